From an optimization exercise on the open Yosys and OpenROAD flow, aimed at small area; shortcuts taken in it are not production practice.
At most, simulation tests tie the RTL to the original design; equivalence was not proved.
Order is by start time. A run may have started before the one above it ended, and the first run may already hold edits.
The series may have gaps, and a smaller design here may also do less where the tests do not look.
For runs 5 and 6, only the layout was checked, not whether the RTL still works.
Power figures rest on the tool's default switching activity, not on a simulated workload.

==> design/flow/design.v <==
module podlink_rx (
    input  wire         clk,
    input  wire         rst,             
    input  wire         cfg_dir,         
    input  wire         cfg_side,        
    input  wire         bit_en,          
    input  wire         bit_in,          
    output reg  [1:0]   rx_state,        
    output reg          frame_valid,     
    output reg  [11:0]  frame_seq,
    output reg  [47:0]  frame_hdr,
    output reg  [47:0]  frame_mid,
    output reg  [127:0] frame_payload,
    output reg  [31:0]  bad_frames,
    output reg  [15:0]  degraded_count,
    output reg  [15:0]  hunt_count
);
    localparam [9:0]  SYNC      = 10'b11_0000_0101;
    localparam [10:0] SCR_SEED  = 11'h7FF;
    localparam [1:0]  ST_HUNT   = 2'd0;
    localparam [1:0]  ST_GOOD   = 2'd1;
    localparam [1:0]  ST_DEGR   = 2'd2;
    function [15:0] crc_step;
        input [15:0] c;
        input        b;
        begin
            crc_step = {c[14:0], 1'b0} ^ ((c[15] ^ b) ? 16'h1021 : 16'h0000);
        end
    endfunction
    function [15:0] prefix_full;
        input [15:0] p;
        reg   [15:0] c;
        integer      i;
        begin
            c = 16'hFFFF;
            for (i = 15; i >= 0; i = i - 1)
                c = crc_step(c, p[i]);
            for (i = 0; i < 224; i = i + 1)
                c = crc_step(c, 1'b0);
            prefix_full = c;
        end
    endfunction
    function [255:0] prefix_cols;
        input integer dummy;
        integer i;
        begin
            for (i = 0; i < 16; i = i + 1)
                prefix_cols[16*i +: 16] = prefix_full(16'h0001 << i) ^ prefix_full(16'h0000);
        end
    endfunction
    localparam [15:0]  PFX_G0   = prefix_full(16'h0000);
    localparam [255:0] PFX_COLS = prefix_cols(0);
    function [15:0] prefix_term;
        input        dir;
        input        side;
        input [11:0] seq;
        reg   [15:0] p;
        reg   [15:0] c;
        integer      i;
        begin
            p = {dir, side, 2'b00, seq};
            c = PFX_G0;
            for (i = 0; i < 16; i = i + 1)
                c = c ^ (PFX_COLS[16*i +: 16] & {16{p[i]}});
            prefix_term = c;
        end
    endfunction
    reg  [9:0]   win;            
    reg          in_frame;       
    reg  [7:0]   bitcnt;         
    reg          sync_ok;        
    reg          adjacent;       
    reg  [10:0]  scr;
    reg  [239:0] sr;             
    reg  [15:0]  cm;             
    reg          frame_end;      
    wire [9:0]   win_n   = {win[8:0], bit_in};
    wire [10:0]  scr_cur = (bitcnt == 8'd10) ? SCR_SEED : scr;
    wire         scr_key = scr_cur[10] ^ scr_cur[8];
    wire         dbit    = bit_in ^ scr_key;
    wire [15:0]  cm_cur  = (bitcnt == 8'd10) ? 16'h0000 : cm;
    wire         locked  = (rx_state != ST_HUNT);
    wire [223:0] f_data  = sr[239:16];
    wire [15:0]  f_fcs   = sr[15:0];
    wire [47:0]  f_hdr   = f_data[223:176];
    wire [47:0]  f_mid   = f_data[175:128];
    wire [127:0] f_pay   = f_data[127:0];
    wire [3:0]   f_type  = f_hdr[47:44];
    wire [3:0]   f_seqlo = f_hdr[43:40];
    wire         f_type_ok = cfg_dir ? (f_type <= 4'd1) : (f_type <= 4'd5);
    wire [15:0]  f_target  = f_fcs ^ cm;
    reg  [11:0]  last_seq;       
    reg  [4:0]   bad_run;
    reg  [4:0]   good_run;
    reg          cand_valid;
    reg  [11:0]  cand_seq;
    reg          srch_active;
    reg  [7:0]   srch_hi;
    reg  [15:0]  srch_target;
    reg  [3:0]   srch_lo;
    wire [11:0]  seq_exp = (f_seqlo > last_seq[3:0]) ? {last_seq[11:4], f_seqlo}
                                                     : {last_seq[11:4] + 8'd1, f_seqlo};
    wire         locked_good = sync_ok && f_type_ok &&
                               (f_target == prefix_term(cfg_dir, cfg_side, seq_exp));
    wire [11:0]  cand_next  = cand_seq + 12'd1;
    wire         hunt_confirm = cand_valid && adjacent && f_type_ok &&
                                (f_seqlo == cand_next[3:0]) &&
                                (f_target == prefix_term(cfg_dir, cfg_side, cand_next));
    wire [7:0]   srch_hi_b = srch_hi + 8'd1;
    wire         srch_hit_a = (srch_target == prefix_term(cfg_dir, cfg_side, {srch_hi,   srch_lo}));
    wire         srch_hit_b = (srch_target == prefix_term(cfg_dir, cfg_side, {srch_hi_b, srch_lo}));
    always @(posedge clk) begin
        if (rst) begin
            win         <= 10'd0;
            in_frame    <= 1'b0;
            bitcnt      <= 8'd0;
            sync_ok     <= 1'b0;
            adjacent    <= 1'b0;
            frame_end   <= 1'b0;
        end else begin
            frame_end <= 1'b0;
            if (bit_en) begin
                win <= win_n;
                if (!in_frame) begin
                    if (win_n == SYNC) begin
                        in_frame <= 1'b1;
                        bitcnt   <= 8'd10;
                        sync_ok  <= 1'b1;
                        adjacent <= 1'b0;
                    end
                end else begin
                    if (bitcnt == 8'd9) begin
                        sync_ok <= (win_n == SYNC);
                        if (!locked) begin
                            if (win_n == SYNC) begin
                                adjacent <= 1'b1;
                            end else begin
                                in_frame <= 1'b0;    
                                adjacent <= 1'b0;
                            end
                        end
                    end
                    if (bitcnt >= 8'd10) begin
                        scr <= {scr_cur[9:0], scr_key};
                        sr  <= {sr[238:0], dbit};
                        if (bitcnt <= 8'd233)
                            cm <= crc_step(cm_cur, dbit);
                    end
                    if (bitcnt == 8'd249) begin
                        bitcnt    <= 8'd0;
                        frame_end <= 1'b1;
                    end else if (!(bitcnt == 8'd9 && !locked && win_n != SYNC)) begin
                        bitcnt <= bitcnt + 8'd1;
                    end
                end
            end
        end
    end
    always @(posedge clk) begin
        if (rst) begin
            rx_state       <= ST_HUNT;
            frame_valid    <= 1'b0;
            bad_frames     <= 32'd0;
            degraded_count <= 16'd0;
            hunt_count     <= 16'd0;
            last_seq       <= 12'd0;
            bad_run        <= 5'd0;
            good_run       <= 5'd0;
            cand_valid     <= 1'b0;
            srch_active    <= 1'b0;
        end else begin
            frame_valid <= 1'b0;
            if (srch_active) begin
                if (srch_hit_a) begin
                    cand_valid  <= 1'b1;
                    cand_seq    <= {srch_hi, srch_lo};
                    srch_active <= 1'b0;
                end else if (srch_hit_b) begin
                    cand_valid  <= 1'b1;
                    cand_seq    <= {srch_hi_b, srch_lo};
                    srch_active <= 1'b0;
                end else if (srch_hi == 8'd254) begin
                    srch_active <= 1'b0;
                end else begin
                    srch_hi <= srch_hi + 8'd2;
                end
            end
            if (bit_en && in_frame && !locked && bitcnt == 8'd9 && win_n != SYNC) begin
                cand_valid  <= 1'b0;
                srch_active <= 1'b0;
            end
            if (frame_end) begin
                if (!locked) begin
                    if (hunt_confirm) begin
                        rx_state    <= ST_GOOD;
                        last_seq    <= cand_next;
                        bad_run     <= 5'd0;
                        good_run    <= 5'd0;
                        cand_valid  <= 1'b0;
                        srch_active <= 1'b0;
                    end else begin
                        cand_valid  <= 1'b0;
                        srch_active <= f_type_ok;
                        srch_hi     <= 8'd0;
                        srch_target <= f_target;
                        srch_lo     <= f_seqlo;
                    end
                end else if (locked_good) begin
                    frame_valid   <= 1'b1;
                    frame_seq     <= seq_exp;
                    frame_hdr     <= f_hdr;
                    frame_mid     <= f_mid;
                    frame_payload <= f_pay;
                    last_seq      <= seq_exp;
                    bad_run       <= 5'd0;
                    if (rx_state == ST_DEGR) begin
                        if (good_run == 5'd15) begin
                            rx_state <= ST_GOOD;
                            good_run <= 5'd0;
                        end else begin
                            good_run <= good_run + 5'd1;
                        end
                    end
                end else begin
                    if (bad_frames != 32'hFFFF_FFFF)
                        bad_frames <= bad_frames + 32'd1;
                    good_run <= 5'd0;
                    if (bad_run == 5'd15) begin
                        rx_state   <= ST_HUNT;
                        bad_run    <= 5'd0;
                        cand_valid <= 1'b0;
                        if (hunt_count != 16'hFFFF)
                            hunt_count <= hunt_count + 16'd1;
                    end else begin
                        bad_run <= bad_run + 5'd1;
                        if (rx_state == ST_GOOD && bad_run == 5'd2) begin
                            rx_state <= ST_DEGR;
                            if (degraded_count != 16'hFFFF)
                                degraded_count <= degraded_count + 16'd1;
                        end
                    end
                end
            end
        end
    end
endmodule
==> design/flow/run.sh <==
#!/bin/bash
# synth_recipe.tcl (not shown) runs the flow's synth.tcl, then flattens the netlist and writes it again
# the make line also repeats each setting of config.mk as NAME=value (left out here)
make -C /OpenROAD-flow-scripts/flow DESIGN_CONFIG=/design/flow/config.mk WORK_HOME=/design/flow/orfs CLKGATE_MAP_FILE= SYNTH_SCRIPT=/design/flow/synth_recipe.tcl finish
==> design/flow/config.mk <==
export PLATFORM = sky130hd
export DESIGN_NAME = podlink_rx
export DESIGN_NICKNAME = podlink_rx
export VERILOG_FILES = /design/flow/design.v
export SDC_FILE = /design/flow/constraint.sdc
export NUM_CORES = 4
export LEC_CHECK = 0
export CAP_MARGIN = 20
export CORE_MARGIN = 2
export CORE_UTILIZATION = 40
export PLACE_DENSITY = 0.6
export SLEW_MARGIN = 20
==> design/flow/constraint.sdc <==
create_clock -name core_clock -period 8.0 [get_ports {clk}]
set_input_delay 1.6000 -clock core_clock [delete_from_list [all_inputs] [get_ports {clk}]]
set_output_delay 1.6000 -clock core_clock [all_outputs]
set_load 0.01 [all_outputs]
==> results of run 1 <==
-- where the power goes --
group / switching [mW] / internal (mW)
clock network: 1.33 / 1.89
logic: 0.0692 / 0.0561
registers: 0.00772 / 3.61
-- worst reg2reg max path, stage by stage (launching register included) --
cell      delay [ns]
edfxtp_1        0.33
buf_4           0.22
inv_1           0.08
ha_1            0.20
nor2b_1         0.18
o211ai_2        0.23
a21oi_2         0.55
nor2_1          0.25
xnor2_1         0.41
xnor3_1         0.40
xnor2_1         0.27
mux2_4          0.38
nor3_1          0.61
and3_4          0.73
buf_12          0.49
-- cell type report --
cell class,count,area (µm²)
fill,5546,32900
sequential,650,18400
multi-input combinational,1036,7590
timing repair buffer,327,3270
clock buffer,82,1840
tap,864,1080
clock inverter,44,484
inverter,35,131
-- kinds of logic (layout without fill, tap and decap cells) --
| family | after synthesis | after routing | synth area share (%) |
|---|---|---|---|
| DFF | 650 | 650 | 69.3 |
| buffers and inverters | 129 | 488 | 2.18 |
| AOI/OAI and AO/OA | 261 | 261 | 6.48 |
| adders and majority gates | 18 | 18 | 0.839 |
| xor gates and xnor gates | 214 | 214 | 9.01 |
| muxes | 41 | 41 | 1.65 |
| and+or+nand+nor | 502 | 502 | 10.5 |
-- cell usage in the layout (no fill, tap or decap), types with 17 or more instances in the layout --
cell	n
edfxtp_1	538
clkdlybuf4s50_1	307
xnor2_1	118
dfxtp_1	112
nand2_1	84
nor2_1	82
a21oi_1	72
clkbuf_16	71
xor2_1	57
nand3_1	52
o21ai_0	48
inv_1	34
o31ai_1	33
nand4_1	31
and2_1	31
nor3_1	30
xnor3_1	30
or4_1	30
or3_1	27
nor2b_1	23
mux2i_1	23
and3_1	22
ha_1	17
clkinv_2	17
-- registers in the layout, summed over array words and instances (netlist names), 2 cells and up --
signal and flops:
srch_target 16, cm 16, cand_seq 12, frame_seq 8, frame_mid 48, srch_hi 7, bad_frames 32, hunt_count 16
bad_run 5, frame_hdr 48, win 9, frame_payload 128, last_seq 12, sr 240, bitcnt 8, srch_lo 4
scr 11, good_run 5, degraded_count 16, rx_state 2
-- metrics by stage --
step | cell area, µm² | hold slack, ns
finish | 32800 | 0.430
global route | 32800 | 0.449
CTS | 32800 | 0.429
detailed placement | 30500 | 0.421
global placement | 30500 | 0.415
floorplan | 26600 | 0.409
-- metal layers --
metal,vias up,track usage (%)
met5,-,0
met3,123,3.16
met2,431,29.9
met1,7948,23.2
met4,0,6.58
li1,7455,-
-- worst paths after layout --
check,from,end
worst min-delay path,good_run[4],good_run[4]
worst min register to register,good_run[4],good_run[4]
worst max register to register,sr[232],frame_payload[101]
worst max-delay path,cfg_dir,frame_payload[101]
==> flow_summary.ini, run 1 <==
[place]
place_congestion = 0.876
hpwlAfterDp_um = 42700
dp.cells = 2912
port-buffer-count = 308
place_ws_ns = 1.51

[yosys]
yosys_warnings = 1
ys_types = 92
synth_fp_nets = 1838
synthTopCellsByArea = edfxtp_1 61%, dfxtp_1 8.4%, xnor2_1 3.9%, xnor3_1 2.5%, xor2_1 1.9%
ys_seq_area_share_pct = 69.3
synth_cells = 1815
synth_common_cells = 538 x edfxtp_1, 118 x xnor2_1, 112 x dfxtp_1
syn_area_um2 = 26500
syn_area_per_cell_um2 = 14.6
yosys_register_bits = 650
async_flop_share_pct = 0
synth_area_leader_cell = edfxtp_1
synth_top_area_share_pct = 60.9
synth_ff_type = edfxtp_1
synth_edf_count = 538
synth_most_common_cell = edfxtp_1

[worst_setup_path]
critPathMaxStageDelay_ns = 0.74
crit_fanout = 85
path_class = in -> reg
rrSetupSlack_ns = 2.24
cp_num_cells = 11
cp_num_buf_inv = 2
path_common_cell = xnor2_1
start_kind = input pin
crit_path_cell_trace = clkdlybuf4s50_1 -> xnor2_4 -> xor2_1 -> xnor2_1 -> xnor2_1 -> xnor2_1 -> nand3_1 -> or3_1 -> nor3_1 -> and3_4 -> buf_12
r2r_cells = 14
critical-path-top-delay-family = simple AND/OR/NAND/NOR gates
worst-endpoint-arrival_ns = 6.16
slowest_stage = clkdlybuf4s50_1
cp.required_ns = 8.24
endpoint_kind = flop

[layout]
layout.cells.non_filler = 3038
fin_nets = 2142
area_growth_pct = 23.6
antenna_cells = 0
drive_above_1_share_pct = 8.00
utilization_pct = 49.9

[drt]
wl_met3_um = 2640
drc = 0
drt-met1-wl_um = 26200
wl_per_cell_um = 20.4
dr_wl_met2_um = 31100
vias = 16000
route.top_layer_used = met4
ant_nets = 0
drtIter0Drc = 1367
vias_per_cell = 5.25
drt_first_pass_iters = 5
postRouteWirelength_um = 62100

[grt]
antenna_found_initial = 0
grt_pass1_wl_um = 93700
grt_max_degree = 193
grt_pass1_vias = 15400
gr-total-overflow = 0
grt_usage_pct = 17.9

[timing]
setup_slack_ns = 2.08
setup-violations-final = 0
finalSetupTns_ns = 0
rsz0062_at_grt = no
slew_viol_final = 0
slew_headroom_pct = 21.2
period_needed_ns = 5.92
fmax_mhz = 169
fin_crit_sh_pct = 74.0
finalHoldViolCount = 0
worst_pin_slew_ns = 1.18
fin_skew_ns = 0.0239

[die]
die_w_um = 262
rows = 94
start_util_pct = 40.4
coreArea_um2 = 65700
die_area_um2 = 68400
io_pins = 309
die_h_um = 262

[power]
power_density_nw_per_um2 = 213
leakagePower_nw = 9.79
fin_total_pwr_mw = 6.97
peakVddDrop_mv = 0.169

[clocking]
clkTransAtPathRegs_ns = 0.06
cts-root-buf = clkbuf_16
insertion_delay_ns = 0.61
cts_tree = built
cts.sinks = 650
post_cts_buffers = 0
cts.path.max_buffers = 3
htree_levels = 3
hold_buffers = 0
post_cts_resized = 0
numCtsBuffers = 69

[min_path]
holdPathStages = 2
worstHoldPathType = reg -> reg

[status]
status = no timing/DRC/antenna violations

[flow_run]
max_cap_viol_count = 0
==> run 2, diff against run 1 <==
==> design/flow/design.v (replaced) <==
module podlink_rx (
    input  wire         clk,
    input  wire         rst,             
    input  wire         cfg_dir,         
    input  wire         cfg_side,        
    input  wire         bit_en,          
    input  wire         bit_in,          
    output reg  [1:0]   rx_state,        
    output reg          frame_valid,     
    output wire [11:0]  frame_seq,
    output wire [47:0]  frame_hdr,
    output wire [47:0]  frame_mid,
    output wire [127:0] frame_payload,
    output reg  [31:0]  bad_frames,
    output reg  [15:0]  degraded_count,
    output reg  [15:0]  hunt_count
);
    localparam [9:0]  SYNC     = 10'b11_0000_0101;
    localparam [10:0] SCR_SEED = 11'h7FF;      
    localparam [10:0] LF_T0    = 11'h199;      
    localparam [15:0] CRC_W    = 16'h0DAA;     
    localparam [15:0] CRC_S0   = 16'h447A;     
    localparam [1:0]  ST_HUNT  = 2'd0;
    localparam [1:0]  ST_GOOD  = 2'd1;
    localparam [1:0]  ST_DEGR  = 2'd2;
    localparam [1:0]  PH_SLIDE = 2'd0;         
    localparam [1:0]  PH_SYNC  = 2'd1;         
    localparam [1:0]  PH_DATA  = 2'd2;         
    localparam [1:0]  PH_FCS   = 2'd3;         
    reg          bd;             
    reg          bed;            
    reg  [1:0]   phase;
    reg  [10:0]  lf;             
    reg  [223:0] sr;             
    reg  [15:0]  crc;
    reg          sync_ok;        
    wire         locked  = (rx_state != ST_HUNT);
    wire         t9      = lf[7] & lf[9];
    wire         t233    = ~lf[0] & ~lf[1] & ~lf[2] & lf[9] & ~lf[10];
    wire         t249    = lf[2] & lf[8] & lf[10];
    wire         scr_key = lf[10] ^ lf[8];
    wire         dbit    = bd ^ (scr_key & (phase == PH_DATA));
    wire         match   = ({sr[8:0], bd} == SYNC);
    wire [15:0]  crc_n   = {crc[14:0], 1'b0} ^ (crc[15] ? 16'h1021 : 16'h0000)
                                             ^ (bd ? CRC_W : 16'h0000);
    wire         fe      = bed & (phase == PH_FCS) & t249;    
    always @(posedge clk) begin
        bd  <= bit_in;
        bed <= bit_en & ~rst;
        if (bed && phase != PH_FCS)
            sr <= {sr[222:0], dbit};
        if (phase[1]) begin
            if (bed)
                crc <= crc_n;
        end else begin
            crc <= CRC_S0;
        end
        if (bed && phase == PH_SYNC && t9)
            sync_ok <= match;
        if (rst || fe)
            lf <= LF_T0;
        else if (phase == PH_SLIDE)
            lf <= SCR_SEED;
        else if (bed)
            lf <= {lf[9:0], scr_key};
        if (rst) begin
            phase <= PH_SYNC;
        end else if (bed) begin
            case (phase)
                PH_SLIDE: if (match) phase <= PH_DATA;
                PH_SYNC:  if (t9) phase <= (locked || match) ? PH_DATA : PH_SLIDE;
                PH_DATA:  if (t233) phase <= PH_FCS;
                default:  if (t249) phase <= PH_SYNC;
            endcase
        end
    end
    reg  [11:0]  last_seq;       
    reg          cand_valid;
    reg  [3:0]   run;            
    reg          run_bad;        
    assign frame_seq     = last_seq;
    assign frame_hdr     = sr[223:176];
    assign frame_mid     = sr[175:128];
    assign frame_payload = sr[127:0];
    wire [3:0]   f_type  = sr[223:220];
    wire [3:0]   f_seqlo = sr[219:216];
    wire         f_type_ok = cfg_dir ? (f_type <= 4'd1) : (f_type <= 4'd5);
    wire         hdr_ok  = f_type_ok && (crc_n[15:12] == {cfg_dir, cfg_side, 2'b00}) &&
                           (crc_n[3:0] == f_seqlo);
    wire         seq_hi_ok = (crc_n[11:4] == last_seq[11:4] +
                                             {7'd0, (f_seqlo <= last_seq[3:0])});
    wire         seq_ok  = hdr_ok && seq_hi_ok;
    wire         good    = sync_ok && seq_ok;
    wire         confirm = cand_valid && seq_ok && (f_seqlo == last_seq[3:0] + 4'd1);
    wire [3:0]   bad_run  = run_bad ? run : 4'd0;
    wire [3:0]   good_run = run_bad ? 4'd0 : run;
    always @(posedge clk) begin
        if (rst) begin
            rx_state       <= ST_HUNT;
            frame_valid    <= 1'b0;
            bad_frames     <= 32'd0;
            degraded_count <= 16'd0;
            hunt_count     <= 16'd0;
            cand_valid     <= 1'b0;
        end else begin
            frame_valid <= 1'b0;
            if (bed && phase == PH_SYNC && t9 && !locked && !match)
                cand_valid <= 1'b0;
            if (fe) begin
                if (!locked || good)
                    last_seq <= crc_n[11:0];
                if (!locked) begin
                    cand_valid <= hdr_ok && !confirm;
                    if (confirm) begin
                        rx_state <= ST_GOOD;
                        run      <= 4'd0;
                        run_bad  <= 1'b0;
                    end
                end else if (good) begin
                    cand_valid  <= 1'b0;
                    frame_valid <= 1'b1;
                    run_bad     <= 1'b0;
                    if (rx_state == ST_DEGR) begin
                        if (good_run == 4'd15) begin
                            rx_state <= ST_GOOD;
                            run      <= 4'd0;
                        end else begin
                            run      <= good_run + 4'd1;
                        end
                    end else begin
                        run <= 4'd0;
                    end
                end else begin
                    cand_valid <= 1'b0;
                    if (bad_frames != 32'hFFFF_FFFF)
                        bad_frames <= bad_frames + 32'd1;
                    run_bad <= 1'b1;
                    if (bad_run == 4'd15) begin
                        rx_state <= ST_HUNT;
                        run      <= 4'd0;
                        if (hunt_count != 16'hFFFF)
                            hunt_count <= hunt_count + 16'd1;
                    end else begin
                        run <= bad_run + 4'd1;
                        if (rx_state == ST_GOOD && bad_run == 4'd2) begin
                            rx_state <= ST_DEGR;
                            if (degraded_count != 16'hFFFF)
                                degraded_count <= degraded_count + 16'd1;
                        end
                    end
                end
            end
        end
    end
endmodule
==> run 2 against run 1 <==
Effect of this change: highest routed layer unchanged; clock-buffer cell count shrank 27; synthesized cell count shrank 49%; largest cell class unchanged; first-iteration DRC count shrank 59%; cell count shrank 44%.
==> flow_summary.ini, run 2 <==
[die]
io_pins = 309
die_area_um2 = 34000
die_w_um = 184
rows = 66
start_util_pct = 40.3
coreArea_um2 = 32300
die_h_um = 184

[timing]
setup-violations-final = 0
slew_headroom_pct = 36.5
rsz0062_at_grt = no
period_needed_ns = 4.76
fmax_mhz = 210
finalSetupTns_ns = 0
slew_viol_final = 0
worst_pin_slew_ns = 0.947
fin_skew_ns = 0.0184
finalHoldViolCount = 0
fin_crit_sh_pct = 59.5

[worst_setup_path]
start_kind = input pin
worst-endpoint-arrival_ns = 4.90
rrSetupSlack_ns = 3.25
cp.required_ns = 8.14
r2r_cells = 15
rr_endpoint = last_seq[2]
critical_path.startpoint = cfg_dir
path_class = in -> reg
r2r_start = sr[217]
crit_fanout = 12
endpoint_kind = flop

[clocking]
clkTransAtPathRegs_ns = 0.06
cts-root-buf = clkbuf_16
hold_buffers = 0
cts.path.max_buffers = 3
cts.sinks = 341
post_cts_resized = 0
insertion_delay_ns = 0.53
numCtsBuffers = 38
post_cts_buffers = 0
cts_tree = built
htree_levels = 2

[yosys]
synth_area_leader_cell = edfxtp_1
synth_most_common_cell = edfxtp_1
synth_fp_nets = 946
syn_area_per_cell_um2 = 14.0
ys_types = 71
synth_cells = 926
syn_area_um2 = 13000
synth_common_cells = 242 x edfxtp_1, 99 x dfxtp_1, 58 x a21oi_1
synth_edf_count = 242
async_flop_share_pct = 0
synth_ff_type = edfxtp_1
synthTopCellsByArea = edfxtp_1 56%, dfxtp_1 15%, a21oi_1 2.2%, mux2i_1 2.0%, or3_1 1.6%
ys_seq_area_share_pct = 71.1
synth_top_area_share_pct = 55.9
yosys_warnings = 1
yosys_register_bits = 341

[place]
dp.cells = 1640
port-buffer-count = 308
place_congestion = 0.784
hpwlAfterDp_um = 20900

[grt]
grt_pass1_wl_um = 46300
grt_pass1_vias = 8054
grt_max_degree = 223
grt_usage_pct = 17.5
gr-total-overflow = 0
antenna_found_initial = 0

[min_path]
holdPathStages = 0
worstHoldPathType = reg -> reg
min_to = sr[139]
hold_start = sr[138]

[drt]
wl_per_cell_um = 18.0
vias_per_cell = 5.04
vias = 8606
drt_first_pass_iters = 4
drc = 0
ant_nets = 0
drtIter0Drc = 554
postRouteWirelength_um = 30800

[power]
leakagePower_nw = 6.07
power_density_nw_per_um2 = 212
peakVddDrop_mv = 0.183

[status]
status = no timing/DRC/antenna violations

[flow_run]
max_cap_viol_count = 0

[layout]
fillers = 2706
area_growth_pct = 35.9
mostFrequentLayoutCells = 307 x clkdlybuf4s50_1, 242 x edfxtp_1, 98 x dfxtp_1, 58 x a21oi_1, 45 x nand2_1
drive_above_1_share_pct = 5.92
fin_nets = 1259
largest_register = sr
layout.cells.non_filler = 1708
reg_top3 = sr: 224 flops, bad_frames: 32 flops
final_common_cell = clkdlybuf4s50_1
antenna_cells = 0
largest_reg_flops = 224
[run 2: changes by cell type in the layout (fill, tap and decap cells not counted), moves of 21 or more]
cell,delta
and2_1,-24
clkbuf_16,-33
edfxtp_1,-296
nand2_1,-39
nand3_1,-28
nor2_1,-44
nor3_1,-21
xnor2_1,-105
xnor3_1,-29
xor2_1,-46
[run 2: final cells by class]
type                            instances  area [µm²]  area share (%)
Clock buffer                           55        1030            5.85
Clock inverter                         12         101           0.573
Inverter                               26        97.6           0.552
Multi-Input combinational cell        520        3500            19.8
Sequential cell                       341        9250            52.3
Tap cell                              442         553            3.13
Timing Repair Buffer                  312        3140            17.8
[run 2: cell families after synthesis]
| family | synth area share, % |
|---|---|
| flip-flops | 71.1 |
| AND/OR/NAND/NOR | 12.2 |
| AO/OA/AOI/OAI | 7.28 |
| buffers and inverters | 2.18 |
| multiplexers | 3.30 |
| XOR/XNOR | 2.59 |
| adder cells (fa/ha/maj) | 1.35 |
[run 2: critical path, cell delays in order]
cell and delay [ns]:
clkdlybuf4s50_1 0.47, nor3b_1 0.18, o22ai_1 0.11, a211oi_1 0.62, or4b_1 0.72, nor2_2 0.35
nor2_1 0.11, nor3_2 0.73
[run 2: metrics by stage]
step                      utilization [%]  setup slack, ns  instance area [µm²]  hold slack (ns)  power (mW)
after global placement               51.1             2.65                16500            0.429        2.18
after detailed placement             51.1             2.63                16500            0.430        2.19
after global routing                 54.7             2.92                17700            0.456        3.88
final                                54.7             3.24                17700            0.442        3.75
after floorplan                         -            0.455                13000            0.441        2.09
after CTS                            54.6             3.11                17600            0.443        3.80
[run 2: how the worst max path moves through the flow]
stage | to | slack, ns
3_3_place_gp | degraded_count[13] | 2.65
6_report | last_seq[2] | 3.24
5_1_grt | last_seq[0] | 2.92
3_5_place_dp | degraded_count[14] | 2.63
4_1_cts | degraded_count[2] | 3.11
2_1_floorplan | sr[0] | 0.46
[run 2: report_power, final]
| group | leakage, nW | switching [mW] | total (mW) | internal (mW) |
|---|---|---|---|---|
| clock network | 0.550 | 0.693 | 1.60 | 0.908 |
| logic | 2.47 | 0.0857 | 0.171 | 0.0848 |
| registers | 3.06 | 0.0327 | 1.98 | 1.94 |
| total | 6.07 | 0.811 | 3.75 | 2.94 |
[run 2: per-layer routing]
layer	part of all wire [%]	wire length [µm]	global-route usage [%]
met5	0	0	0
met3	5.2	1600	3.73
met1	43	13300	23.2
met2	49	15000	28.9
met4	2.8	869	5.73
==> run 3, diff against run 2 <==
--- a/design/flow/design.v
+++ b/design/flow/design.v
@@ -75,9 +75,9 @@
         end
     end
     reg  [11:0]  last_seq;       
-    reg          cand_valid;
     reg  [3:0]   run;            
     reg          run_bad;        
+    wire         cand_valid = run_bad;
     assign frame_seq     = last_seq;
     assign frame_hdr     = sr[223:176];
     assign frame_mid     = sr[175:128];
@@ -94,30 +94,52 @@
     wire         confirm = cand_valid && seq_ok && (f_seqlo == last_seq[3:0] + 4'd1);
     wire [3:0]   bad_run  = run_bad ? run : 4'd0;
     wire [3:0]   good_run = run_bad ? 4'd0 : run;
+    wire         judge_bad = fe && locked && !good;
+    wire         to_degr   = judge_bad && rx_state == ST_GOOD && bad_run == 4'd2;
+    wire         to_hunt   = judge_bad && bad_run == 4'd15;
+    wire [32:0]  bf_c;
+    wire [16:0]  dc_c;
+    wire [16:0]  hc_c;
+    assign bf_c[0] = judge_bad && !(&bad_frames);
+    assign dc_c[0] = to_degr && !(&degraded_count);
+    assign hc_c[0] = to_hunt && !(&hunt_count);
+    genvar gi;
+    generate
+        for (gi = 0; gi < 32; gi = gi + 1) begin : g_bf
+            if (gi == 15)
+                assign bf_c[gi+1] = bf_c[0] & (&bad_frames[15:0]);
+            else
+                assign bf_c[gi+1] = bf_c[gi] & bad_frames[gi];
+        end
+        for (gi = 0; gi < 16; gi = gi + 1) begin : g_dh
+            assign dc_c[gi+1] = dc_c[gi] & degraded_count[gi];
+            assign hc_c[gi+1] = hc_c[gi] & hunt_count[gi];
+        end
+    endgenerate
+    always @(posedge clk) begin
+        bad_frames     <= (bad_frames ^ bf_c[31:0]) & {32{~rst}};
+        degraded_count <= (degraded_count ^ dc_c[15:0]) & {16{~rst}};
+        hunt_count     <= (hunt_count ^ hc_c[15:0]) & {16{~rst}};
+    end
     always @(posedge clk) begin
         if (rst) begin
             rx_state       <= ST_HUNT;
             frame_valid    <= 1'b0;
-            bad_frames     <= 32'd0;
-            degraded_count <= 16'd0;
-            hunt_count     <= 16'd0;
-            cand_valid     <= 1'b0;
+            run_bad        <= 1'b0;
         end else begin
             frame_valid <= 1'b0;
             if (bed && phase == PH_SYNC && t9 && !locked && !match)
-                cand_valid <= 1'b0;
+                run_bad <= 1'b0;
             if (fe) begin
                 if (!locked || good)
                     last_seq <= crc_n[11:0];
                 if (!locked) begin
-                    cand_valid <= hdr_ok && !confirm;
+                    run_bad <= hdr_ok && !confirm;
                     if (confirm) begin
                         rx_state <= ST_GOOD;
                         run      <= 4'd0;
-                        run_bad  <= 1'b0;
                     end
                 end else if (good) begin
-                    cand_valid  <= 1'b0;
                     frame_valid <= 1'b1;
                     run_bad     <= 1'b0;
                     if (rx_state == ST_DEGR) begin
@@ -131,22 +153,15 @@
                         run <= 4'd0;
                     end
                 end else begin
-                    cand_valid <= 1'b0;
-                    if (bad_frames != 32'hFFFF_FFFF)
-                        bad_frames <= bad_frames + 32'd1;
-                    run_bad <= 1'b1;
                     if (bad_run == 4'd15) begin
                         rx_state <= ST_HUNT;
                         run      <= 4'd0;
-                        if (hunt_count != 16'hFFFF)
-                            hunt_count <= hunt_count + 16'd1;
+                        run_bad  <= 1'b0;
                     end else begin
-                        run <= bad_run + 4'd1;
-                        if (rx_state == ST_GOOD && bad_run == 4'd2) begin
+                        run      <= bad_run + 4'd1;
+                        run_bad  <= 1'b1;
+                        if (to_degr)
                             rx_state <= ST_DEGR;
-                            if (degraded_count != 16'hFFFF)
-                                degraded_count <= degraded_count + 16'd1;
-                        end
                     end
                 end
             end
==> design/flow/flow/run.sh (new file) <==
#!/bin/bash
# The standard ORFS layout (standard.sh) with two changes:
#  - port buffers are buf_1 rather than the resizer's default pick
#  - clock tree built from clkbuf_16 with larger sink clusters, no dummy loads
# ORFS writes each step's full log under orfs/logs/; make's own output goes
# to flow_make.log in this folder.
set -euo pipefail
export BUFFER_PORTS_ARGS="-buffer_cell sky130_fd_sc_hd__buf_1"
export CTS_ARGS="-sink_clustering_enable -repair_clock_nets -dont_use_dummy_load -buf_list sky130_fd_sc_hd__clkbuf_16 -sink_clustering_size 20 -sink_clustering_max_diameter 60"
bash standard.sh finish > flow_make.log 2>&1
==> design/flow/standard.sh (new file) <==
#!/bin/bash
# synth_recipe.tcl (not shown) runs the flow's synth.tcl, then flattens the netlist and writes it again
# the make line also repeats each setting of config.mk as NAME=value (left out here)
make -C /OpenROAD-flow-scripts/flow DESIGN_CONFIG=/design/flow/config.mk WORK_HOME=/design/flow/orfs CLKGATE_MAP_FILE= SYNTH_SCRIPT=/design/flow/synth_recipe.tcl "${@:-finish}"
removed: design/flow/run.sh
==> run 3 against run 2 <==
Effect of this change: maximum frequency fell by 25%; core utilization shrank 6.5 points; synthesized area is 5.4% lower; power is 11% lower; sequential power hardly changed; clock skew rose by 0.037 ns; sequential cell count is 1 lower; critical path type is now reg -> reg.
==> flow_summary.ini, run 3 <==
[grt]
grt_max_degree = 184
grt_usage_pct = 15.3
grt_pass1_vias = 6454
grt_pass1_wl_um = 37700
antenna_found_initial = 0
gr-total-overflow = 0

[worst_setup_path]
slowest_stage = edfxtp_1
cp.required_ns = 8.38
worst-endpoint-arrival_ns = 6.75
start_kind = flop
crit_fanout = 10
critPathMaxStageDelay_ns = 0.48
path_class = reg -> reg
path_common_cell = ha_1
endpoint_kind = flop

[drt]
wl_per_cell_um = 18.0
vias_per_cell = 4.87
ant_nets = 0
drc = 0
vias = 7093
drt_first_pass_iters = 4
postRouteWirelength_um = 26300
drtIter0Drc = 499

[power]
leakagePower_nw = 5.33
pwr-share-seq_pct = 59.5
p_int_mw = 2.64
swShare_pct = 21.0
p_clk_share_pct = 36.6
p_sw_uw = 700
fin_total_pwr_mw = 3.34
peakVddDrop_mv = 0.163
pwr-share-comb_pct = 4.0
power_density_nw_per_um2 = 228

[status]
status = no timing/DRC/antenna violations

[die]
coreArea_um2 = 30400
rows = 64
die_w_um = 179
start_util_pct = 40.4
die_area_um2 = 32200
die_h_um = 179
io_pins = 309

[yosys]
ys_types = 51
synth-compound-area-share_pct = 2.55
synth_comb_area_leader = simple AND/OR/NAND/NOR gates
synth-adder-area-share_pct = 7.22
synth_mux_area_share_pct = 1.88
ys_seq_area_share_pct = 74.9
synth_cells = 739
synth_top_area_share_pct = 58.8
synth_most_common_cell = edfxtp_1
synth_edf_count = 241
syn_area_per_cell_um2 = 16.6
synth_fp_nets = 816
yosys_register_bits = 340
yosys_warnings = 1
synthTopCellsByArea = edfxtp_1 59%, dfxtp_1 16%, ha_1 7.2%, nor2b_1 3.8%, mux2i_1 1.8%
async_flop_share_pct = 0
synth_common_cells = 241 x edfxtp_1, 99 x dfxtp_1, 74 x nor2b_1
synthSimpleGateAreaFrac_pct = 9.17
synth_xor_area_share_pct = 3.22
syn_area_um2 = 12300
synth_ff_type = edfxtp_1
synth_area_leader_cell = edfxtp_1

[timing]
period_needed_ns = 6.37
slew_headroom_pct = 33.2
fin_skew_ns = 0.0554
finalSetupTns_ns = 0
setup-violations-final = 0
slew_viol_final = 0
setup_slack_ns = 1.63
fin_crit_sh_pct = 79.6
fmax_mhz = 157
worst_pin_slew_ns = 1.00
rsz0062_at_grt = no
finalHoldViolCount = 0

[layout]
reg_top3 = sr: 224 flops, bad_frames: 32 flops
largest_reg_flops = 224
utilization_pct = 48.2
area_growth_pct = 19.3
final_common_cell = buf_1
stdcell_area_um2 = 14700
drive_above_1_share_pct = 4.43
fin_nets = 1139
mostFrequentLayoutCells = 307 x buf_1, 241 x edfxtp_1, 99 x dfxtp_1, 74 x nor2b_1, 71 x ha_1
largest_register = sr
antenna_cells = 0

[flow_run]
max_cap_viol_count = 0

[clocking]
clkTransAtPathRegs_ns = 0.08
hold_buffers = 0
post_cts_buffers = 0
numCtsBuffers = 30
post_cts_resized = 0
cts_tree = built
cts-root-buf = clkbuf_16
cts.path.max_buffers = 3
cts.sinks = 340
insertion_delay_ns = 0.56
htree_levels = 1

[place]
hpwlAfterDp_um = 18700
place_ws_ns = 1.54
place_congestion = 0.774
port-buffer-count = 308
post_dp_cell_area_um2 = 13900

[min_path]
worstHoldPathType = reg -> reg
[run 3: cell types whose count changed after synthesis, sizes merged, moves of 29 or more]
cell and change:
nor2 -29, nor2b +48, or3 -31, ha +57, o21ai -30, a21oi -44
[run 3: critical path: cells and delay by family, from the launching register on]
kind	cells	cell delay [ns]
XOR/XNOR	1	0.22
flip-flops	1	0.48
adder cells (fa/ha/maj)	18	3.49
AO/OA/AOI/OAI	3	0.47
AND/OR/NAND/NOR	9	1.54
[run 3: area by class of cell]
cell class,count,area (µm²)
clock buffer,30,751
multi-input combinational,368,2970
fill,2695,15800
tap,396,495
inverter,11,41.3
timing repair buffer,311,1190
sequential,340,9220
[run 3: per-layer routing]
metal	track usage, %	vias up	wire, µm
li1	-	3361	-
met1	20.5	3440	11200
met2	24.7	258	12200
met3	3.97	34	2260
met4	4.00	0	583
met5	0	-	0
[run 3: cell families after synthesis]
group                      Yosys count
muxes                               23
DFF                                340
AOI/OAI and AO/OA                   46
xor gates and xnor gates            36
and+or+nand+nor                    192
buffers and inverters               31
adders and majority gates           71
[run 3: through the flow]
stage | instances | hold slack, ns
CTS | 1456 | 0.411
detailed placement | 1426 | 0.432
finish | 1456 | 0.405
global route | 1456 | 0.408
global placement | 1426 | 0.429
floorplan | 739 | 0.441
[run 3: path summary, 6_finish.rpt]
kind / depth (start not counted) / to / slack [ns] / from
max reg2reg: 31 / hunt_count[14] / 1.63 / sr[217]
min reg2reg: 0 / sr[102] / 0.41 / sr[101]
max: 31 / hunt_count[14] / 1.63 / sr[217]
min: 0 / sr[102] / 0.41 / sr[101]
[run 3: power by group through the flow]
stage               registers, mW  clock network [mW]  logic [mW]
floorplan                    2.05                   0      0.0608
global placement             2.02                   0       0.135
detailed placement           2.02                   0       0.136
CTS                          1.99                1.26       0.135
global route                 1.99                1.33       0.146
finish                       1.99                1.22       0.132
==> run 4, diff against run 3 <==
==> design/flow/flow/run.sh (replaced) <==
#!/bin/bash
# The standard ORFS layout (standard.sh) with two changes:
#  - port buffers are buf_1 rather than the resizer's default pick
#  - clock tree built from clkbuf_8 with small sink clusters, no dummy loads
# ORFS writes each step's full log under orfs/logs/; make's own output goes
# to flow_make.log in this folder.
set -euo pipefail
export BUFFER_PORTS_ARGS="-buffer_cell sky130_fd_sc_hd__buf_1"
export CTS_ARGS="-sink_clustering_enable -repair_clock_nets -dont_use_dummy_load -buf_list sky130_fd_sc_hd__clkbuf_8 -sink_clustering_size 12 -sink_clustering_max_diameter 50"
bash standard.sh finish > flow_make.log 2>&1
==> run 4 against run 3 <==
Effect of this change: global-route usage up 0.22 points; critical endpoint is now bad_frames[30]; register-to-register slack better by 0.02 ns; highest routed layer unchanged; worst setup slack better by 0.018 ns; still clean on timing, DRC and antenna; critical path type unchanged.
==> flow_summary.ini, run 4 <==
[status]
status = no timing/DRC/antenna violations

[grt]
grt_usage_pct = 15.5
antenna_found_initial = 0
grt_pass1_wl_um = 37900
gr-total-overflow = 0
grt_pass1_vias = 6529
grt_max_degree = 184

[clocking]
htree_levels = 2
cts-root-buf = clkbuf_8
post_cts_resized = 0
numCtsBuffers = 40
post_cts_buffers = 0
clkTransAtPathRegs_ns = 0.08
cts_tree = built
hold_buffers = 0
insertion_delay_ns = 0.54
cts.sinks = 340
cts.path.max_buffers = 3

[die]
rows = 64
die_w_um = 179
coreArea_um2 = 30400
die_area_um2 = 32200
io_pins = 309
start_util_pct = 40.4
die_h_um = 179

[worst_setup_path]
rr_endpoint = bad_frames[30]
start_kind = flop
r2r_cells = 31
critical_path.startpoint = sr[217]
critPathMaxStageDelay_ns = 0.48
r2r_start = sr[217]
setup.worst_path.end = bad_frames[30]
cp.required_ns = 8.38
endpoint_kind = flop
path_class = reg -> reg
worst-endpoint-arrival_ns = 6.73
crit_fanout = 10
path_common_cell = ha_1
slowest_stage = edfxtp_1
rrSetupSlack_ns = 1.65

[drt]
drc = 0
drtIter0Drc = 504
vias_per_cell = 4.84
ant_nets = 0
wl_per_cell_um = 18.0
drt_first_pass_iters = 4
vias = 7100
postRouteWirelength_um = 26400

[timing]
rsz0062_at_grt = no
fin_crit_sh_pct = 79.4
fmax_mhz = 158
slew_viol_final = 0
setup_slack_ns = 1.65
setup-violations-final = 0
slew_headroom_pct = 33.6
worst_pin_slew_ns = 0.996
period_needed_ns = 6.35
finalHoldViolCount = 0
finalSetupTns_ns = 0
fin_skew_ns = 0.0687

[yosys]
synth_edf_count = 241
async_flop_share_pct = 0
synth_cells = 739
synth_common_cells = 241 x edfxtp_1, 99 x dfxtp_1, 74 x nor2b_1
synthTopCellsByArea = edfxtp_1 59%, dfxtp_1 16%, ha_1 7.2%, nor2b_1 3.8%, mux2i_1 1.8%
syn_area_per_cell_um2 = 16.6
yosys_warnings = 1
synth_ff_type = edfxtp_1
syn_area_um2 = 12300
synth_top_area_share_pct = 58.8
ys_seq_area_share_pct = 74.9
synth_fp_nets = 816
synth_area_leader_cell = edfxtp_1
synth_most_common_cell = edfxtp_1
yosys_register_bits = 340
ys_types = 51

[layout]
largest_register = sr
mostFrequentLayoutCells = 307 x buf_1, 241 x edfxtp_1, 99 x dfxtp_1, 74 x nor2b_1, 71 x ha_1
reg_top3 = sr: 224 flops, bad_frames: 32 flops
final_common_cell = buf_1
largest_reg_flops = 224
stdcell_area_um2 = 14500
layout.cells.non_filler = 1466
area_growth_pct = 17.6
fin_nets = 1149
drive_above_1_share_pct = 5.33
antenna_cells = 0

[power]
fin_total_pwr_mw = 3.12
leakagePower_nw = 5.25
power_density_nw_per_um2 = 215
peakVddDrop_mv = 0.0978

[place]
place_ws_ns = 1.54
dp.cells = 1426
hpwlAfterDp_um = 18700
port-buffer-count = 308
post_dp_cell_area_um2 = 13900
place_congestion = 0.774

[min_path]
worstHoldPathType = reg -> reg
hold_start = sr[15]

[flow_run]
max_cap_viol_count = 0
## run 4: cell types whose count changed in the layout (fill, tap and decap cells not counted)
cell and change:
clkbuf_16 -30, clkbuf_8 +40
## run 4: final cells by class
cell class | instances | area, µm²
fill | 2720 | 16000
sequential | 340 | 9220
multi-input combinational | 368 | 2970
timing repair buffer | 311 | 1190
clock buffer | 40 | 551
tap | 396 | 495
inverter | 11 | 41.3
## run 4: critical path, delay by kind of cell (launching register included)
kind	cells	cell delay, ns
compound gates	3	0.46
simple gates	9	1.54
xor+xnor	1	0.22
fa+ha+maj	18	3.49
flops	1	0.48
## run 4: per-stage QoR
step | hold WS, ns | utilization, %
after detailed placement | 0.432 | 45.7
after CTS | 0.404 | 47.5
after floorplan | 0.441 | -
after global routing | 0.415 | 47.6
final | 0.413 | 47.6
after global placement | 0.429 | 45.7
## run 4: report_power, final
group | total [mW] | switching (mW) | internal (mW)
registers | 1.99 | 0.0386 | 1.95
logic | 0.132 | 0.0929 | 0.0392
clock network | 0.998 | 0.554 | 0.444
## run 4: worst min path at each step
stage / endpoint / slack [ns] / cells after the start
6_report: sr[16] / 0.41 / 0
3_5_place_dp: sr[86] / 0.43 / 0
3_3_place_gp: sr[60] / 0.43 / 0
2_1_floorplan: lf[3] / 0.44 / 2
4_1_cts: sr[16] / 0.40 / 0
5_1_grt: sr[16] / 0.42 / 0
## run 4: metal layers
layer,part of all wire (%),GRT usage (%),up-vias
li1,-,-,3372
met1,42,20.3,3415
met2,46,24.7,270
met3,9.8,4.98,43
met4,2.0,4.40,0
met5,0,0,-
## run 4: cell families after synthesis
family	count (synthesis)	share of synthesized area, %
adder cells (fa/ha/maj)	71	7.22
XOR/XNOR	36	3.22
flip-flops	340	74.9
AND/OR/NAND/NOR	192	9.17
multiplexers	23	1.88
buffers and inverters	31	1.01
AO/OA/AOI/OAI	46	2.55
==> run 5, diff against run 4 <==
--- a/design/flow/design.v
+++ b/design/flow/design.v
@@ -16,15 +16,13 @@
     output reg  [15:0]  hunt_count
 );
     localparam [9:0]  SYNC     = 10'b11_0000_0101;
-    localparam [10:0] SCR_SEED = 11'h7FF;      
     localparam [10:0] LF_T0    = 11'h199;      
     localparam [15:0] CRC_W    = 16'h0DAA;     
     localparam [15:0] CRC_S0   = 16'h447A;     
     localparam [1:0]  ST_HUNT  = 2'd0;
     localparam [1:0]  ST_GOOD  = 2'd1;
     localparam [1:0]  ST_DEGR  = 2'd2;
-    localparam [1:0]  PH_SLIDE = 2'd0;         
-    localparam [1:0]  PH_SYNC  = 2'd1;         
+    localparam [1:0]  PH_SYNC  = 2'd0;         
     localparam [1:0]  PH_DATA  = 2'd2;         
     localparam [1:0]  PH_FCS   = 2'd3;         
     reg          bd;             
@@ -44,6 +42,7 @@
     wire [15:0]  crc_n   = {crc[14:0], 1'b0} ^ (crc[15] ? 16'h1021 : 16'h0000)
                                              ^ (bd ? CRC_W : 16'h0000);
     wire         fe      = bed & (phase == PH_FCS) & t249;    
+    wire         hold9   = (phase == PH_SYNC) & t9 & !locked & !match;
     always @(posedge clk) begin
         bd  <= bit_in;
         bed <= bit_en & ~rst;
@@ -59,18 +58,16 @@
             sync_ok <= match;
         if (rst || fe)
             lf <= LF_T0;
-        else if (phase == PH_SLIDE)
-            lf <= SCR_SEED;
-        else if (bed)
+        else if (bed && !hold9)
             lf <= {lf[9:0], scr_key};
         if (rst) begin
             phase <= PH_SYNC;
         end else if (bed) begin
             case (phase)
-                PH_SLIDE: if (match) phase <= PH_DATA;
-                PH_SYNC:  if (t9) phase <= (locked || match) ? PH_DATA : PH_SLIDE;
+                PH_SYNC:  if (t9 && (locked || match)) phase <= PH_DATA;
                 PH_DATA:  if (t233) phase <= PH_FCS;
-                default:  if (t249) phase <= PH_SYNC;
+                PH_FCS:   if (t249) phase <= PH_SYNC;
+                default:  ;
             endcase
         end
     end
==> design/flow/flow/run.sh (replaced) <==
#!/bin/bash
# The standard ORFS layout (standard.sh) with two changes:
#  - port buffers are buf_1 rather than the resizer's default pick
#  - clock tree built from clkbuf_4 with small sink clusters, no dummy loads
# ORFS writes each step's full log under orfs/logs/; make's own output goes
# to flow_make.log in this folder.
set -euo pipefail
export BUFFER_PORTS_ARGS="-buffer_cell sky130_fd_sc_hd__buf_1"
export CTS_ARGS="-sink_clustering_enable -repair_clock_nets -dont_use_dummy_load -buf_list sky130_fd_sc_hd__clkbuf_4 -sink_clustering_size 8 -sink_clustering_max_diameter 200"
bash standard.sh finish > flow_make.log 2>&1
==> run 5 against run 4 <==
Effect of this change: non-clock buffer count grew 2; critical path depth did not move; first-iteration DRC count down 24%; largest power group unchanged; cell count increased by 0.68%; power decreased by 7.0%; sequential share of layout area grew 0.67 points; routed wire length shrank 0.16%; clock power decreased by 18%; synthesized cell count decreased by 0.14%; core utilization fell by 0.50 points; clock skew fell by 0.034 ns.
==> flow_summary.ini, run 5 <==
[worst_setup_path]
start_kind = flop
slowest_stage = edfxtp_1
endpoint_kind = flop
cp.required_ns = 8.51
crit_fanout = 7
worst-endpoint-arrival_ns = 6.81
critical-path-top-delay-family = adder cells
cp_num_buf_inv = 0
critPathMaxStageDelay_ns = 0.49
path_class = reg -> reg
path_common_cell = ha_1
critical_path.startpoint = sr[217]
r2r_start = sr[217]

[drt]
drtIter0Drc = 385
drc = 0
postRouteWirelength_um = 26400
wl_per_cell_um = 17.9
drt_first_pass_iters = 4
vias = 7266
ant_nets = 0
vias_per_cell = 4.92

[yosys]
synth_ff_type = edfxtp_1
synth_top_area_share_pct = 58.7
yosys_register_bits = 340
yosys_warnings = 1
synth_common_cells = 241 x edfxtp_1, 99 x dfxtp_1, 71 x ha_1, 71 x nor2b_1, 25 x mux2i_1
syn_area_per_cell_um2 = 16.7
synthTopCellsByArea = edfxtp_1 59%, dfxtp_1 16%, ha_1 7.2%, nor2b_1 3.6%, mux2i_1 2.0%
async_flop_share_pct = 0
synth_most_common_cell = edfxtp_1
syn_area_um2 = 12300
ys_types = 57
ys_seq_area_share_pct = 74.8
synth_area_leader_cell = edfxtp_1
synth_fp_nets = 815
synth_edf_count = 241
synth_cells = 738

[timing]
slew_viol_final = 0
period_needed_ns = 6.30
finalSetupTns_ns = 0
finalHoldViolCount = 0
fin_crit_sh_pct = 78.8
fmax_mhz = 159
slew_headroom_pct = 33.4
rsz0062_at_grt = no
setup-violations-final = 0
worst_pin_slew_ns = 0.999
fin_skew_ns = 0.0343

[layout]
fillers = 2808
largest_reg_flops = 224
largest_register = sr
fin_nets = 1158
mostFrequentLayoutCells = 307 x buf_1, 241 x edfxtp_1, 99 x dfxtp_1, 71 x nor2b_1, 71 x ha_1
area_growth_pct = 16.2
stdcell_area_um2 = 14300
drive_above_1_share_pct = 6.21
final_common_cell = buf_1
reg_top3 = sr: 224 flops, bad_frames: 32 flops

[power]
pwr-share-comb_pct = 3.9
fin_total_pwr_mw = 2.90
peakVddDrop_mv = 0.102
p_clk_share_pct = 28.4
leakagePower_nw = 5.23
swShare_pct = 22.7
pwr-share-seq_pct = 67.7
p_int_mw = 2.24
p_sw_uw = 657
power_density_nw_per_um2 = 202

[grt]
antenna_found_initial = 1
grt_max_degree = 186
grt_pass1_vias = 7066
grt_usage_pct = 15.9
grt_pass1_wl_um = 40900
gr-total-overflow = 0

[place]
hpwlAfterDp_um = 18100
post_dp_cell_area_um2 = 14000
place_congestion = 0.785
port-buffer-count = 308

[clocking]
cts.sinks = 340
htree_levels = 2
cts.path.max_buffers = 3
numCtsBuffers = 48
insertion_delay_ns = 0.65
cts_tree = built
post_cts_resized = 0
cts-root-buf = clkbuf_4
hold_buffers = 0
post_cts_buffers = 0
clkTransAtPathRegs_ns = 0.09

[die]
die_h_um = 180
die_w_um = 180
coreArea_um2 = 30400
rows = 64
start_util_pct = 40.5
die_area_um2 = 32200
io_pins = 309

[min_path]
hold_start = sr[155]
worstHoldPathType = reg -> reg

[status]
status = no timing/DRC/antenna violations

[flow_run]
max_cap_viol_count = 0
run 5: cell types whose count changed in the layout (fill, tap and decap cells not counted), moves of 5 or more:
cell,before,now
a21oi_1,14,7
clkbuf_4,0,48
clkbuf_8,40,0
nand2_1,29,24
nand3_1,13,8
nand3b_1,2,7
nor2_1,10,20
nor3b_1,6,1
run 5: per-layer routing:
layer,vias to the layer above,global-route usage (%),part of all wire [%]
li1,3418,-,-
met4,0,5.85,3.0
met3,61,5.09,8.0
met1,3513,21.5,45
met2,274,24.1,44
met5,-,0,0
run 5: final cells by class:
cell class                 count  area (µm²)  share of cell area, %
sequential                   340        9220                   64.4
multi-input combinational    367        3000                   20.9
timing repair buffer         313        1210                   8.43
tap                          396         495                   3.46
clock buffer                  48         360                   2.52
inverter                      11        41.3                  0.288
antenna                        1        2.50                 0.0175
run 5: worst paths after layout:
kind	to	slack [ns]	depth (start not counted)
worst min-delay path	sr[156]	0.44	0
worst min register to register	sr[156]	0.44	0
worst max register to register	bad_frames[30]	1.70	31
worst max-delay path	bad_frames[30]	1.70	31
run 5: stage by stage:
step | setup slack (ns) | util [%] | instances | hold WS [ns]
after floorplan | 0.443 | - | 738 | 0.403
after global placement | 1.78 | 45.8 | 1426 | 0.428
after detailed placement | 1.63 | 45.9 | 1427 | 0.430
after CTS | 1.72 | 47.1 | 1475 | 0.416
after global routing | 1.23 | 47.1 | 1476 | 0.438
final | 1.70 | 47.1 | 1476 | 0.437
run 5: kinds of logic after synthesis:
logic type	Yosys count	share of synthesized area, %
XOR/XNOR	34	3.01
multiplexers	25	2.03
buffers and inverters	31	1.10
adder cells (fa/ha/maj)	71	7.21
AO/OA/AOI/OAI	47	2.89
flip-flops	340	74.8
AND/OR/NAND/NOR	190	8.94
run 5: power groups by stage:
stage	clock [mW]	combinational [mW]	sequential, mW
floorplan	0	0.0459	2.02
global route	0.937	0.122	1.97
finish	0.823	0.112	1.96
detailed placement	0	0.114	2.00
CTS	0.871	0.114	1.96
global placement	0	0.114	2.00
==> run 6, diff against run 5 <==
==> design/flow/flow/run.sh (replaced) <==
#!/bin/bash
# The standard ORFS layout (standard.sh) with two changes:
#  - port buffers are buf_1 rather than the resizer's default pick
#  - clock tree built from clkbuf_8 with small sink clusters, no dummy loads
# ORFS writes each step's full log under orfs/logs/; make's own output goes
# to flow_make.log in this folder.
set -euo pipefail
export BUFFER_PORTS_ARGS="-buffer_cell sky130_fd_sc_hd__buf_1"
export CTS_ARGS="-sink_clustering_enable -repair_clock_nets -dont_use_dummy_load -buf_list sky130_fd_sc_hd__clkbuf_8 -sink_clustering_size 14 -sink_clustering_max_diameter 200"
bash standard.sh finish > flow_make.log 2>&1
==> run 6 against run 5 <==
Effect of this change: via count fell by 1.8%; sequential cell count unchanged; register-to-register slack hardly changed; core utilization grew 0.074 points; still clean on timing, DRC and antenna; clock power increased by 1%; largest power group unchanged; cell area up 0.16%; critical path type unchanged.
==> flow_summary.ini, run 6 <==
[layout]
antenna_cells = 0
largest_register = sr
fillers = 2793
fin_nets = 1138
area_growth_pct = 16.4
reg_top3 = sr: 224 flops, bad_frames: 32 flops
layout.cells.non_filler = 1455
mostFrequentLayoutCells = 307 x buf_1, 241 x edfxtp_1, 99 x dfxtp_1, 71 x nor2b_1, 71 x ha_1
largest_reg_flops = 224
drive_above_1_share_pct = 4.44
utilization_pct = 47.1
final_common_cell = buf_1

[yosys]
yosys_register_bits = 340
synth_edf_count = 241
yosys_warnings = 1
synth_area_leader_cell = edfxtp_1
synth_fp_nets = 815
synth_ff_type = edfxtp_1
synth_common_cells = 241 x edfxtp_1, 99 x dfxtp_1, 71 x ha_1, 71 x nor2b_1, 25 x mux2i_1
synth_top_area_share_pct = 58.7
synth_most_common_cell = edfxtp_1
async_flop_share_pct = 0
ys_types = 57
syn_area_um2 = 12300
synthTopCellsByArea = edfxtp_1 59%, dfxtp_1 16%, ha_1 7.2%, nor2b_1 3.6%, mux2i_1 2.0%
syn_area_per_cell_um2 = 16.7
ys_seq_area_share_pct = 74.8
synth_cells = 738

[worst_setup_path]
path_class = reg -> reg
rrSetupSlack_ns = 1.71
critPathMaxStageDelay_ns = 0.49
start_kind = flop
endpoint_kind = flop
cp.required_ns = 8.44
slowest_stage = edfxtp_1
crit_fanout = 7
path_common_cell = ha_1
worst-endpoint-arrival_ns = 6.73

[clocking]
cts-root-buf = clkbuf_8
clkTransAtPathRegs_ns = 0.09
cts.path.max_buffers = 3
numCtsBuffers = 28
hold_buffers = 0
post_cts_resized = 0
post_cts_buffers = 0
htree_levels = 1
insertion_delay_ns = 0.58
cts_tree = built
cts.sinks = 340

[die]
io_pins = 309
die_h_um = 180
die_area_um2 = 32200
die_w_um = 180
rows = 64
start_util_pct = 40.5
coreArea_um2 = 30400

[drt]
drc = 0
postRouteWirelength_um = 26100
vias = 7132
vias_per_cell = 4.90
wl_per_cell_um = 18.0
drt_first_pass_iters = 4
drtIter0Drc = 357
ant_nets = 0

[timing]
finalSetupTns_ns = 0
fin_skew_ns = 0.0503
setup-violations-final = 0
period_needed_ns = 6.29
slew_headroom_pct = 34.3
finalHoldViolCount = 0
slew_viol_final = 0
fin_crit_sh_pct = 78.6
worst_pin_slew_ns = 0.985
setup_slack_ns = 1.71
rsz0062_at_grt = no
fmax_mhz = 159

[place]
port-buffer-count = 308
hpwlAfterDp_um = 18100
place_congestion = 0.785
dp.cells = 1427
place_ws_ns = 1.63

[grt]
grt_pass1_wl_um = 40200
grt_usage_pct = 15.5
grt_pass1_vias = 6894
gr-total-overflow = 0
antenna_found_initial = 0
grt_max_degree = 186

[power]
peakVddDrop_mv = 0.115
fin_total_pwr_mw = 2.91
leakagePower_nw = 5.21
power_density_nw_per_um2 = 203

[flow_run]
max_cap_viol_count = 0

[status]
status = no timing/DRC/antenna violations

[min_path]
worstHoldPathType = reg -> reg
==> run 6: area by class of cell <==
type                            instances  area (µm²)  share of cell area (%)
Timing Repair Buffer                  313        1210                    8.42
Clock buffer                           28         385                    2.69
Multi-Input combinational cell        367        3000                    20.9
Sequential cell                       340        9220                    64.3
Inverter                               11        41.3                   0.288
Tap cell                              396         495                    3.45
==> run 6: cell families after synthesis <==
logic type	Yosys count	share of synthesized area (%)
AO/OA/AOI/OAI	47	2.89
XOR/XNOR	34	3.01
adder cells (fa/ha/maj)	71	7.21
buffers and inverters	31	1.10
flip-flops	340	74.8
multiplexers	25	2.03
AND/OR/NAND/NOR	190	8.94
==> run 6: per-stage QoR <==
stage | hold WS, ns | cell area, µm²
after floorplan | 0.403 | 12300
after global placement | 0.428 | 13900
after detailed placement | 0.430 | 14000
after CTS | 0.449 | 14300
after global routing | 0.454 | 14300
final | 0.451 | 14300
==> run 6: report_power, final <==
| part | total, mW | internal, mW | switching, mW | leakage [nW] |
|---|---|---|---|---|
| registers | 1.96 | 1.93 | 0.0291 | 3.05 |
| logic | 0.112 | 0.0314 | 0.0808 | 1.96 |
| clock network | 0.833 | 0.311 | 0.522 | 0.201 |
| total | 2.91 | 2.28 | 0.631 | 5.21 |
==> run 6: worst paths after layout <==
path / end / from / cells after the start
worst max-delay path: bad_frames[30] / sr[217] / 31
worst min-delay path: sr[22] / sr[21] / 0
worst max register to register: bad_frames[30] / sr[217] / 31
worst min register to register: sr[22] / sr[21] / 0
==> run 6: worst max-delay path: cells and delay by family (launching register included) <==
family / cells / cell delay [ns]
compound gates: 4 / 0.65
xor+xnor: 1 / 0.17
simple gates: 8 / 1.31
fa+ha+maj: 18 / 3.55
flops: 1 / 0.49
==> run 6: routing by layer <==
metal  track usage [%]  routed length (µm)  up-vias
met5                 0                   0        -
met4              4.59                 750        0
met3              4.46                1960       38
met2              24.2               11600      254
met1              21.3               11800     3475
li1                  -                   -     3365
==> run 7, diff against run 6 <==
--- a/design/flow/design.v
+++ b/design/flow/design.v
@@ -16,13 +16,15 @@
     output reg  [15:0]  hunt_count
 );
     localparam [9:0]  SYNC     = 10'b11_0000_0101;
+    localparam [10:0] SCR_SEED = 11'h7FF;      
     localparam [10:0] LF_T0    = 11'h199;      
     localparam [15:0] CRC_W    = 16'h0DAA;     
     localparam [15:0] CRC_S0   = 16'h447A;     
     localparam [1:0]  ST_HUNT  = 2'd0;
     localparam [1:0]  ST_GOOD  = 2'd1;
     localparam [1:0]  ST_DEGR  = 2'd2;
-    localparam [1:0]  PH_SYNC  = 2'd0;         
+    localparam [1:0]  PH_SLIDE = 2'd0;         
+    localparam [1:0]  PH_SYNC  = 2'd1;         
     localparam [1:0]  PH_DATA  = 2'd2;         
     localparam [1:0]  PH_FCS   = 2'd3;         
     reg          bd;             
@@ -42,7 +44,6 @@
     wire [15:0]  crc_n   = {crc[14:0], 1'b0} ^ (crc[15] ? 16'h1021 : 16'h0000)
                                              ^ (bd ? CRC_W : 16'h0000);
     wire         fe      = bed & (phase == PH_FCS) & t249;    
-    wire         hold9   = (phase == PH_SYNC) & t9 & !locked & !match;
     always @(posedge clk) begin
         bd  <= bit_in;
         bed <= bit_en & ~rst;
@@ -58,16 +59,18 @@
             sync_ok <= match;
         if (rst || fe)
             lf <= LF_T0;
-        else if (bed && !hold9)
+        else if (phase == PH_SLIDE)
+            lf <= SCR_SEED;
+        else if (bed)
             lf <= {lf[9:0], scr_key};
         if (rst) begin
             phase <= PH_SYNC;
         end else if (bed) begin
             case (phase)
-                PH_SYNC:  if (t9 && (locked || match)) phase <= PH_DATA;
+                PH_SLIDE: if (match) phase <= PH_DATA;
+                PH_SYNC:  if (t9) phase <= (locked || match) ? PH_DATA : PH_SLIDE;
                 PH_DATA:  if (t233) phase <= PH_FCS;
-                PH_FCS:   if (t249) phase <= PH_SYNC;
-                default:  ;
+                default:  if (t249) phase <= PH_SYNC;
             endcase
         end
     end
==> run 7 against run 6 <==
Effect of this change: still clean on timing, DRC and antenna; sequential power hardly changed; critical path depth unchanged; cell area is 0.25% lower; worst hold slack worse by 0.055 ns; non-clock buffer count fell by 2; power grew 1.6%; core utilization fell by 0.12 points; synthesized area is 0.15% lower; largest cell class unchanged; largest power group unchanged.
==> flow_summary.ini, run 7 <==
[status]
status = no timing/DRC/antenna violations

[yosys]
synth_mux_area_share_pct = 1.88
synth_most_common_cell = edfxtp_1
syn_area_per_cell_um2 = 16.6
synthSimpleGateAreaFrac_pct = 9.17
synth_common_cells = 241 x edfxtp_1, 99 x dfxtp_1, 74 x nor2b_1
yosys_warnings = 1
ys_types = 51
synth_area_leader_cell = edfxtp_1
synth_comb_area_leader = simple AND/OR/NAND/NOR gates
synth-compound-area-share_pct = 2.55
synth_ff_type = edfxtp_1
ys_seq_area_share_pct = 74.9
syn_area_um2 = 12300
synth_cells = 739
synth_xor_area_share_pct = 3.22
synth_edf_count = 241
synthTopCellsByArea = edfxtp_1 59%, dfxtp_1 16%, ha_1 7.2%, nor2b_1 3.8%, mux2i_1 1.8%
synth-adder-area-share_pct = 7.22
synth_fp_nets = 816
async_flop_share_pct = 0
synth_top_area_share_pct = 58.8
yosys_register_bits = 340

[worst_setup_path]
endpoint_kind = flop
slowest_stage = edfxtp_1
crit_fanout = 10
path_common_cell = ha_1
path_class = reg -> reg
cp.required_ns = 8.41
worst-endpoint-arrival_ns = 6.80
start_kind = flop
r2r_cells = 31
critPathMaxStageDelay_ns = 0.49

[timing]
slew_headroom_pct = 32.9
slew_viol_final = 0
fin_skew_ns = 0.108
setup-violations-final = 0
finalHoldViolCount = 0
finalSetupTns_ns = 0
worst_pin_slew_ns = 1.01
fin_crit_sh_pct = 79.8
period_needed_ns = 6.39
fmax_mhz = 157
rsz0062_at_grt = no

[clocking]
htree_levels = 1
clkTransAtPathRegs_ns = 0.09
hold_buffers = 0
cts.sinks = 340
numCtsBuffers = 28
post_cts_resized = 0
cts_tree = built
cts-root-buf = clkbuf_8
cts.path.max_buffers = 3
post_cts_buffers = 0
insertion_delay_ns = 0.61

[drt]
drc = 0
dr_wl_met2_um = 12100
route.top_layer_used = met4
wl_met3_um = 2430
postRouteWirelength_um = 26300
vias_per_cell = 4.83
ant_nets = 0
wl_per_cell_um = 18.1
drt_first_pass_iters = 5
vias = 7019
drt-met1-wl_um = 11200
drtIter0Drc = 510

[place]
port-buffer-count = 308
hpwlAfterDp_um = 18700
dp.cells = 1426
place_congestion = 0.774
post_dp_cell_area_um2 = 13900

[die]
coreArea_um2 = 30400
io_pins = 309
rows = 64
start_util_pct = 40.4
die_h_um = 179
die_w_um = 179
die_area_um2 = 32200

[layout]
mostFrequentLayoutCells = 307 x buf_1, 241 x edfxtp_1, 99 x dfxtp_1, 74 x nor2b_1, 71 x ha_1
drive_above_1_share_pct = 4.25
fin_nets = 1137
final_common_cell = buf_1
antenna_cells = 0
reg_top3 = sr: 224 flops, bad_frames: 32 flops
area_growth_pct = 16.3
largest_register = sr
stdcell_area_um2 = 14300
largest_reg_flops = 224
layout.cells.non_filler = 1454

[flow_run]
max_cap_viol_count = 0

[min_path]
worstHoldPathType = reg -> reg
holdPathStages = 0

[power]
leakagePower_nw = 5.16
fin_total_pwr_mw = 2.95
peakVddDrop_mv = 0.0908
power_density_nw_per_um2 = 206

[grt]
gr-total-overflow = 0
grt_pass1_wl_um = 37700
grt_usage_pct = 15.3
grt_max_degree = 184
grt_pass1_vias = 6424
antenna_found_initial = 0
==> run 7: changes by cell type in the layout (fill, tap and decap cells not counted), sizes merged, moves of 3 or more <==
| cell | delta |
|---|---|
| nand2 | +5 |
| a21o | +3 |
| nor3b | +5 |
| mux2i | -3 |
| nor2 | -10 |
| a21oi | +7 |
| nand4 | -3 |
| nand3b | -5 |
| nand3 | +6 |
| xnor2 | +4 |
| xor2 | -4 |
==> run 7: final timing paths <==
| path | startpoint | endpoint | slack, ns |
|---|---|---|---|
| setup / recovery | sr[217] | bad_frames[14] | 1.61 |
| hold / removal | sr[15] | sr[16] | 0.40 |
| hold reg to reg | sr[15] | sr[16] | 0.40 |
| setup reg to reg | sr[217] | bad_frames[14] | 1.61 |
==> run 7: kinds of logic after synthesis <==
group,Yosys count
compound gates,46
buf+inv,31
mux,23
xor+xnor,36
fa+ha+maj,71
flops,340
simple gates,192
==> run 7: power by group <==
| group | internal (mW) | total [mW] | switching (mW) |
|---|---|---|---|
| registers | 1.95 | 1.98 | 0.0386 |
| clock network | 0.311 | 0.836 | 0.525 |
| logic | 0.0392 | 0.132 | 0.0930 |
==> run 7: metal layers <==
| layer | track usage [%] | vias up |
|---|---|---|
| met4 | 3.93 | 0 |
| met1 | 20.3 | 3391 |
| met5 | 0 | - |
| met2 | 25.0 | 254 |
| met3 | 4.11 | 34 |
| li1 | - | 3340 |
==> run 7: final cells by class <==
| cell class | count | area [µm²] |
|---|---|---|
| Fill cell | 2737 | 16100 |
| Sequential cell | 340 | 9220 |
| Inverter | 11 | 41.3 |
| Tap cell | 396 | 495 |
| Multi-Input combinational cell | 368 | 2970 |
| Clock buffer | 28 | 385 |
| Timing Repair Buffer | 311 | 1190 |
==> run 7: worst max-delay path, delay by kind of cell, from the launching register on <==
family	cells	cell delay (ns)
xor+xnor	1	0.22
flops	1	0.49
compound gates	4	0.54
fa+ha+maj	18	3.51
simple gates	8	1.46
==> run 7: per-stage QoR <==
| step | utilization [%] | worst slack [ns] | hold WS [ns] |
|---|---|---|---|
| after global placement | 45.7 | 1.60 | 0.429 |
| after detailed placement | 45.7 | 1.54 | 0.432 |
| final | 47.0 | 1.61 | 0.396 |
| after floorplan | - | 1.32 | 0.441 |
| after CTS | 47.0 | 1.54 | 0.389 |
| after global routing | 47.0 | 1.05 | 0.396 |
==> run 8, diff against run 7 <==
--- a/design/flow/design.v
+++ b/design/flow/design.v
@@ -16,15 +16,13 @@
     output reg  [15:0]  hunt_count
 );
     localparam [9:0]  SYNC     = 10'b11_0000_0101;
-    localparam [10:0] SCR_SEED = 11'h7FF;      
     localparam [10:0] LF_T0    = 11'h199;      
     localparam [15:0] CRC_W    = 16'h0DAA;     
     localparam [15:0] CRC_S0   = 16'h447A;     
     localparam [1:0]  ST_HUNT  = 2'd0;
     localparam [1:0]  ST_GOOD  = 2'd1;
     localparam [1:0]  ST_DEGR  = 2'd2;
-    localparam [1:0]  PH_SLIDE = 2'd0;         
-    localparam [1:0]  PH_SYNC  = 2'd1;         
+    localparam [1:0]  PH_SYNC  = 2'd0;         
     localparam [1:0]  PH_DATA  = 2'd2;         
     localparam [1:0]  PH_FCS   = 2'd3;         
     reg          bd;             
@@ -44,6 +42,7 @@
     wire [15:0]  crc_n   = {crc[14:0], 1'b0} ^ (crc[15] ? 16'h1021 : 16'h0000)
                                              ^ (bd ? CRC_W : 16'h0000);
     wire         fe      = bed & (phase == PH_FCS) & t249;    
+    wire         hold9   = (phase == PH_SYNC) & t9 & !locked & !match;
     always @(posedge clk) begin
         bd  <= bit_in;
         bed <= bit_en & ~rst;
@@ -59,18 +58,16 @@
             sync_ok <= match;
         if (rst || fe)
             lf <= LF_T0;
-        else if (phase == PH_SLIDE)
-            lf <= SCR_SEED;
-        else if (bed)
+        else if (bed && !hold9)
             lf <= {lf[9:0], scr_key};
         if (rst) begin
             phase <= PH_SYNC;
         end else if (bed) begin
             case (phase)
-                PH_SLIDE: if (match) phase <= PH_DATA;
-                PH_SYNC:  if (t9) phase <= (locked || match) ? PH_DATA : PH_SLIDE;
+                PH_SYNC:  if (t9 && (locked || match)) phase <= PH_DATA;
                 PH_DATA:  if (t233) phase <= PH_FCS;
-                default:  if (t249) phase <= PH_SYNC;
+                PH_FCS:   if (t249) phase <= PH_SYNC;
+                default:  ;
             endcase
         end
     end
@@ -92,11 +89,11 @@
     wire         seq_ok  = hdr_ok && seq_hi_ok;
     wire         good    = sync_ok && seq_ok;
     wire         confirm = cand_valid && seq_ok && (f_seqlo == last_seq[3:0] + 4'd1);
-    wire [3:0]   bad_run  = run_bad ? run : 4'd0;
-    wire [3:0]   good_run = run_bad ? 4'd0 : run;
+    wire         same_run  = (run_bad == !good);
+    wire [3:0]   run_n     = same_run ? run + 4'd1 : 4'd1;
     wire         judge_bad = fe && locked && !good;
-    wire         to_degr   = judge_bad && rx_state == ST_GOOD && bad_run == 4'd2;
-    wire         to_hunt   = judge_bad && bad_run == 4'd15;
+    wire         to_degr   = judge_bad && rx_state == ST_GOOD && run_bad && run == 4'd2;
+    wire         to_hunt   = judge_bad && run_bad && run == 4'd15;
     wire [32:0]  bf_c;
     wire [16:0]  dc_c;
     wire [16:0]  hc_c;
@@ -133,36 +130,23 @@
             if (fe) begin
                 if (!locked || good)
                     last_seq <= crc_n[11:0];
+                if (locked)
+                    run <= run_n;
                 if (!locked) begin
                     run_bad <= hdr_ok && !confirm;
-                    if (confirm) begin
+                    if (confirm)
                         rx_state <= ST_GOOD;
-                        run      <= 4'd0;
-                    end
                 end else if (good) begin
                     frame_valid <= 1'b1;
                     run_bad     <= 1'b0;
-                    if (rx_state == ST_DEGR) begin
-                        if (good_run == 4'd15) begin
-                            rx_state <= ST_GOOD;
-                            run      <= 4'd0;
-                        end else begin
-                            run      <= good_run + 4'd1;
-                        end
-                    end else begin
-                        run <= 4'd0;
-                    end
+                    if (rx_state == ST_DEGR && !run_bad && run == 4'd15)
+                        rx_state <= ST_GOOD;
                 end else begin
-                    if (bad_run == 4'd15) begin
+                    run_bad <= !to_hunt;
+                    if (to_hunt)
                         rx_state <= ST_HUNT;
-                        run      <= 4'd0;
-                        run_bad  <= 1'b0;
-                    end else begin
-                        run      <= bad_run + 4'd1;
-                        run_bad  <= 1'b1;
-                        if (to_degr)
-                            rx_state <= ST_DEGR;
-                    end
+                    else if (to_degr)
+                        rx_state <= ST_DEGR;
                 end
             end
         end
==> run 8 against run 7 <==
Effect of this change: still clean; synthesized cell count shrank 3.2%; worst setup slack gained 0.0085 ns; non-clock buffer count increased by 1; largest cell class unchanged; highest routed layer unchanged.
==> flow_summary.ini, run 8 <==
[die]
io_pins = 309
coreArea_um2 = 29700
rows = 63
die_h_um = 178
start_util_pct = 40.8
die_area_um2 = 31700
die_w_um = 178

[power]
p_int_mw = 2.27
pwr-share-seq_pct = 67.6
swShare_pct = 21.6
pwr-share-comb_pct = 3.8
leakagePower_nw = 5.18
power_density_nw_per_um2 = 205
peakVddDrop_mv = 0.147
p_sw_uw = 627
p_clk_share_pct = 28.6

[yosys]
ys_types = 53
syn_area_per_cell_um2 = 16.9
yosys_warnings = 1
syn_area_um2 = 12100
synth_most_common_cell = edfxtp_1
synth_ff_type = edfxtp_1
ys_seq_area_share_pct = 76.1
synth_cells = 715
synth_top_area_share_pct = 59.7
synth_fp_nets = 791
synthTopCellsByArea = edfxtp_1 60%, dfxtp_1 16%, ha_1 7.2%, nor2b_1 3.6%, mux2i_1 1.6%
async_flop_share_pct = 0
synth_area_leader_cell = edfxtp_1
yosys_register_bits = 340
synth_edf_count = 241
synth_common_cells = 241 x edfxtp_1, 99 x dfxtp_1, 70 x ha_1, 70 x nor2b_1, 24 x nand2_1

[clocking]
clkTransAtPathRegs_ns = 0.09
post_cts_resized = 0
numCtsBuffers = 28
cts_tree = built
cts.path.max_buffers = 3
cts.sinks = 340
post_cts_buffers = 0
hold_buffers = 0
insertion_delay_ns = 0.58
cts-root-buf = clkbuf_8
htree_levels = 1

[worst_setup_path]
slowest_stage = edfxtp_1
path_class = reg -> reg
cp_num_buf_inv = 0
critical-path-top-delay-family = adder cells
path_common_cell = ha_1
start_kind = flop
worst-endpoint-arrival_ns = 6.80
cp.required_ns = 8.42
crit_fanout = 5
critPathMaxStageDelay_ns = 0.49
r2r_start = sr[217]
endpoint_kind = flop
critical_path.startpoint = sr[217]

[layout]
utilization_pct = 47.5
reg_top3 = sr: 224 flops, bad_frames: 32 flops
largest_register = sr
largest_reg_flops = 224
antenna_cells = 0
drive_above_1_share_pct = 4.23
stdcell_area_um2 = 14100
multi_input_area_um2 = 2780
register_area_um2 = 9220
fillers = 2657
fin_nets = 1118
mostFrequentLayoutCells = 307 x buf_1, 241 x edfxtp_1, 99 x dfxtp_1, 70 x nor2b_1, 70 x ha_1
area_growth_pct = 16.6
layout.cells.non_filler = 1430
final_common_cell = buf_1

[place]
dp.cells = 1402
post_dp_cell_area_um2 = 13700
place_ws_ns = 1.44
place_congestion = 0.746
hpwlAfterDp_um = 17200
port-buffer-count = 308

[timing]
rsz0062_at_grt = no
slew_headroom_pct = 29.1
setup-violations-final = 0
finalSetupTns_ns = 0
setup_slack_ns = 1.62
fin_skew_ns = 0.0578
period_needed_ns = 6.38
finalHoldViolCount = 0
worst_pin_slew_ns = 1.06
fin_crit_sh_pct = 79.7
slew_viol_final = 0
fmax_mhz = 157

[min_path]
worstHoldPathType = reg -> reg
hold_start = sr[67]

[grt]
grt_max_degree = 151
antenna_found_initial = 0
grt_pass1_vias = 6415
grt_usage_pct = 14.7
gr-total-overflow = 0
grt_pass1_wl_um = 36300

[flow_run]
max_cap_viol_count = 0

[drt]
drt_first_pass_iters = 4
ant_nets = 0
drtIter0Drc = 388
drc = 0
vias = 6846
wl_per_cell_um = 17.3
vias_per_cell = 4.79
postRouteWirelength_um = 24800

[status]
status = no timing/DRC/antenna violations
## run 8: worst paths after layout
path                                       end  slack, ns  cells after the start
worst max-delay path            bad_frames[30]       1.62                     31
worst max register to register  bad_frames[30]       1.62                     31
worst min register to register          sr[68]       0.45                      0
worst min-delay path                    sr[68]       0.45                      0
## run 8: worst register-to-register path, delay by kind of cell (launching register included)
family          cells  cell delay, ns
compound gates      4            0.53
xor+xnor            1            0.29
fa+ha+maj          18            3.56
flops               1            0.49
simple gates        8            1.39
## run 8: power by group through the flow
stage	registers, mW	logic [mW]	clock network [mW]
floorplan	2.02	0.0447	0
global placement	2.00	0.114	0
detailed placement	2.00	0.114	0
CTS	1.96	0.114	0.878
global route	1.97	0.122	0.929
finish	1.96	0.111	0.830
## run 8: logic make-up (layout without fill, tap and decap cells)
logic type / Yosys count / count (layout) / synth area share [%]
flip-flops: 340 / 340 / 76.1
AND/OR/NAND/NOR: 184 / 184 / 8.91
adder cells (fa/ha/maj): 70 / 70 / 7.23
XOR/XNOR: 37 / 37 / 2.96
AO/OA/AOI/OAI: 35 / 35 / 2.19
buffers and inverters: 29 / 354 / 0.970
multiplexers: 20 / 20 / 1.66
## run 8: cell type report
class / instances / area share, %
Clock buffer: 28 / 2.73
Multi-Input combinational cell: 346 / 19.7
Timing Repair Buffer: 312 / 8.49
Tap cell: 390 / 3.45
Sequential cell: 340 / 65.2
Inverter: 14 / 0.372
## run 8: per-stage QoR
stage / power (mW) / hold WS, ns
floorplan: 2.07 / 0.441
global placement: 2.11 / 0.425
detailed placement: 2.11 / 0.430
CTS: 2.95 / 0.438
global route: 3.02 / 0.460
finish: 2.90 / 0.445
## run 8: layer usage
layer  share of wire [%]  track usage, %
met1                  44            20.4
met2                  47            23.1
met3                 5.8            3.13
met4                 2.8            4.61
met5                   0               0
==> run 9, diff against run 8 <==
--- a/design/flow/config.mk
+++ b/design/flow/config.mk
@@ -7,6 +7,6 @@
 export LEC_CHECK = 0
 export CAP_MARGIN = 20
 export CORE_MARGIN = 2
-export CORE_UTILIZATION = 40
-export PLACE_DENSITY = 0.6
+export CORE_UTILIZATION = 65
+export PLACE_DENSITY = 0.8
 export SLEW_MARGIN = 20
==> run 9 against run 8 <==
Effect of this change: register-to-register slack got worse by 0.04 ns; maximum frequency fell by 0.58%; power fell by 0.95%; critical path type unchanged; critical endpoint unchanged.
==> flow_summary.ini, run 9 <==
[worst_setup_path]
path_class = reg -> reg
cp.required_ns = 8.42
endpoint_kind = flop
worst-endpoint-arrival_ns = 6.84
crit_fanout = 5
r2r_start = sr[217]
critical_path.startpoint = sr[217]
critPathMaxStageDelay_ns = 0.50
start_kind = flop
path_common_cell = ha_1
slowest_stage = edfxtp_1

[yosys]
synth_xor_area_share_pct = 2.96
ys_seq_area_share_pct = 76.1
synth_edf_count = 241
synth_most_common_cell = edfxtp_1
synthSimpleGateAreaFrac_pct = 8.91
syn_area_um2 = 12100
yosys_warnings = 1
async_flop_share_pct = 0
synth_cells = 715
synth_ff_type = edfxtp_1
synth-compound-area-share_pct = 2.19
synth_area_leader_cell = edfxtp_1
synth-adder-area-share_pct = 7.23
yosys_register_bits = 340
syn_area_per_cell_um2 = 16.9
synth_fp_nets = 791
synth_common_cells = 241 x edfxtp_1, 99 x dfxtp_1, 70 x ha_1, 70 x nor2b_1, 24 x nand2_1
ys_types = 53
synth_top_area_share_pct = 59.7
synthTopCellsByArea = edfxtp_1 60%, dfxtp_1 16%, ha_1 7.2%, nor2b_1 3.6%, mux2i_1 1.6%
synth_comb_area_leader = simple AND/OR/NAND/NOR gates
synth_mux_area_share_pct = 1.66

[status]
status = no timing/DRC/antenna violations

[timing]
holdWs_ns = 0.433
rsz0062_at_grt = no
period_needed_ns = 6.42
fmax_mhz = 156
setup-violations-final = 0
setup_slack_ns = 1.58
fin_crit_sh_pct = 80.2
finalSetupTns_ns = 0
slew_viol_final = 0
worst_pin_slew_ns = 0.933
finalHoldViolCount = 0
slew_headroom_pct = 37.8
fin_skew_ns = 0.0392

[die]
coreArea_um2 = 18100
die_h_um = 141
start_util_pct = 66.8
io_pins = 309
rows = 49
die_area_um2 = 19800
die_w_um = 141

[grt]
grt_max_degree = 81
antenna_found_initial = 0
grt_usage_pct = 23.3
grt_pass1_wl_um = 35800
grt_pass1_vias = 6460
gr-total-overflow = 0

[layout]
fillers = 1108
largest_reg_flops = 224
final_common_cell = buf_1
mostFrequentLayoutCells = 307 x buf_1, 241 x edfxtp_1, 99 x dfxtp_1, 70 x nor2b_1, 70 x ha_1
register_area_um2 = 9220
largest_register = sr
drive_above_1_share_pct = 4.42
reg_top3 = sr: 224 flops, bad_frames: 32 flops
multi_input_area_um2 = 2790
area_growth_pct = 14.9
antenna_cells = 0
fin_nets = 1119

[power]
pwr-share-comb_pct = 3.9
peakVddDrop_mv = 0.184
power_density_nw_per_um2 = 206
p_int_mw = 2.27
p_clk_share_pct = 27.9
pwr-share-seq_pct = 68.3
swShare_pct = 20.9
leakagePower_nw = 5.19
p_sw_uw = 599

[place]
hpwlAfterDp_um = 17000
place_ws_ns = 1.50
port-buffer-count = 308
place_congestion = 0.825

[clocking]
cts.sinks = 340
post_cts_resized = 0
cts.path.max_buffers = 3
htree_levels = 1
post_cts_buffers = 0
numCtsBuffers = 28
clkTransAtPathRegs_ns = 0.09
insertion_delay_ns = 0.56
hold_buffers = 0
cts-root-buf = clkbuf_8
cts_tree = built

[drt]
drc = 0
vias_per_cell = 5.51
postRouteWirelength_um = 23900
vias = 7001
drtIter0Drc = 530
drt_first_pass_iters = 5
wl_per_cell_um = 18.9
ant_nets = 0

[min_path]
worstHoldPathType = reg -> reg
hold_start = sr[10]

[flow_run]
max_cap_viol_count = 0
## run 9: worst paths after layout
kind                                        to  slack (ns)  cells past startpoint
worst max register to register  bad_frames[30]        1.58                     31
worst max-delay path            bad_frames[30]        1.58                     31
worst min-delay path                    sr[11]        0.43                      0
worst min register to register          sr[11]        0.43                      0
## run 9: kinds of logic (layout without fill, tap and decap cells)
kind of cell,Yosys count,after routing
simple gates,184,184
buf+inv,29,355
xor+xnor,37,37
flops,340,340
fa+ha+maj,70,70
compound gates,35,35
mux,20,20
## run 9: stage by stage
stage	utilization, %	std cells	power (mW)	area, µm²
after detailed placement	74.6	1242	2.11	13500
after floorplan	-	715	2.07	12100
after global placement	74.6	1241	2.11	13500
final	76.7	1270	2.87	13900
after global routing	76.7	1270	2.97	13900
after CTS	76.7	1270	2.90	13900
## run 9: area by class of cell
| type | count | area share, % |
|---|---|---|
| flip-flops and latches | 340 | 66.2 |
| multi-input cells | 346 | 20.0 |
| repair buffers | 313 | 8.58 |
| inverters | 14 | 0.377 |
| well taps | 229 | 2.06 |
| clock buffers | 28 | 2.77 |
## run 9: metal layers
layer / GRT usage [%] / vias to the layer above / share of wire [%]
met5: 0 / - / 0
met4: 6.47 / 0 / 2.4
met3: 6.05 / 46 / 8.4
met2: 38.0 / 322 / 47
met1: 31.7 / 3360 / 42
li1: - / 3273 / -
## run 9: critical path, delay by kind of cell (launching register included)
family                   cells  cell delay [ns]
XOR/XNOR                     1             0.30
AO/OA/AOI/OAI                4             0.54
AND/OR/NAND/NOR              8             1.37
flip-flops                   1             0.50
adder cells (fa/ha/maj)     18             3.60
## run 9: power groups by stage
stage,logic [mW],registers (mW),clock network (mW)
6_report,0.111,1.96,0.801
5_1_grt,0.120,1.97,0.882
4_1_cts,0.112,1.96,0.825
3_5_place_dp,0.112,2.00,0
3_3_place_gp,0.110,2.00,0
2_1_floorplan,0.0447,2.02,0
==> run 10, diff against run 9 <==
--- a/design/flow/flow/run.sh
+++ b/design/flow/flow/run.sh
@@ -6,5 +6,5 @@
 # to flow_make.log in this folder.
 set -euo pipefail
 export BUFFER_PORTS_ARGS="-buffer_cell sky130_fd_sc_hd__buf_1"
-export CTS_ARGS="-sink_clustering_enable -repair_clock_nets -dont_use_dummy_load -buf_list sky130_fd_sc_hd__clkbuf_8 -sink_clustering_size 14 -sink_clustering_max_diameter 200"
+export CTS_ARGS="-sink_clustering_enable -repair_clock_nets -dont_use_dummy_load -buf_list sky130_fd_sc_hd__clkbuf_8 -sink_clustering_size 18 -sink_clustering_max_diameter 200"
 bash standard.sh finish > flow_make.log 2>&1
==> run 10 against run 9 <==
Effect of this change: still clean on timing, DRC and antenna; core utilization is 0.46 points lower; maximum frequency hardly changed; worst hold slack better by 0.011 ns; combinational power hardly changed; synthesized area stayed put; synthesized cell count stayed put.
==> flow_summary.ini, run 10 <==
[flow_run]
max_cap_viol_count = 0

[worst_setup_path]
path_common_cell = ha_1
critical-path-top-delay-family = adder cells
start_kind = flop
rr_endpoint = bad_frames[30]
worst-endpoint-arrival_ns = 6.83
cp_num_buf_inv = 0
path_class = reg -> reg
endpoint_kind = flop
cp.required_ns = 8.41
slowest_stage = edfxtp_1
critPathMaxStageDelay_ns = 0.50
rrSetupSlack_ns = 1.58
r2r_start = sr[217]
crit_fanout = 5
r2r_cells = 31

[clocking]
cts.sinks = 340
cts.path.max_buffers = 3
hold_buffers = 0
post_cts_buffers = 0
cts-root-buf = clkbuf_8
clkTransAtPathRegs_ns = 0.11
insertion_delay_ns = 0.54
numCtsBuffers = 22
post_cts_resized = 0
cts_tree = built
htree_levels = 1

[layout]
largest_reg_flops = 224
mostFrequentLayoutCells = 307 x buf_1, 241 x edfxtp_1, 99 x dfxtp_1, 70 x nor2b_1, 70 x ha_1
drive_above_1_share_pct = 3.86
fin_nets = 1113
largest_register = sr
final_common_cell = buf_1
fillers = 1133
area_growth_pct = 14.2
reg_top3 = sr: 224 flops, bad_frames: 32 flops
antenna_cells = 0

[drt]
wl_per_cell_um = 18.8
drc = 0
ant_nets = 0
vias_per_cell = 5.51
vias = 6959
drtIter0Drc = 530
drt_first_pass_iters = 5
postRouteWirelength_um = 23700

[yosys]
yosys_register_bits = 340
synth_ff_type = edfxtp_1
ys_seq_area_share_pct = 76.1
synth_common_cells = 241 x edfxtp_1, 99 x dfxtp_1, 70 x ha_1, 70 x nor2b_1, 24 x nand2_1
yosys_warnings = 1
synth_fp_nets = 791
synth_most_common_cell = edfxtp_1
synth_cells = 715
synth_area_leader_cell = edfxtp_1
synthTopCellsByArea = edfxtp_1 60%, dfxtp_1 16%, ha_1 7.2%, nor2b_1 3.6%, mux2i_1 1.6%
syn_area_per_cell_um2 = 16.9
ys_types = 53
async_flop_share_pct = 0
syn_area_um2 = 12100
synth_edf_count = 241
synth_top_area_share_pct = 59.7

[timing]
finalHoldViolCount = 0
rsz0062_at_grt = no
setup-violations-final = 0
fmax_mhz = 156
setup_slack_ns = 1.58
finalSetupTns_ns = 0
fin_crit_sh_pct = 80.2
fin_skew_ns = 0.0326
worst_pin_slew_ns = 0.938
period_needed_ns = 6.42
slew_headroom_pct = 37.4
slew_viol_final = 0

[place]
place_ws_ns = 1.50
hpwlAfterDp_um = 17000
port-buffer-count = 308
place_congestion = 0.825

[power]
peakVddDrop_mv = 0.191
power_density_nw_per_um2 = 202
leakagePower_nw = 5.14
p_clk_share_pct = 25.8
pwr-share-seq_pct = 70.3
p_int_mw = 2.21
swShare_pct = 20.8
p_sw_uw = 582
fin_total_pwr_mw = 2.79
pwr-share-comb_pct = 4.0

[die]
die_w_um = 141
die_area_um2 = 19800
coreArea_um2 = 18100
start_util_pct = 66.8
die_h_um = 141
io_pins = 309
rows = 49

[grt]
grt_pass1_wl_um = 35400
grt_max_degree = 81
antenna_found_initial = 0
gr-total-overflow = 0
grt_usage_pct = 23.1
grt_pass1_vias = 6397

[min_path]
hold_start = sr[10]
holdPathStages = 0
min_to = sr[11]
worstHoldPathType = reg -> reg

[status]
status = no timing/DRC/antenna violations
==> run 10: area by class of cell <==
type                       count  area [µm²]  share of cell area (%)
sequential                   340        9220                    66.6
multi-input combinational    346        2790                    20.1
tap                          229         287                    2.07
inverter                      14        52.6                   0.380
timing repair buffer         313        1190                    8.63
clock buffer                  22         303                    2.19
==> run 10: worst reg2reg max path, delay by kind of cell, from the launching register on <==
kind / cells / cell delay, ns
flip-flops: 1 / 0.50
adder cells (fa/ha/maj): 18 / 3.62
AND/OR/NAND/NOR: 8 / 1.36
XOR/XNOR: 1 / 0.30
AO/OA/AOI/OAI: 4 / 0.54
==> run 10: how the worst max path moves through the flow <==
| stage | endpoint | cells after the start | startpoint | slack, ns |
|---|---|---|---|---|
| after floorplan | sr[0] | 3 | bed | 1.16 |
| after global routing | bad_frames[30] | 31 | sr[217] | 1.15 |
| after global placement | bad_frames[30] | 24 | cfg_dir | 1.61 |
| after CTS | bad_frames[30] | 31 | sr[217] | 1.53 |
| final | bad_frames[30] | 31 | sr[217] | 1.58 |
| after detailed placement | bad_frames[30] | 24 | cfg_dir | 1.50 |
==> run 10: power groups by stage <==
stage          logic, mW  registers (mW)  clock network, mW
6_report           0.111            1.96              0.720
2_1_floorplan     0.0447            2.02                  0
5_1_grt            0.120            1.97              0.788
3_5_place_dp       0.112            2.00                  0
4_1_cts            0.112            1.96              0.741
3_3_place_gp       0.110            2.00                  0
==> run 10: cell families after synthesis <==
logic type               share of synthesized area, %
adder cells (fa/ha/maj)                          7.23
AND/OR/NAND/NOR                                  8.91
AO/OA/AOI/OAI                                    2.19
buffers and inverters                           0.970
XOR/XNOR                                         2.96
multiplexers                                     1.66
flip-flops                                       76.1
==> run 10: routing by layer <==
metal  vias to the layer above  track usage (%)  part of all wire, %
met5                         -                0                    0
met4                         0             6.37                  2.6
met3                        39             5.47                  7.9
met2                       298             38.0                   48
met1                      3365             31.4                   42
li1                       3257                -                    -
==> run 10: per-stage QoR <==
stage	instance area [µm²]	util (%)	hold slack, ns	instances
global placement	13500	74.6	0.428	1241
floorplan	12100	-	0.441	715
global route	13800	76.3	0.452	1264
detailed placement	13500	74.6	0.430	1242
finish	13800	76.3	0.443	1264
CTS	13800	76.3	0.449	1264
==> run 11, diff against run 10 <==
==> design/flow/flow/run.sh (replaced) <==
#!/bin/bash
# The standard ORFS layout (standard.sh) with two changes:
#  - port buffers are buf_1 rather than the resizer's default pick
#  - clock tree built from clkbuf_4 with small sink clusters, no dummy loads
# ORFS writes each step's full log under orfs/logs/; make's own output goes
# to flow_make.log in this folder.
set -euo pipefail
export BUFFER_PORTS_ARGS="-buffer_cell sky130_fd_sc_hd__buf_1"
export CTS_ARGS="-sink_clustering_enable -repair_clock_nets -dont_use_dummy_load -buf_list sky130_fd_sc_hd__clkbuf_4 -sink_clustering_size 10 -sink_clustering_max_diameter 200"
bash standard.sh finish > flow_make.log 2>&1
==> run 11 against run 10 <==
Effect of this change: still clean on timing, DRC and antenna; maximum frequency shrank 0.61%; core utilization shrank 0.055 points; clock skew about the same; cell count increased by 1.3%; worst hold slack better by 0.0025 ns; synthesized area unchanged; power decreased by 0.18%; via count grew 1.9%; global-route usage is 0.53 points higher; register-to-register slack worse by 0.04 ns; clock-buffer cell count up 17; sequential cell count unchanged; largest cell class unchanged; highest routed layer unchanged.
==> flow_summary.ini, run 11 <==
[status]
status = no timing/DRC/antenna violations

[yosys]
synth_cells = 715
syn_area_um2 = 12100
synth_top_area_share_pct = 59.7
synth_common_cells = 241 x edfxtp_1, 99 x dfxtp_1, 70 x ha_1, 70 x nor2b_1, 24 x nand2_1
yosys_register_bits = 340
syn_area_per_cell_um2 = 16.9
synth_most_common_cell = edfxtp_1
synth-compound-area-share_pct = 2.19
yosys_warnings = 1
ys_seq_area_share_pct = 76.1
synth_fp_nets = 791
synth_comb_area_leader = simple AND/OR/NAND/NOR gates
synth_edf_count = 241
synthSimpleGateAreaFrac_pct = 8.91
synth-adder-area-share_pct = 7.23
synth_area_leader_cell = edfxtp_1
ys_types = 53
synthTopCellsByArea = edfxtp_1 60%, dfxtp_1 16%, ha_1 7.2%, nor2b_1 3.6%, mux2i_1 1.6%
synth_ff_type = edfxtp_1
synth_mux_area_share_pct = 1.66
async_flop_share_pct = 0
synth_xor_area_share_pct = 2.96

[die]
die_h_um = 141
io_pins = 309
coreArea_um2 = 18100
start_util_pct = 66.8
die_w_um = 141
rows = 49
die_area_um2 = 19800

[worst_setup_path]
r2r_start = sr[217]
endpoint_kind = flop
critical_path.startpoint = sr[217]
worst-endpoint-arrival_ns = 6.91
path_common_cell = ha_1
start_kind = flop
slowest_stage = edfxtp_1
critPathMaxStageDelay_ns = 0.51
crit_fanout = 5
rrSetupSlack_ns = 1.54
cp.required_ns = 8.45
path_class = reg -> reg

[timing]
slew_viol_final = 0
fin_crit_sh_pct = 80.7
finalSetupTns_ns = 0
rsz0062_at_grt = no
finalHoldViolCount = 0
worst_pin_slew_ns = 0.921
fmax_mhz = 155
slew_headroom_pct = 38.6
holdWs_ns = 0.446
setup-violations-final = 0
fin_skew_ns = 0.0328
period_needed_ns = 6.46

[drt]
wl_per_cell_um = 18.7
drtIter0Drc = 486
vias = 7088
drc = 0
postRouteWirelength_um = 24000
vias_per_cell = 5.53
drt_first_pass_iters = 5
ant_nets = 0

[grt]
antenna_found_initial = 0
grt_max_degree = 81
grt_pass1_wl_um = 35900
gr-total-overflow = 0
grt_pass1_vias = 6520
grt_usage_pct = 23.6

[power]
leakagePower_nw = 5.17
power_density_nw_per_um2 = 202
peakVddDrop_mv = 0.159

[clocking]
clkTransAtPathRegs_ns = 0.10
cts.path.max_buffers = 3
post_cts_resized = 0
cts_tree = built
numCtsBuffers = 39
htree_levels = 2
cts-root-buf = clkbuf_4
insertion_delay_ns = 0.61
hold_buffers = 0
cts.sinks = 340
post_cts_buffers = 0

[min_path]
hold_start = sr[62]
worstHoldPathType = reg -> reg

[layout]
fin_nets = 1130
mostFrequentLayoutCells = 307 x buf_1, 241 x edfxtp_1, 99 x dfxtp_1, 70 x nor2b_1, 70 x ha_1
largest_register = sr
fillers = 1144
drive_above_1_share_pct = 5.42
antenna_cells = 0
reg_top3 = sr: 224 flops, bad_frames: 32 flops
area_growth_pct = 14.2
largest_reg_flops = 224
final_common_cell = buf_1

[flow_run]
max_cap_viol_count = 0

[place]
place_congestion = 0.825
hpwlAfterDp_um = 17000
port-buffer-count = 308
-- run 11: cell counts after synthesis --
No cell type changed its count.
-- run 11: cell type report --
type / instances / area, µm² / share of cell area, %
Sequential cell: 340 / 9220 / 66.6
Multi-Input combinational cell: 346 / 2790 / 20.2
Timing Repair Buffer: 313 / 1190 / 8.64
Clock buffer: 39 / 293 / 2.12
Tap cell: 229 / 287 / 2.07
Inverter: 14 / 52.6 / 0.380
-- run 11: worst paths after layout --
check	depth (start not counted)	to
setup / recovery	31	bad_frames[30]
hold / removal	0	sr[63]
setup reg to reg	31	bad_frames[30]
hold reg to reg	0	sr[63]
-- run 11: logic make-up (layout without fill, tap and decap cells) --
logic type	count (synthesis)	after routing
compound gates	35	35
xor+xnor	37	37
flops	340	340
fa+ha+maj	70	70
mux	20	20
simple gates	184	184
buf+inv	29	366
-- run 11: metal layers --
layer / GRT usage, % / share of wire (%)
met5: 0 / 0
met4: 8.47 / 2.8
met3: 6.09 / 8.4
met2: 37.9 / 47
met1: 31.8 / 41
-- run 11: power by group --
part / switching [mW] / leakage (nW) / internal (mW)
Clock: 0.489 / 0.179 / 0.226
Sequential: 0.0292 / 3.05 / 1.93
Combinational: 0.0810 / 1.94 / 0.0294
Total: 0.599 / 5.17 / 2.19
-- run 11: worst max-delay path, delay by kind of cell, from the launching register on --
family	cells	cell delay [ns]
simple gates	8	1.37
fa+ha+maj	18	3.59
flops	1	0.51
xor+xnor	1	0.29
compound gates	4	0.53
-- run 11: per-stage QoR --
step | power [mW] | utilization [%] | cells | cell area (µm²) | worst slack, ns
finish | 2.79 | 76.2 | 1281 | 13800 | 1.54
CTS | 2.82 | 76.2 | 1281 | 13800 | 1.52
floorplan | 2.07 | - | 715 | 12100 | 1.16
global route | 2.89 | 76.2 | 1281 | 13800 | 1.13
global placement | 2.11 | 74.6 | 1241 | 13500 | 1.61
detailed placement | 2.11 | 74.6 | 1242 | 13500 | 1.50
==> run 12, diff against run 11 <==
--- a/design/flow/config.mk
+++ b/design/flow/config.mk
@@ -7,6 +7,6 @@
 export LEC_CHECK = 0
 export CAP_MARGIN = 20
 export CORE_MARGIN = 2
-export CORE_UTILIZATION = 65
-export PLACE_DENSITY = 0.8
+export CORE_UTILIZATION = 80
+export PLACE_DENSITY = 0.9
 export SLEW_MARGIN = 20
==> run 12 against run 11 <==
Effect of this change: clock skew up 0.018 ns; sequential cell count unchanged; via count up 16%; routed wire length up 38%; clock power up 6.6%; first-iteration DRC count rose to 2.6 times the previous value; largest cell class unchanged.
==> flow_summary.ini, run 12 <==
[status]
status = no timing/DRC/antenna violations

[drt]
route.top_layer_used = met4
wl_met3_um = 3580
drc = 0
vias_per_cell = 6.65
drt-met1-wl_um = 10600
ant_nets = 0
drtIter0Drc = 1248
postRouteWirelength_um = 33100
dr_wl_met2_um = 16900
drt_first_pass_iters = 9
vias = 8207
wl_per_cell_um = 26.8

[yosys]
synthSimpleGateAreaFrac_pct = 8.91
synth_area_leader_cell = edfxtp_1
yosys_register_bits = 340
synth_cells = 715
ys_seq_area_share_pct = 76.1
syn_area_um2 = 12100
synth_comb_area_leader = simple AND/OR/NAND/NOR gates
synthTopCellsByArea = edfxtp_1 60%, dfxtp_1 16%, ha_1 7.2%, nor2b_1 3.6%, mux2i_1 1.6%
ys_types = 53
synth_fp_nets = 791
synth_most_common_cell = edfxtp_1
yosys_warnings = 1
synth_top_area_share_pct = 59.7
synth_common_cells = 241 x edfxtp_1, 99 x dfxtp_1, 70 x ha_1, 70 x nor2b_1, 24 x nand2_1
syn_area_per_cell_um2 = 16.9
synth_mux_area_share_pct = 1.66
synth_edf_count = 241
synth-compound-area-share_pct = 2.19
synth_xor_area_share_pct = 2.96
async_flop_share_pct = 0
synth-adder-area-share_pct = 7.23
synth_ff_type = edfxtp_1

[layout]
area_growth_pct = 13.6
reg_top3 = sr: 224 flops, bad_frames: 32 flops
layout.cells.non_filler = 1235
fin_nets = 1129
mostFrequentLayoutCells = 307 x buf_1, 241 x edfxtp_1, 99 x dfxtp_1, 70 x nor2b_1, 70 x ha_1
largest_reg_flops = 224
final_common_cell = buf_1
antenna_cells = 0
largest_register = sr
drive_above_1_share_pct = 5.33

[worst_setup_path]
path_class = reg -> reg
slowest_stage = edfxtp_1
critPathMaxStageDelay_ns = 0.53
endpoint_kind = flop
critical-path-top-delay-family = adder cells
path_common_cell = ha_1
crit_fanout = 5
worst-endpoint-arrival_ns = 7.51
cp.required_ns = 8.52
cp_num_buf_inv = 0
start_kind = flop

[timing]
fin_skew_ns = 0.0504
worst_pin_slew_ns = 1.10
fin_crit_sh_pct = 87.3
rsz0062_at_grt = no
finalHoldViolCount = 0
slew_headroom_pct = 26.6
finalSetupTns_ns = 0
setup-violations-final = 0
period_needed_ns = 6.98
slew_viol_final = 0
fmax_mhz = 143

[clocking]
numCtsBuffers = 39
clkTransAtPathRegs_ns = 0.11
cts_tree = built
htree_levels = 2
cts.sinks = 340
post_cts_resized = 0
post_cts_buffers = 0
insertion_delay_ns = 0.66
cts-root-buf = clkbuf_4
hold_buffers = 0
cts.path.max_buffers = 3

[power]
swShare_pct = 23.2
p_sw_uw = 662
pwr-share-seq_pct = 69.1
leakagePower_nw = 5.16
peakVddDrop_mv = 0.165
pwr-share-comb_pct = 4.2
power_density_nw_per_um2 = 207
p_int_mw = 2.19
p_clk_share_pct = 26.7

[die]
die_area_um2 = 16100
rows = 44
die_w_um = 127
start_util_pct = 82.7
coreArea_um2 = 14600
io_pins = 309
die_h_um = 127

[grt]
grt_pass1_wl_um = 49100
antenna_found_initial = 0
grt_pass1_vias = 8187
grt_usage_pct = 40.9
gr-total-overflow = 0
grt_max_degree = 88

[place]
dp.cells = 1196
hpwlAfterDp_um = 20800
place_congestion = 0.843
port-buffer-count = 308

[flow_run]
max_cap_viol_count = 0

[min_path]
worstHoldPathType = reg -> reg
## run 12: routing by layer
layer | vias to the layer above | track usage, %
met5 | - | 0
li1 | 3313 | -
met2 | 845 | 71.3
met3 | 172 | 7.58
met1 | 3877 | 48.9
met4 | 0 | 22.1
## run 12: worst register-to-register path: cells and delay by family (launching register included)
| kind | cells | cell delay, ns |
|---|---|---|
| adders and majority gates | 18 | 3.75 |
| and+or+nand+nor | 8 | 1.51 |
| AOI/OAI and AO/OA | 4 | 0.79 |
| DFF | 1 | 0.53 |
| xor gates and xnor gates | 1 | 0.27 |
## run 12: logic make-up after synthesis
logic type / after synthesis
compound gates: 35
xor+xnor: 37
fa+ha+maj: 70
buf+inv: 29
flops: 340
mux: 20
simple gates: 184
## run 12: path summary, 6_finish.rpt
kind / cells after the start / slack, ns / startpoint / to
worst max-delay path: 31 / 1.02 / sr[217] / bad_frames[30]
worst min-delay path: 0 / 0.46 / sr[128] / sr[129]
worst max register to register: 31 / 1.02 / sr[217] / bad_frames[30]
worst min register to register: 0 / 0.46 / sr[128] / sr[129]
## run 12: final cells by class
cell class	count	area, µm²
tap	184	230
inverter	14	52.6
fill	416	875
sequential	340	9220
multi-input combinational	346	2790
clock buffer	39	293
timing repair buffer	312	1190
## run 12: power groups by stage
stage / logic (mW) / clock network [mW] / registers, mW
floorplan: 0.0447 / 0 / 2.02
global placement: 0.108 / 0 / 2.00
detailed placement: 0.114 / 0 / 2.00
CTS: 0.117 / 0.757 / 1.97
global route: 0.126 / 0.812 / 1.97
finish: 0.119 / 0.762 / 1.97
## run 12: stage by stage
stage               power, mW  hold WS [ns]  cell area [µm²]  utilization [%]  setup slack, ns
floorplan                2.07         0.441            12100                -             1.16
global placement         2.11         0.429            13500             92.0             1.63
detailed placement       2.12         0.431            13500             92.0             1.18
CTS                      2.84         0.453            13800             94.0             1.08
global route             2.91         0.463            13800             94.0            0.714
finish                   2.85         0.462            13800             94.0             1.02

re-timing with driven ports:
The results above use ideal ports. As a check the final layouts listed here were re-extracted and re-timed, cells and wires unchanged. Step 1 sets driving cells, clkbuf_16 on the clock port and buf_2 on the other inputs (assumed; they add their load-dependent delay and slew). Step 2 adds t to the input delays and takes it off the output delays; t is the mean of the earliest and latest rising clock arrival at the registers after step 1. Input paths then give back, and output paths get back, about the clock's delay inside the block. Slacks: ideal / step 1 / step 2; pairs: ideal / step 1.
run	t (ns)	setup WS [ns]	clock arrival spread, ns	cell pins on the clock port's net
run 1	0.653	2.082 / 2.079 / 1.426	0.024 / 0.024	1
run 2	0.568	3.244 / 3.249 / 2.683	0.018 / 0.019	1
run 3	0.581	1.633 / 1.633 / 1.485	0.055 / 0.055	1
run 4	0.558	1.651 / 1.651 / 1.516	0.072 / 0.072	1
run 5	0.682	1.700 / 1.700 / 1.610	0.045 / 0.045	1
run 6	0.598	1.709 / 1.709 / 1.617	0.050 / 0.050	1
run 7	0.602	1.613 / 1.613 / 1.524	0.109 / 0.108	1
run 8	0.587	1.621 / 1.621 / 1.474	0.058 / 0.058	1
run 9	0.575	1.584 / 1.584 / 1.488	0.040 / 0.040	1
run 10	0.561	1.583 / 1.583 / 1.487	0.033 / 0.033	1
run 11	0.635	1.543 / 1.543 / 1.476	0.037 / 0.037	1
run 12	0.673	1.017 / 1.017 / 1.017	0.057 / 0.057	1
After both steps every run listed still meets setup and hold. The setup slack of run 1, which loses most, moves by -0.003 ns with the drivers and by -0.656 ns with both steps.
